This design comes from an exercise in tuning for small area on the open sky130 flow, not from production work. The RTL was checked by simulation tests, not by an equivalence proof against the original design. Runs are listed by start time; runs that overlapped did not see each other's results, and the first one shown may already differ from the original design. Not every run is shown, and edits may drop behaviour that the tests do not exercise. No activity file was given, so power comes from the tool's default toggle rates.

===== design/flow/config.mk =====
export PLATFORM = sky130hd
export DESIGN_NAME = kt_seq_engine
export DESIGN_NICKNAME = kt_seq_engine
export VERILOG_FILES = /design/flow/design.v
export SDC_FILE = /design/flow/constraint.sdc
export NUM_CORES = 4
export LEC_CHECK = 0
export CAP_MARGIN = 20
export CORE_MARGIN = 2
export CORE_UTILIZATION = 40
export PLACE_DENSITY = 0.6
export SLEW_MARGIN = 20

===== design/flow/constraint.sdc =====
create_clock -name core_clock -period 10.0 [get_ports {clk}]
set_input_delay 2.0000 -clock core_clock [delete_from_list [all_inputs] [get_ports {clk}]]
set_output_delay 2.0000 -clock core_clock [all_outputs]
set_load 0.01 [all_outputs]

===== design/flow/design.v =====
module kt_seq_engine (
    input  wire         clk,
    input  wire         rst_n,        
    input  wire         start,
    input  wire         stop,
    input  wire         clr_trap,
    input  wire         cfg_we,
    input  wire [4:0]   cfg_addr,
    input  wire [63:0]  cfg_wdata,
    input  wire [4:0]   rd_addr,
    output reg  [63:0]  rd_data,
    output wire [11:0]  pc,
    input  wire [127:0] instr,
    output wire [11:0]  tm_addr_f,
    output wire [11:0]  tm_addr_t,
    output wire [11:0]  tm_addr_d,
    output wire [11:0]  tm_addr_z,
    input  wire [63:0]  tm_rdata_f,
    input  wire [63:0]  tm_rdata_t,
    input  wire [63:0]  tm_rdata_d,
    input  wire [63:0]  tm_rdata_z,
    input  wire         vec_ready,
    output wire         vec_valid,
    output wire [31:0]  vec_xa,
    output wire [31:0]  vec_ya,
    output wire [31:0]  vec_z,
    output wire [63:0]  vec_data,
    output wire [47:0]  vec_vctl,
    output wire         vec_mtag,
    output wire         vec_last,
    output wire [31:0]  vec_seq,
    input  wire         fail_in,
    input  wire         mres_valid,
    input  wire         mres_pass,
    input  wire [7:0]   trig,
    input  wire [15:0]  fcond,
    input  wire         slp,
    input  wire         slx,
    output wire [3:0]   evt_pulse,
    output wire         evt_post,
    output wire [15:0]  evt_payload,
    output wire         sl_req,
    output wire [3:0]   sl_prof,
    output wire [2:0]   state,
    output reg  [2:0]   stopc,
    output reg  [3:0]   trap_cause,
    output reg  [11:0]  trap_pc
);
    localparam [2:0] ST_IDLE = 3'd0, ST_RUN = 3'd2, ST_DONE = 3'd4, ST_TRAPPED = 3'd6;
    localparam [7:0] F_NOP = 8'h00, F_JMP = 8'h01, F_CALL = 8'h02, F_RET = 8'h03,
                     F_LOOP = 8'h04, F_LDLC = 8'h05, F_LDLCT = 8'h06, F_CMPLC = 8'h07,
                     F_WAIT = 8'h08, F_SETT = 8'h09, F_MATCH = 8'h0A, F_SLALOM = 8'h0B,
                     F_EVT = 8'h0C, F_CLRF = 8'h0D, F_STOP = 8'h0E;
    localparam [3:0] TC_ILLEGAL = 4'h2, TC_STACK_OVER = 4'h3, TC_STACK_UNDER = 4'h4,
                     TC_MATCH_TIMEOUT = 4'h6;
    localparam [4:0] R_X = 5'd0, R_Y = 5'd1, R_Z = 5'd2, R_XB = 5'd3, R_YB = 5'd4,
                     R_XL = 5'd5, R_YL = 5'd6, R_DMX = 5'd7,
                     R_LC0 = 5'd12, R_PRBS = 5'd20, R_TMR = 5'd21, R_DMY = 5'd22,
                     R_ENTRY = 5'd23, R_MTO = 5'd24, R_FLAGS = 5'd25, R_PCSP = 5'd26,
                     R_VCOUNT = 5'd27;
    reg  [2:0]  st;
    reg  [11:0] pc_r;
    reg  [31:0] x, y, z, xb, yb, xl, yl;
    reg  [31:0] dmx, dmy;
    reg  [63:0] d [0:3];
    reg  [31:0] lc [0:7];
    reg  [11:0] stk [0:15];
    reg  [4:0]  sp;
    reg  [30:0] prbs;
    reg  [31:0] tmr;
    reg  [11:0] entry;
    reg  [3:0]  mto;
    reg  [31:0] vcount;
    reg         f_fail, f_match, f_zero, f_cx, f_cy, f_timer;
    reg  [7:0]  f_trig;
    reg         mhold;        
    reg  [7:0]  mcnt;         
    integer i;
    wire [7:0]  flow  = instr[127:120];
    wire [23:0] fopd  = instr[119:96];
    wire [23:0] aop   = instr[95:72];
    wire [23:0] dop   = instr[71:48];
    wire [47:0] vctl  = instr[47:0];
    wire [11:0] tgt   = fopd[11:0];
    wire [5:0]  cc    = fopd[17:12];
    wire        neg   = fopd[18];
    wire        clr   = fopd[19];
    wire [2:0]  lcn   = fopd[22:20];
    wire [19:0] imm20 = fopd[19:0];
    wire [23:0] imm24 = fopd[23:0];
    wire [2:0]  xop   = aop[2:0];
    wire [2:0]  yop   = aop[5:3];
    wire [2:0]  zop   = aop[8:6];
    wire        carry = aop[9];
    wire        clrc  = aop[10];
    wire [11:0] taddr = aop[23:12];
    wire [2:0]  vsrc  = dop[2:0];
    wire        inv   = dop[3];
    wire        padv  = dop[4];
    wire [2:0]  dopc  = dop[7:5];
    wire [1:0]  dr    = dop[9:8];
    wire [11:0] daddr = dop[23:12];
    wire        emit  = vctl[0];
    reg cc_legal;
    always @(*) begin
        cc_legal = (cc <= 6'h0A) || (cc >= 6'h10 && cc <= 6'h17) || (cc >= 6'h20 && cc <= 6'h2F);
    end
    wire clr_ok = !clr || cc == 6'h01 || cc == 6'h02 || cc == 6'h04 || cc == 6'h05;
    reg flow_ok;
    always @(*) begin
        case (flow)
            F_NOP:    flow_ok = (fopd == 24'd0);
            F_JMP,
            F_CALL:   flow_ok = cc_legal && clr_ok && fopd[23:20] == 4'd0;
            F_RET:    flow_ok = cc_legal && clr_ok && fopd[23:20] == 4'd0 && tgt == 12'd0;
            F_LOOP:   flow_ok = fopd[19:12] == 8'd0 && fopd[23] == 1'b0;
            F_LDLC,
            F_CMPLC:  flow_ok = fopd[23] == 1'b0;
            F_LDLCT:  flow_ok = fopd[19:12] == 8'd0 && fopd[23] == 1'b0;
            F_WAIT:   flow_ok = cc_legal && clr_ok && fopd[23:20] == 4'd0 && tgt == 12'd0 &&
                                !(cc == 6'h00 && neg) && cc != 6'h07 && cc != 6'h08;
            F_SETT:   flow_ok = 1'b1;
            F_MATCH:  flow_ok = (fopd == 24'd0) && emit;
            F_SLALOM: flow_ok = cc_legal && fopd[11:4] == 8'd0 && !clr && fopd[23:20] == 4'd0;
            F_EVT:    flow_ok = fopd[7:5] == 3'd0;
            F_CLRF:   flow_ok = fopd[23:4] == 20'd0;
            F_STOP:   flow_ok = cc_legal && tgt == 12'd0 && !clr && fopd[22:20] == 3'd0;
            default:  flow_ok = 1'b0;
        endcase
    end
    wire illegal = !flow_ok || xop == 3'd7 || yop == 3'd7 ||
                   (carry && xop != 3'd1 && xop != 3'd2) ||
                   aop[11] || dop[11:10] != 2'd0;
    wire x_wrap = (xop == 3'd1 && x == xl) || (xop == 3'd2 && x == xb);
    wire y_step = !carry || x_wrap;
    wire y_wrap_raw = (yop == 3'd1 && y == yl) || (yop == 3'd2 && y == yb);
    wire y_wrap = y_step && y_wrap_raw;
    reg [31:0] x_nxt, y_nxt, z_nxt;
    always @(*) begin
        case (xop)
            3'd1:    x_nxt = x_wrap ? xb : x + 32'd1;
            3'd2:    x_nxt = x_wrap ? xl : x - 32'd1;
            3'd3:    x_nxt = xb;
            3'd4:    x_nxt = xl;
            3'd5:    x_nxt = y;
            3'd6:    x_nxt = tm_rdata_t[31:0];
            default: x_nxt = x;
        endcase
    end
    always @(*) begin
        if (!y_step) begin
            y_nxt = y;
        end else begin
            case (yop)
                3'd1:    y_nxt = y_wrap_raw ? yb : y + 32'd1;
                3'd2:    y_nxt = y_wrap_raw ? yl : y - 32'd1;
                3'd3:    y_nxt = yb;
                3'd4:    y_nxt = yl;
                3'd5:    y_nxt = x;
                3'd6:    y_nxt = tm_rdata_t[63:32];
                default: y_nxt = y;
            endcase
        end
    end
    always @(*) begin
        case (zop)
            3'd1:    z_nxt = z + 32'd1;
            3'd2:    z_nxt = z - 32'd1;
            3'd3:    z_nxt = 32'd0;
            3'd4:    z_nxt = x;
            3'd5:    z_nxt = y;
            3'd6:    z_nxt = {20'd0, taddr};
            3'd7:    z_nxt = tm_rdata_t[31:0];
            default: z_nxt = z;
        endcase
    end
    reg [63:0] prbs_word;
    reg [30:0] prbs_s;
    reg        prbs_b;
    integer    k;
    always @(*) begin
        prbs_s = prbs;
        for (k = 0; k < 64; k = k + 1) begin
            prbs_b = prbs_s[30] ^ prbs_s[27];
            prbs_s = {prbs_s[29:0], prbs_b};
            prbs_word[k] = prbs_b;
        end
    end
    wire [30:0] prbs_adv = prbs_s;
    wire inv_bit = ^(x & dmx) ^ ^(y & dmy);
    reg [63:0] vdata_raw;
    always @(*) begin
        case (vsrc)
            3'd0, 3'd1, 3'd2, 3'd3: vdata_raw = d[vsrc[1:0]];
            3'd4:    vdata_raw = prbs_word;
            3'd5:    vdata_raw = tm_rdata_d;
            3'd6:    vdata_raw = tm_rdata_z;
            default: vdata_raw = 64'd0;
        endcase
    end
    wire [63:0] vdata = (inv && inv_bit) ? ~vdata_raw : vdata_raw;
    wire [63:0] dsel = d[dr];
    reg  [63:0] d_nxt;
    always @(*) begin
        case (dopc)
            3'd1:    d_nxt = ~dsel;
            3'd2:    d_nxt = {dsel[62:0], dsel[63]};
            3'd3:    d_nxt = {dsel[0], dsel[63:1]};
            3'd4:    d_nxt = tm_rdata_d;
            3'd5:    d_nxt = prbs_word;
            3'd6:    d_nxt = dsel + 64'd1;
            3'd7:    d_nxt = tm_rdata_z;
            default: d_nxt = dsel;
        endcase
    end
    reg cond_raw;
    always @(*) begin
        case (cc)
            6'h00:   cond_raw = 1'b1;
            6'h01:   cond_raw = f_fail;
            6'h02:   cond_raw = f_match;
            6'h03:   cond_raw = f_zero;
            6'h04:   cond_raw = f_cx;
            6'h05:   cond_raw = f_cy;
            6'h06:   cond_raw = f_timer;
            6'h07:   cond_raw = x_wrap;
            6'h08:   cond_raw = y_wrap;
            6'h09:   cond_raw = slp;
            6'h0A:   cond_raw = slx;
            default: begin
                if (cc[5:3] == 3'b010)
                    cond_raw = f_trig[cc[2:0]];
                else if (cc[5:4] == 2'b10)
                    cond_raw = fcond[cc[3:0]];
                else
                    cond_raw = 1'b0;
            end
        endcase
    end
    wire cond = cond_raw ^ neg;
    wire running  = (st == ST_RUN);
    wire fetching = running && !stop && !mhold;
    wire [11:0] pc_next = pc_r + 12'd1;
    wire [31:0] lc_sel  = lc[lcn];
    wire is_call = (flow == F_CALL);
    wire is_ret  = (flow == F_RET);
    wire is_wait = (flow == F_WAIT);
    wire is_stop = (flow == F_STOP);
    wire trap_ill   = fetching && illegal;
    wire trap_over  = fetching && !illegal && is_call && cond && sp == 5'd16;
    wire trap_under = fetching && !illegal && is_ret && cond && sp == 5'd0;
    wire fetch_trap = trap_ill || trap_over || trap_under;
    wire wait_hold = is_wait && !cond;
    wire port_hold = emit && !vec_ready;
    wire issue = fetching && !fetch_trap && !wait_hold && !port_hold;
    wire mto_zero = (mto == 4'd0);
    wire [7:0] mlimit = mto_zero ? 8'd16 : {mto, 4'd0};
    wire match_timeout = running && !stop && mhold && !mres_valid && mcnt == mlimit;
    wire stop_taken = issue && is_stop && cond;
    wire uses_clr = (flow == F_JMP) || is_call || is_ret || is_wait;
    wire is_clrf  = (flow == F_CLRF);
    wire clr_fail  = issue && ((uses_clr && clr && cc == 6'h01) || (is_clrf && fopd[0]));
    wire clr_match = issue && ((uses_clr && clr && cc == 6'h02) || (is_clrf && fopd[1]));
    wire clr_cx    = issue && ((uses_clr && clr && cc == 6'h04) || (is_clrf && fopd[2]) || clrc);
    wire clr_cy    = issue && ((uses_clr && clr && cc == 6'h05) || (is_clrf && fopd[3]) || clrc);
    assign pc        = pc_r;
    assign tm_addr_f = fopd[11:0];
    assign tm_addr_t = taddr;
    assign tm_addr_d = daddr;
    assign tm_addr_z = z[11:0];
    assign vec_valid = issue && emit;
    assign vec_xa    = x;
    assign vec_ya    = y;
    assign vec_z     = z;
    assign vec_data  = vdata;
    assign vec_vctl  = vctl;
    assign vec_mtag  = (flow == F_MATCH);
    assign vec_last  = stop_taken;
    assign vec_seq   = vcount;
    assign evt_pulse   = (issue && flow == F_EVT) ? fopd[3:0] : 4'd0;
    assign evt_post    = issue && flow == F_EVT && fopd[4];
    assign evt_payload = fopd[23:8];
    assign sl_req      = issue && flow == F_SLALOM && cond;
    assign sl_prof     = fopd[3:0];
    assign state = st;
    wire [4:0]  rd_lc  = rd_addr - R_LC0;
    wire [4:0]  cfg_lc = cfg_addr - R_LC0;
    wire [13:0] flags = {f_timer, f_cy, f_cx, f_zero, f_trig, f_match, f_fail};
    always @(*) begin
        case (rd_addr)
            R_X:      rd_data = {32'd0, x};
            R_Y:      rd_data = {32'd0, y};
            R_Z:      rd_data = {32'd0, z};
            R_XB:     rd_data = {32'd0, xb};
            R_YB:     rd_data = {32'd0, yb};
            R_XL:     rd_data = {32'd0, xl};
            R_YL:     rd_data = {32'd0, yl};
            R_DMX:    rd_data = {32'd0, dmx};
            5'd8, 5'd9, 5'd10, 5'd11:
                      rd_data = d[rd_addr[1:0]];
            5'd12, 5'd13, 5'd14, 5'd15, 5'd16, 5'd17, 5'd18, 5'd19:
                      rd_data = {32'd0, lc[rd_lc[2:0]]};
            R_PRBS:   rd_data = {33'd0, prbs};
            R_TMR:    rd_data = {32'd0, tmr};
            R_DMY:    rd_data = {32'd0, dmy};
            R_ENTRY:  rd_data = {52'd0, entry};
            R_MTO:    rd_data = {60'd0, mto};
            R_FLAGS:  rd_data = {50'd0, flags};
            R_PCSP:   rd_data = {43'd0, sp, 4'd0, pc_r};
            R_VCOUNT: rd_data = {32'd0, vcount};
            default:  rd_data = 64'd0;
        endcase
    end
    wire cfg_ok = cfg_we && !running;
    always @(posedge clk) begin
        if (issue && is_call && cond)
            stk[sp[3:0]] <= pc_next;
    end
    always @(posedge clk) begin
        if (!rst_n) begin
            st         <= ST_IDLE;
            pc_r       <= 12'd0;
            x          <= 32'd0;
            y          <= 32'd0;
            z          <= 32'd0;
            xb         <= 32'd0;
            yb         <= 32'd0;
            xl         <= 32'hFFFF_FFFF;
            yl         <= 32'hFFFF_FFFF;
            dmx        <= 32'd0;
            dmy        <= 32'd0;
            for (i = 0; i < 4; i = i + 1) d[i] <= 64'd0;
            for (i = 0; i < 8; i = i + 1) lc[i] <= 32'd0;
            sp         <= 5'd0;
            prbs       <= 31'd1;
            tmr        <= 32'd0;
            entry      <= 12'd0;
            mto        <= 4'd0;
            vcount     <= 32'd0;
            f_fail     <= 1'b0;
            f_match    <= 1'b0;
            f_zero     <= 1'b0;
            f_cx       <= 1'b0;
            f_cy       <= 1'b0;
            f_timer    <= 1'b0;
            f_trig     <= 8'd0;
            mhold      <= 1'b0;
            mcnt       <= 8'd0;
            stopc      <= 3'd0;
            trap_cause <= 4'd0;
            trap_pc    <= 12'd0;
        end else begin
            f_trig <= trig;
            if (tmr != 32'd0)
                tmr <= tmr - 32'd1;
            if (tmr == 32'd1)
                f_timer <= 1'b1;
            if (fail_in)
                f_fail <= 1'b1;
            else if (clr_fail)
                f_fail <= 1'b0;
            if (clr_match)
                f_match <= 1'b0;
            if (clr_cx)
                f_cx <= 1'b0;
            if (clr_cy)
                f_cy <= 1'b0;
            case (st)
                ST_IDLE, ST_DONE: begin
                    if (start) begin
                        st      <= ST_RUN;
                        pc_r    <= entry;
                        sp      <= 5'd0;
                        vcount  <= 32'd0;
                        mhold   <= 1'b0;
                        f_fail  <= fail_in;
                        f_match <= 1'b0;
                        f_cx    <= 1'b0;
                        f_cy    <= 1'b0;
                    end
                end
                ST_TRAPPED: begin
                    if (clr_trap)
                        st <= ST_IDLE;
                end
                default: begin
                    if (stop) begin
                        st    <= ST_DONE;
                        stopc <= 3'd3;
                        mhold <= 1'b0;
                    end else if (mhold) begin
                        if (mres_valid) begin
                            mhold <= 1'b0;
                            if (mres_pass) begin
                                f_match <= 1'b1;
                            end else begin
                                f_match <= 1'b0;
                                f_fail  <= 1'b1;
                            end
                        end else if (match_timeout) begin
                            mhold      <= 1'b0;
                            st         <= ST_TRAPPED;
                            stopc      <= 3'd7;
                            trap_cause <= TC_MATCH_TIMEOUT;
                            trap_pc    <= pc_r;
                        end else begin
                            mcnt <= mcnt + 8'd1;
                        end
                    end else if (fetch_trap) begin
                        st      <= ST_TRAPPED;
                        stopc   <= 3'd7;
                        trap_pc <= pc_r;
                        if (trap_ill)
                            trap_cause <= TC_ILLEGAL;
                        else if (trap_over)
                            trap_cause <= TC_STACK_OVER;
                        else
                            trap_cause <= TC_STACK_UNDER;
                    end
                end
            endcase
            if (issue) begin
                pc_r <= pc_next;
                case (flow)
                    F_JMP: if (cond) pc_r <= tgt;
                    F_CALL: if (cond) begin
                        sp   <= sp + 5'd1;
                        pc_r <= tgt;
                    end
                    F_RET: if (cond) begin
                        sp   <= sp - 5'd1;
                        pc_r <= stk[sp[3:0] - 4'd1];
                    end
                    F_LOOP: begin
                        f_zero <= (lc_sel == 32'd0);
                        if (lc_sel != 32'd0) begin
                            lc[lcn] <= lc_sel - 32'd1;
                            pc_r    <= tgt;
                        end
                    end
                    F_LDLC:  lc[lcn] <= {12'd0, imm20};
                    F_LDLCT: lc[lcn] <= tm_rdata_f[31:0];
                    F_CMPLC: f_zero <= (lc_sel == {12'd0, imm20});
                    F_SETT: begin
                        tmr <= {8'd0, imm24};
                        if (imm24 != 24'd0)
                            f_timer <= 1'b0;
                        else
                            f_timer <= f_timer;
                    end
                    F_MATCH: begin
                        mhold <= 1'b1;
                        mcnt  <= 8'd1;
                    end
                    F_STOP: if (cond) begin
                        st    <= ST_DONE;
                        stopc <= 3'd1;
                    end
                    default: ;
                endcase
                x <= x_nxt;
                y <= y_nxt;
                z <= z_nxt;
                if (x_wrap) f_cx <= 1'b1;
                if (y_wrap) f_cy <= 1'b1;
                if (dopc != 3'd0)
                    d[dr] <= d_nxt;
                if (padv)
                    prbs <= prbs_adv;
                if (emit)
                    vcount <= vcount + 32'd1;
            end
            if (cfg_ok) begin
                case (cfg_addr)
                    R_X:     x   <= cfg_wdata[31:0];
                    R_Y:     y   <= cfg_wdata[31:0];
                    R_Z:     z   <= cfg_wdata[31:0];
                    R_XB:    xb  <= cfg_wdata[31:0];
                    R_YB:    yb  <= cfg_wdata[31:0];
                    R_XL:    xl  <= cfg_wdata[31:0];
                    R_YL:    yl  <= cfg_wdata[31:0];
                    R_DMX:   dmx <= cfg_wdata[31:0];
                    5'd8, 5'd9, 5'd10, 5'd11:
                             d[cfg_addr[1:0]] <= cfg_wdata;
                    5'd12, 5'd13, 5'd14, 5'd15, 5'd16, 5'd17, 5'd18, 5'd19:
                             lc[cfg_lc[2:0]] <= cfg_wdata[31:0];
                    R_PRBS:  prbs <= (cfg_wdata[30:0] == 31'd0) ? 31'd1 : cfg_wdata[30:0];
                    R_TMR: begin
                        tmr <= cfg_wdata[31:0];
                        if (cfg_wdata[31:0] != 32'd0)
                            f_timer <= 1'b0;
                        else
                            f_timer <= f_timer;
                    end
                    R_DMY:   dmy   <= cfg_wdata[31:0];
                    R_ENTRY: entry <= cfg_wdata[11:0];
                    R_MTO:   mto   <= cfg_wdata[3:0];
                    default: ;
                endcase
            end
        end
    end
endmodule

===== design/flow/run.sh =====
#!/bin/bash
# synth_recipe.tcl (not shown) runs the flow's synth.tcl, then flattens the netlist and writes it again
# the make line also repeats each setting of config.mk as NAME=value (left out here)
make -C /OpenROAD-flow-scripts/flow DESIGN_CONFIG=/design/flow/config.mk WORK_HOME=/design/flow/orfs CLKGATE_MAP_FILE= SYNTH_SCRIPT=/design/flow/synth_recipe.tcl finish

==> results of run 1 <==
==> per-stage QoR <==
stage / hold WS (ps) / utilization / setup slack (ps) / cells
after floorplan: 449 / - / 1330 / 8191
after global placement: 457 / 0.453 / 1250 / 11020
after detailed placement: 466 / 0.454 / 1260 / 11021
after CTS: 475 / 0.478 / 1260 / 11272
after global routing: 490 / 0.478 / 800 / 11289
final: 477 / 0.479 / 907 / 11328
==> flip-flops by register name, summed over array words and instances (netlist names), 4 cells and up <==
name     count
entry       12
vcount      32
trap_pc     12
prbs        31
z           32
xb          32
xl          32
lc         256
sp           5
pc_r        12
mcnt         8
y           32
yb          32
d          256
x           32
f_trig       8
mto          4
dmx         32
stk        192
tmr         32
yl          32
dmy         32
==> kinds of logic after synthesis <==
family	count (synthesis)	share of synthesized area
simple gates	2804	0.166
xor+xnor	572	0.0638
compound gates	1878	0.168
other cells	1	0.0000478
fa+ha+maj	48	0.00774
mux	653	0.148
buf+inv	1071	0.0594
flops	1164	0.387
==> critical path, delay by kind of cell <==
| kind | cells | cell delay (ps) |
|---|---|---|
| buf+inv | 4 | 1530 |
| compound gates | 2 | 680 |
| simple gates | 6 | 2850 |
==> cell type report <==
cell class,count,area [um2]
fill,18433,102000
multi-input combinational,5956,44000
sequential,1164,30400
timing repair buffer,1106,10300
clock buffer,173,3700
tap,2624,3280
clock inverter,78,986
inverter,177,671
antenna,50,125
==> metal layers <==
metal	vias up	wire length (um)
met5	-	123
met4	18	47600
met3	1826	62700
met2	6892	192000
met1	39267	161000
li1	31460	-
==> power groups by stage <==
stage / Clock (uW) / Combinational (uW) / Sequential, uW
finish: 5360 / 2700 / 5490
global placement: 0 / 2570 / 5560
detailed placement: 0 / 2570 / 5570
global route: 5520 / 2780 / 5490
CTS: 5340 / 2590 / 5470
floorplan: 0 / 1490 / 5450
==> placed cells by master, fill, tap and decap left out, types with 140 or more instances in the layout <==
cell and instances:
sky130_fd_sc_hd__xnor2_1 268, sky130_fd_sc_hd__a21oi_1 396, sky130_fd_sc_hd__edfxtp_1 704, sky130_fd_sc_hd__o21ai_0 320, sky130_fd_sc_hd__nand3_1 258, sky130_fd_sc_hd__xor2_1 297, sky130_fd_sc_hd__nor3_1 158, sky130_fd_sc_hd__nand4_1 160
sky130_fd_sc_hd__buf_4 346, sky130_fd_sc_hd__mux4_2 405, sky130_fd_sc_hd__a22oi_1 304, sky130_fd_sc_hd__clkbuf_16 140, sky130_fd_sc_hd__nor2_1 710, sky130_fd_sc_hd__nand2_1 997, sky130_fd_sc_hd__inv_1 172, sky130_fd_sc_hd__mux2i_1 235
sky130_fd_sc_hd__dfxtp_1 459, sky130_fd_sc_hd__clkdlybuf4s50_1 741
==> final timing paths <==
kind | start | end
max | instr[108] | vec_last
min | dmy[11]$_SDFFE_PN0P_ | dmy[11]$_SDFFE_PN0P_
max reg2reg | y[9]$_SDFF_PN0_ | d[3][36]$_DFFE_PP_
min reg2reg | dmy[11]$_SDFFE_PN0P_ | dmy[11]$_SDFFE_PN0P_
==> summary.txt, run 1 <==
# TYPE chip_impl_metric gauge
chip_impl_metric{name="clock_skew",unit="ps"} 55.3
chip_impl_metric{name="floorplan.die.width",unit="um"} 447
chip_impl_metric{name="critical_path.max_fanout",unit=""} 8
chip_impl_metric{name="synth_seq_area_share",unit=""} 0.387
chip_impl_metric{name="power_report.internal_total",unit="uW"} 9210
chip_impl_metric{name="max-cap-violations",unit=""} 0
chip_impl_metric{name="routed_wl",unit="mm"} 463
chip_impl_info{name="yosysMostFrequentCell",value="sky130_fd_sc_hd__nand2_1"} 1
chip_impl_metric{name="port_buffers",unit=""} 757
chip_impl_metric{name="place_hpwl",unit="mm"} 333
chip_impl_metric{name="floorplan.initialDensity",unit=""} 0.403
chip_impl_metric{name="ios",unit=""} 909
chip_impl_metric{name="post-cts-setup-buffer-count",unit=""} 0
chip_impl_metric{name="design.die.area",unit="mm2"} 0.200
chip_impl_info{name="post-synth-top-area-cell",value="sky130_fd_sc_hd__edfxtp_1"} 1
chip_impl_metric{name="avgViaCountPerCell",unit=""} 7.01
chip_impl_metric{name="yosys_warnings",unit=""} 1
chip_impl_metric{name="hold-path-cell-count",unit=""} 2
chip_impl_metric{name="postPlaceCellArea",unit="mm2"} 0.0884
chip_impl_metric{name="cts_hold_buffers",unit=""} 0
chip_impl_metric{name="cts_resized",unit=""} 0
chip_impl_metric{name="cts_htree_levels",unit=""} 4
chip_impl_metric{name="floorplan.core_area",unit="mm2"} 0.195
chip_impl_metric{name="vdd_drop_max",unit="uV"} 149
chip_impl_metric{name="placementRows",unit=""} 162
chip_impl_metric{name="clock-sinks",unit=""} 1164
chip_impl_metric{name="worst_pin_slew",unit="ps"} 1400
chip_impl_metric{name="clk_transition_reported_paths",unit="ps"} 60
chip_impl_metric{name="number_of_antenna_violations_at_the_first_check_in_global_routing",unit=""} 58
chip_impl_metric{name="reg2reg_slack",unit="ps"} 3750
chip_impl_metric{name="drt_pass1_iterations",unit=""} 9
chip_impl_metric{name="tritoncts.num_buffers",unit=""} 139
chip_impl_info{name="run_status",value="no timing/DRC/antenna violations"} 1
chip_impl_metric{name="power_switching_share",unit=""} 0.320
chip_impl_metric{name="synth_cells",unit=""} 8191
chip_impl_metric{name="buffers_from_clock_root_to_sink_at_most",unit=""} 3
chip_impl_info{name="criticalPathCategory",value="in -> out"} 1
chip_impl_metric{name="asr_flop_ratio_synth",unit=""} 0
chip_impl_metric{name="syn_area_per_cell",unit="um2"} 9.59
chip_impl_metric{name="report.final.slew_viol_count",unit=""} 0
chip_impl_metric{name="wl_per_cell",unit="um"} 40.9
chip_impl_metric{name="met1_global_route_usage",unit=""} 0.541
chip_impl_metric{name="grt.total_usage",unit=""} 0.450
chip_impl_metric{name="post-route-drc-count",unit=""} 0
chip_impl_metric{name="synth.cell_area",unit="mm2"} 0.0785
chip_impl_info{name="root_buffer",value="sky130_fd_sc_hd__clkbuf_16"} 1
chip_impl_metric{name="ant_nets",unit=""} 0
chip_impl_metric{name="chipHeight",unit="um"} 447
chip_impl_metric{name="p_seq_frac",unit=""} 0.405
chip_impl_metric{name="number_of_global_route_vias_before_repair",unit=""} 72864
chip_impl_metric{name="min_period_over_period",unit=""} 0.909
chip_impl_metric{name="final.setup.tns",unit="ps"} 0
chip_impl_metric{name="arrival",unit="ps"} 7090
chip_impl_info{name="worst_path_cell_with_the_longest_stage_delay",value="sky130_fd_sc_hd__nand3_1"} 1
chip_impl_metric{name="cp_slowest_stage_delay",unit="ps"} 960
chip_impl_metric{name="report.final.hold_viol_count",unit=""} 0
chip_impl_info{name="rsz0062_at_grt",value="false"} 1
chip_impl_metric{name="grt_first_pass_wirelength",unit="mm"} 619
chip_impl_metric{name="overflow",unit=""} 0
chip_impl_metric{name="comb_power_share",unit=""} 0.199
chip_impl_info{name="ys.flop_type",value="sky130_fd_sc_hd__edfxtp_1"} 1
chip_impl_metric{name="skew_pair_late_insertion_delay",unit="ps"} 880
chip_impl_metric{name="part_of_the_power_in_the_clock_network",unit=""} 0.396
chip_impl_info{name="global_route.peak_usage_layer",value="met2"} 1
chip_impl_metric{name="synth-edff-count",unit=""} 704
chip_impl_info{name="min_path_type",value="reg -> reg"} 1
chip_impl_metric{name="grtUsageMet2",unit=""} 0.642
chip_impl_metric{name="final_design_area_no_fill",unit="mm2"} 0.0934
chip_impl_info{name="end_kind",value="output port"} 1
chip_impl_metric{name="power_per_cell_area",unit="mW/mm2"} 145
chip_impl_metric{name="reg2reg_path_depth",unit=""} 14
chip_impl_metric{name="required",unit="ps"} 8000
chip_impl_metric{name="ys_seq_elements",unit=""} 1164
chip_impl_metric{name="max_slew_margin",unit=""} 0.0671
chip_impl_metric{name="global_route.usage.met3",unit=""} 0.158
chip_impl_metric{name="via_count",unit=""} 79463
chip_impl_metric{name="finalWorstPathRequiredPeriod",unit="ps"} 9090
chip_impl_metric{name="total_leakage_power",unit="uW"} 0.0325
chip_impl_metric{name="p_switching",unit="uW"} 4340
chip_impl_metric{name="final_nets",unit=""} 9086
chip_impl_metric{name="area_growth_syn_to_layout",unit="%"} 18.9
chip_impl_info{name="tritoncts",value="done"} 1
chip_impl_metric{name="post_route_cells_drive_above_1_share",unit=""} 0.138
chip_impl_info{name="synth_top_cells_by_area",value="sky130_fd_sc_hd__edfxtp_1 (27%), sky130_fd_sc_hd__dfxtp_1 (12%), sky130_fd_sc_hd__mux4_2 (12%), sky130_fd_sc_hd__nand2_1 (4.8%), sky130_fd_sc_hd__nor2_1 (3.5%)"} 1
chip_impl_metric{name="place_congestion",unit=""} 1.12
chip_impl_metric{name="max_freq",unit="MHz"} 110
chip_impl_metric{name="synth_top_area_frac",unit=""} 0.269
chip_impl_metric{name="design_power_total",unit="uW"} 13600
chip_impl_info{name="worstSetupStartpointType",value="input pin"} 1
chip_impl_metric{name="synthDistinctLibCells",unit=""} 100
chip_impl_metric{name="grt_max_degree",unit=""} 87
chip_impl_metric{name="setup_violations",unit=""} 0
chip_impl_info{name="netlist_top_cells_count",value="sky130_fd_sc_hd__nand2_1 (1,007), sky130_fd_sc_hd__nor2_1 (733), sky130_fd_sc_hd__edfxtp_1 (704), sky130_fd_sc_hd__clkbuf_1 (585), sky130_fd_sc_hd__dfxtp_1 (460)"} 1
chip_impl_metric{name="drt_iter0_drc",unit=""} 13912
chip_impl_info{name="critical_path.cell_chain",value="clkdlybuf4s50_1 -> nor3_1 -> nand3_1 -> nor4_1 -> a21oi_1 -> buf_4 -> o311ai_0 -> nor2_1 -> buf_4 -> nor3_2 -> and3_1 -> clkdlybuf4s50_1"} 1
==> inputs of run 2 (changes only) <==
==> design/flow/design.v (replaced) <==
module kt_seq_engine (
    input  wire         clk,
    input  wire         rst_n,        
    input  wire         start,
    input  wire         stop,
    input  wire         clr_trap,
    input  wire         cfg_we,
    input  wire [4:0]   cfg_addr,
    input  wire [63:0]  cfg_wdata,
    input  wire [4:0]   rd_addr,
    output wire [63:0]  rd_data,
    output wire [11:0]  pc,
    input  wire [127:0] instr,
    output wire [11:0]  tm_addr_f,
    output wire [11:0]  tm_addr_t,
    output wire [11:0]  tm_addr_d,
    output wire [11:0]  tm_addr_z,
    input  wire [63:0]  tm_rdata_f,
    input  wire [63:0]  tm_rdata_t,
    input  wire [63:0]  tm_rdata_d,
    input  wire [63:0]  tm_rdata_z,
    input  wire         vec_ready,
    output wire         vec_valid,
    output wire [31:0]  vec_xa,
    output wire [31:0]  vec_ya,
    output wire [31:0]  vec_z,
    output wire [63:0]  vec_data,
    output wire [47:0]  vec_vctl,
    output wire         vec_mtag,
    output wire         vec_last,
    output wire [31:0]  vec_seq,
    input  wire         fail_in,
    input  wire         mres_valid,
    input  wire         mres_pass,
    input  wire [7:0]   trig,
    input  wire [15:0]  fcond,
    input  wire         slp,
    input  wire         slx,
    output wire [3:0]   evt_pulse,
    output wire         evt_post,
    output wire [15:0]  evt_payload,
    output wire         sl_req,
    output wire [3:0]   sl_prof,
    output wire [2:0]   state,
    output reg  [2:0]   stopc,
    output reg  [3:0]   trap_cause,
    output reg  [11:0]  trap_pc
);
    localparam [7:0] F_NOP = 8'h00, F_JMP = 8'h01, F_CALL = 8'h02, F_RET = 8'h03,
                     F_LOOP = 8'h04, F_LDLC = 8'h05, F_LDLCT = 8'h06, F_CMPLC = 8'h07,
                     F_WAIT = 8'h08, F_SETT = 8'h09, F_MATCH = 8'h0A, F_SLALOM = 8'h0B,
                     F_EVT = 8'h0C, F_CLRF = 8'h0D, F_STOP = 8'h0E;
    reg  [1:0]  st;           
    reg  [11:0] pc_r;
    reg  [31:0] x, y, z, xb, yb, xl, yl;
    reg  [31:0] dmx, dmy;
    reg  [63:0] d0, d1, d2, d3;
    reg  [31:0] lc0, lc1, lc2, lc3, lc4, lc5, lc6, lc7;
    reg  [11:0] stk [0:15];
    reg  [4:0]  sp;
    reg  [30:0] prbs;
    reg  [31:0] tmr;
    reg  [11:0] entry;
    reg  [3:0]  mto;
    reg  [31:0] vcount;
    reg         f_fail, f_match, f_zero, f_cx, f_cy, f_timer;
    reg  [7:0]  f_trig;
    reg         mhold;        
    reg  [7:0]  mcnt;         
    integer i;
    wire [7:0]  flow  = instr[127:120];
    wire [23:0] fopd  = instr[119:96];
    wire [23:0] aop   = instr[95:72];
    wire [23:0] dop   = instr[71:48];
    wire [47:0] vctl  = instr[47:0];
    wire [11:0] tgt   = fopd[11:0];
    wire [5:0]  cc    = fopd[17:12];
    wire        neg   = fopd[18];
    wire        clr   = fopd[19];
    wire [2:0]  lcn   = fopd[22:20];
    wire [19:0] imm20 = fopd[19:0];
    wire [23:0] imm24 = fopd[23:0];
    wire [2:0]  xop   = aop[2:0];
    wire [2:0]  yop   = aop[5:3];
    wire [2:0]  zop   = aop[8:6];
    wire        carry = aop[9];
    wire        clrc  = aop[10];
    wire [11:0] taddr = aop[23:12];
    wire [2:0]  vsrc  = dop[2:0];
    wire        inv   = dop[3];
    wire        padv  = dop[4];
    wire [2:0]  dopc  = dop[7:5];
    wire [1:0]  dr    = dop[9:8];
    wire [11:0] daddr = dop[23:12];
    wire        emit  = vctl[0];
    wire cc_legal = (cc <= 6'h0A) || (cc >= 6'h10 && cc <= 6'h17) || (cc >= 6'h20 && cc <= 6'h2F);
    wire clr_ok = !clr || cc == 6'h01 || cc == 6'h02 || cc == 6'h04 || cc == 6'h05;
    reg flow_ok;
    always @(*) begin
        case (flow)
            F_NOP:    flow_ok = (fopd == 24'd0);
            F_JMP,
            F_CALL:   flow_ok = cc_legal && clr_ok && fopd[23:20] == 4'd0;
            F_RET:    flow_ok = cc_legal && clr_ok && fopd[23:20] == 4'd0 && tgt == 12'd0;
            F_LOOP:   flow_ok = fopd[19:12] == 8'd0 && fopd[23] == 1'b0;
            F_LDLC,
            F_CMPLC:  flow_ok = fopd[23] == 1'b0;
            F_LDLCT:  flow_ok = fopd[19:12] == 8'd0 && fopd[23] == 1'b0;
            F_WAIT:   flow_ok = cc_legal && clr_ok && fopd[23:20] == 4'd0 && tgt == 12'd0 &&
                                !(cc == 6'h00 && neg) && cc != 6'h07 && cc != 6'h08;
            F_SETT:   flow_ok = 1'b1;
            F_MATCH:  flow_ok = (fopd == 24'd0) && emit;
            F_SLALOM: flow_ok = cc_legal && fopd[11:4] == 8'd0 && !clr && fopd[23:20] == 4'd0;
            F_EVT:    flow_ok = fopd[7:5] == 3'd0;
            F_CLRF:   flow_ok = fopd[23:4] == 20'd0;
            F_STOP:   flow_ok = cc_legal && tgt == 12'd0 && !clr && fopd[22:20] == 3'd0;
            default:  flow_ok = 1'b0;
        endcase
    end
    wire illegal = !flow_ok || xop == 3'd7 || yop == 3'd7 ||
                   (carry && xop != 3'd1 && xop != 3'd2) ||
                   aop[11] || dop[11:10] != 2'd0;
    function [31:0] incdec32;
        input [31:0] a;
        input        dec;
        reg          c;
        integer      n;
        begin
            c = 1'b1;
            for (n = 0; n < 32; n = n + 1) begin
                incdec32[n] = a[n] ^ c;
                c = c & (a[n] ^ dec);
            end
        end
    endfunction
    wire running  = (st == 2'b01);
    wire start_go = start && !st[0];                  
    wire fetching = running && !stop && !mhold;
    wire cfg_ok   = cfg_we && !running;
    wire x_eq_l = (x == xl);
    wire x_eq_b = (x == xb);
    wire y_eq_l = (y == yl);
    wire y_eq_b = (y == yb);
    wire x_inc = (xop == 3'd1);
    wire x_dec = (xop == 3'd2);
    wire y_inc = (yop == 3'd1);
    wire y_dec = (yop == 3'd2);
    wire x_wrap = (x_inc && x_eq_l) || (x_dec && x_eq_b);
    wire y_step = !carry || x_wrap;
    wire y_wrap_raw = (y_inc && y_eq_l) || (y_dec && y_eq_b);
    wire y_wrap = y_step && y_wrap_raw;
    wire [31:0] x_id = incdec32(x, x_dec);
    wire [31:0] y_id = incdec32(y, y_dec);
    wire [31:0] z_id = incdec32(z, zop == 3'd2);
    reg [63:0] prbs_word;
    reg [30:0] prbs_s;
    reg        prbs_b;
    integer    k;
    always @(*) begin
        prbs_s = prbs;
        for (k = 0; k < 64; k = k + 1) begin
            prbs_b = prbs_s[30] ^ prbs_s[27];
            prbs_s = {prbs_s[29:0], prbs_b};
            prbs_word[k] = prbs_b;
        end
    end
    wire [30:0] prbs_adv = prbs_s;
    wire inv_bit = ^(x & dmx) ^ ^(y & dmy);
    wire [63:0] vdata_raw =
        ({64{vsrc == 3'd0}} & d0) | ({64{vsrc == 3'd1}} & d1) |
        ({64{vsrc == 3'd2}} & d2) | ({64{vsrc == 3'd3}} & d3) |
        ({64{vsrc == 3'd4}} & prbs_word) |
        ({64{vsrc == 3'd5}} & tm_rdata_d) |
        ({64{vsrc == 3'd6}} & tm_rdata_z);
    wire [63:0] vdata = vdata_raw ^ {64{inv && inv_bit}};
    wire [63:0] dsel =
        ({64{dr == 2'd0}} & d0) | ({64{dr == 2'd1}} & d1) |
        ({64{dr == 2'd2}} & d2) | ({64{dr == 2'd3}} & d3);
    wire [63:0] dsel_inc = dsel + 64'd1;
    reg cond_lo;
    always @(*) begin
        case (cc[3:0])
            4'h0:    cond_lo = 1'b1;
            4'h1:    cond_lo = f_fail;
            4'h2:    cond_lo = f_match;
            4'h3:    cond_lo = f_zero;
            4'h4:    cond_lo = f_cx;
            4'h5:    cond_lo = f_cy;
            4'h6:    cond_lo = f_timer;
            4'h7:    cond_lo = x_wrap;
            4'h8:    cond_lo = y_wrap;
            4'h9:    cond_lo = slp;
            default: cond_lo = slx;
        endcase
    end
    wire cond_raw = cc[5] ? fcond[cc[3:0]] : cc[4] ? f_trig[cc[2:0]] : cond_lo;
    wire cond = cond_raw ^ neg;
    wire [11:0] pc_next = pc_r + 12'd1;
    wire [31:0] lc_sel =
        ({32{lcn == 3'd0}} & lc0) | ({32{lcn == 3'd1}} & lc1) |
        ({32{lcn == 3'd2}} & lc2) | ({32{lcn == 3'd3}} & lc3) |
        ({32{lcn == 3'd4}} & lc4) | ({32{lcn == 3'd5}} & lc5) |
        ({32{lcn == 3'd6}} & lc6) | ({32{lcn == 3'd7}} & lc7);
    wire lc_zero = (lc_sel == 32'd0);
    wire is_jmp  = (flow == F_JMP);
    wire is_call = (flow == F_CALL);
    wire is_ret  = (flow == F_RET);
    wire is_loop = (flow == F_LOOP);
    wire is_ldlc = (flow == F_LDLC);
    wire is_ldlct = (flow == F_LDLCT);
    wire is_cmplc = (flow == F_CMPLC);
    wire is_wait = (flow == F_WAIT);
    wire is_sett = (flow == F_SETT);
    wire is_match = (flow == F_MATCH);
    wire is_stop = (flow == F_STOP);
    wire is_evt  = (flow == F_EVT);
    wire is_clrf = (flow == F_CLRF);
    wire trap_ill   = fetching && illegal;
    wire trap_over  = fetching && !illegal && is_call && cond && sp == 5'd16;
    wire trap_under = fetching && !illegal && is_ret && cond && sp == 5'd0;
    wire fetch_trap = trap_ill || trap_over || trap_under;
    wire wait_hold = is_wait && !cond;
    wire port_hold = emit && !vec_ready;
    wire issue = fetching && !fetch_trap && !wait_hold && !port_hold;
    wire [7:0] mlimit = {(mto == 4'd0) ? 4'd1 : mto, 4'd0};
    wire mres_now = running && !stop && mhold && mres_valid;
    wire match_timeout = running && !stop && mhold && !mres_valid && mcnt == mlimit;
    wire stop_taken = is_stop && cond;
    wire call_go = issue && is_call && cond;
    wire ret_go  = issue && is_ret && cond;
    wire loop_go = is_loop && !lc_zero;
    wire uses_clr = is_jmp || is_call || is_ret || is_wait;
    wire clr_fail  = issue && ((uses_clr && clr && cc == 6'h01) || (is_clrf && fopd[0]));
    wire clr_match = issue && ((uses_clr && clr && cc == 6'h02) || (is_clrf && fopd[1]));
    wire clr_cx    = issue && ((uses_clr && clr && cc == 6'h04) || (is_clrf && fopd[2]) || clrc);
    wire clr_cy    = issue && ((uses_clr && clr && cc == 6'h05) || (is_clrf && fopd[3]) || clrc);
    wire [3:0] sp_m1 = sp[3:0] - 4'd1;
    reg [11:0] stk_top;
    always @(*) begin
        stk_top = 12'd0;
        for (i = 0; i < 16; i = i + 1)
            stk_top = stk_top | ({12{sp_m1 == i[3:0]}} & stk[i]);
    end
    assign pc        = pc_r;
    assign tm_addr_f = fopd[11:0];
    assign tm_addr_t = taddr;
    assign tm_addr_d = daddr;
    assign tm_addr_z = z[11:0];
    assign vec_valid = issue && emit;
    assign vec_xa    = x;
    assign vec_ya    = y;
    assign vec_z     = z;
    assign vec_data  = vdata;
    assign vec_vctl  = vctl;
    assign vec_mtag  = is_match;
    assign vec_last  = stop_taken;
    assign vec_seq   = vcount;
    assign evt_pulse   = (issue && is_evt) ? fopd[3:0] : 4'd0;
    assign evt_post    = issue && is_evt && fopd[4];
    assign evt_payload = fopd[23:8];
    assign sl_req      = issue && flow == F_SLALOM && cond;
    assign sl_prof     = fopd[3:0];
    assign state = {st, 1'b0};
    wire [13:0] flags = {f_timer, f_cy, f_cx, f_zero, f_trig, f_match, f_fail};
    function sel;
        input [4:0] a;
        input [4:0] n;
        sel = (a == n);
    endfunction
    assign rd_data[63:32] =
        ({32{sel(rd_addr, 5'd8)}}  & d0[63:32]) | ({32{sel(rd_addr, 5'd9)}}  & d1[63:32]) |
        ({32{sel(rd_addr, 5'd10)}} & d2[63:32]) | ({32{sel(rd_addr, 5'd11)}} & d3[63:32]);
    assign rd_data[31:0] =
        ({32{sel(rd_addr, 5'd0)}}  & x)   | ({32{sel(rd_addr, 5'd1)}}  & y)   |
        ({32{sel(rd_addr, 5'd2)}}  & z)   | ({32{sel(rd_addr, 5'd3)}}  & xb)  |
        ({32{sel(rd_addr, 5'd4)}}  & yb)  | ({32{sel(rd_addr, 5'd5)}}  & xl)  |
        ({32{sel(rd_addr, 5'd6)}}  & yl)  | ({32{sel(rd_addr, 5'd7)}}  & dmx) |
        ({32{sel(rd_addr, 5'd8)}}  & d0[31:0]) | ({32{sel(rd_addr, 5'd9)}}  & d1[31:0]) |
        ({32{sel(rd_addr, 5'd10)}} & d2[31:0]) | ({32{sel(rd_addr, 5'd11)}} & d3[31:0]) |
        ({32{sel(rd_addr, 5'd12)}} & lc0) | ({32{sel(rd_addr, 5'd13)}} & lc1) |
        ({32{sel(rd_addr, 5'd14)}} & lc2) | ({32{sel(rd_addr, 5'd15)}} & lc3) |
        ({32{sel(rd_addr, 5'd16)}} & lc4) | ({32{sel(rd_addr, 5'd17)}} & lc5) |
        ({32{sel(rd_addr, 5'd18)}} & lc6) | ({32{sel(rd_addr, 5'd19)}} & lc7) |
        ({32{sel(rd_addr, 5'd20)}} & {1'b0, prbs}) |
        ({32{sel(rd_addr, 5'd21)}} & tmr) |
        ({32{sel(rd_addr, 5'd22)}} & dmy) |
        ({32{sel(rd_addr, 5'd23)}} & {20'd0, entry}) |
        ({32{sel(rd_addr, 5'd24)}} & {28'd0, mto}) |
        ({32{sel(rd_addr, 5'd25)}} & {18'd0, flags}) |
        ({32{sel(rd_addr, 5'd26)}} & {11'd0, sp, 4'd0, pc_r}) |
        ({32{sel(rd_addr, 5'd27)}} & vcount);
    wire        cfg_sel_any = cfg_ok;
    wire [31:0] wlo = cfg_wdata[31:0];
    function cw;    
        input [4:0] n;
        cw = cfg_ok && (cfg_addr == n);
    endfunction
    wire [31:0] wlo_r0 = {32{rst_n}} & wlo;
    wire [31:0] wlo_r1 = {32{!rst_n}} | wlo;
    wire sx_id = rst_n && running && ((x_inc && !x_eq_l) || (x_dec && !x_eq_b));
    wire sx_b  = rst_n && running && ((x_inc && x_eq_l) || xop == 3'd3);
    wire sx_l  = rst_n && running && ((x_dec && x_eq_b) || xop == 3'd4);
    wire sx_y  = rst_n && running && xop == 3'd5;
    wire sx_t  = rst_n && running && xop == 3'd6;
    wire sx_w  = rst_n && !running;
    wire [31:0] x_in = ({32{sx_id}} & x_id) | ({32{sx_b}} & xb) | ({32{sx_l}} & xl) |
                       ({32{sx_y}} & y) | ({32{sx_t}} & tm_rdata_t[31:0]) | ({32{sx_w}} & wlo);
    wire x_en = !rst_n || cw(5'd0) || (issue && xop != 3'd0);
    wire sy_id = rst_n && running && ((y_inc && !y_eq_l) || (y_dec && !y_eq_b));
    wire sy_b  = rst_n && running && ((y_inc && y_eq_l) || yop == 3'd3);
    wire sy_l  = rst_n && running && ((y_dec && y_eq_b) || yop == 3'd4);
    wire sy_x  = rst_n && running && yop == 3'd5;
    wire sy_t  = rst_n && running && yop == 3'd6;
    wire sy_w  = rst_n && !running;
    wire [31:0] y_in = ({32{sy_id}} & y_id) | ({32{sy_b}} & yb) | ({32{sy_l}} & yl) |
                       ({32{sy_x}} & x) | ({32{sy_t}} & tm_rdata_t[63:32]) | ({32{sy_w}} & wlo);
    wire y_en = !rst_n || cw(5'd1) || (issue && yop != 3'd0 && y_step);
    wire sz_id = rst_n && running && (zop == 3'd1 || zop == 3'd2);
    wire sz_x  = rst_n && running && zop == 3'd4;
    wire sz_y  = rst_n && running && zop == 3'd5;
    wire sz_a  = rst_n && running && zop == 3'd6;
    wire sz_t  = rst_n && running && zop == 3'd7;
    wire sz_w  = rst_n && !running;
    wire [31:0] z_in = ({32{sz_id}} & z_id) | ({32{sz_x}} & x) | ({32{sz_y}} & y) |
                       ({32{sz_a}} & {20'd0, taddr}) | ({32{sz_t}} & tm_rdata_t[31:0]) |
                       ({32{sz_w}} & wlo);
    wire z_en = !rst_n || cw(5'd2) || (issue && zop != 3'd0);
    wire sd_w   = rst_n && !running;
    wire sd_not = rst_n && running && dopc == 3'd1;
    wire sd_rl  = rst_n && running && dopc == 3'd2;
    wire sd_rr  = rst_n && running && dopc == 3'd3;
    wire sd_td  = rst_n && running && dopc == 3'd4;
    wire sd_pr  = rst_n && running && dopc == 3'd5;
    wire sd_inc = rst_n && running && dopc == 3'd6;
    wire sd_tz  = rst_n && running && dopc == 3'd7;
    wire [63:0] d_in = ({64{sd_w}} & cfg_wdata) | ({64{sd_not}} & ~dsel) |
                       ({64{sd_rl}} & {dsel[62:0], dsel[63]}) |
                       ({64{sd_rr}} & {dsel[0], dsel[63:1]}) |
                       ({64{sd_td}} & tm_rdata_d) | ({64{sd_pr}} & prbs_word) |
                       ({64{sd_inc}} & dsel_inc) | ({64{sd_tz}} & tm_rdata_z);
    wire d_wr = issue && dopc != 3'd0;
    wire d0_en = !rst_n || cw(5'd8)  || (d_wr && dr == 2'd0);
    wire d1_en = !rst_n || cw(5'd9)  || (d_wr && dr == 2'd1);
    wire d2_en = !rst_n || cw(5'd10) || (d_wr && dr == 2'd2);
    wire d3_en = !rst_n || cw(5'd11) || (d_wr && dr == 2'd3);
    wire sl_w   = rst_n && !running;
    wire sl_dec = rst_n && running && is_loop;
    wire sl_imm = rst_n && running && is_ldlc;
    wire sl_tf  = rst_n && running && is_ldlct;
    wire [31:0] lc_dec = lc_sel - 32'd1;
    wire [31:0] l_in = ({32{sl_w}} & wlo) | ({32{sl_dec}} & lc_dec) |
                       ({32{sl_imm}} & {12'd0, imm20}) | ({32{sl_tf}} & tm_rdata_f[31:0]);
    wire l_wr = issue && (loop_go || is_ldlc || is_ldlct);
    wire [7:0] lc_en;
    genvar g;
    generate
        for (g = 0; g < 8; g = g + 1) begin : g_lcen
            assign lc_en[g] = !rst_n || cw(5'd12 + g) || (l_wr && lcn == g);
        end
    endgenerate
    wire sp_w   = rst_n && !running;
    wire sp_adv = rst_n && running;
    wire w_prbs_zero = (cfg_wdata[30:0] == 31'd0);
    wire [30:0] prbs_in = ({31{sp_w}} & cfg_wdata[30:0]) | ({31{sp_adv}} & prbs_adv) |
                          {30'd0, !rst_n || (sp_w && w_prbs_zero)};
    wire prbs_en = !rst_n || cw(5'd20) || (issue && padv);
    wire tmr_nz  = (tmr != 32'd0);
    wire tmr_one = (tmr == 32'd1);
    wire tmr_w   = cw(5'd21);
    wire tmr_s   = issue && is_sett;
    wire [31:0] tmr_dec = tmr - 32'd1;
    wire [31:0] tmr_in = ({32{rst_n && tmr_w}} & wlo) |
                         ({32{rst_n && tmr_s}} & {8'd0, imm24}) |
                         ({32{rst_n && !tmr_w && !tmr_s}} & tmr_dec);
    wire tmr_en = !rst_n || tmr_w || tmr_s || tmr_nz;
    always @(posedge clk) begin
        if (call_go)
            stk[sp[3:0]] <= pc_next;
    end
    always @(posedge clk) begin
        if (x_en)  x  <= x_in;
        if (y_en)  y  <= y_in;
        if (z_en)  z  <= z_in;
        if (!rst_n || cw(5'd3)) xb  <= wlo_r0;
        if (!rst_n || cw(5'd4)) yb  <= wlo_r0;
        if (!rst_n || cw(5'd5)) xl  <= wlo_r1;
        if (!rst_n || cw(5'd6)) yl  <= wlo_r1;
        if (!rst_n || cw(5'd7)) dmx <= wlo_r0;
        if (!rst_n || cw(5'd22)) dmy <= wlo_r0;
        if (!rst_n || cw(5'd23)) entry <= wlo_r0[11:0];
        if (!rst_n || cw(5'd24)) mto   <= wlo_r0[3:0];
        if (d0_en) d0 <= d_in;
        if (d1_en) d1 <= d_in;
        if (d2_en) d2 <= d_in;
        if (d3_en) d3 <= d_in;
        if (lc_en[0]) lc0 <= l_in;
        if (lc_en[1]) lc1 <= l_in;
        if (lc_en[2]) lc2 <= l_in;
        if (lc_en[3]) lc3 <= l_in;
        if (lc_en[4]) lc4 <= l_in;
        if (lc_en[5]) lc5 <= l_in;
        if (lc_en[6]) lc6 <= l_in;
        if (lc_en[7]) lc7 <= l_in;
        if (prbs_en) prbs <= prbs_in;
        if (tmr_en)  tmr  <= tmr_in;
        mcnt <= (issue && is_match) ? 8'd1 : mcnt + 8'd1;
    end
    always @(posedge clk) begin
        if (!rst_n) begin
            st         <= 2'b00;
            pc_r       <= 12'd0;
            sp         <= 5'd0;
            vcount     <= 32'd0;
            f_fail     <= 1'b0;
            f_match    <= 1'b0;
            f_zero     <= 1'b0;
            f_cx       <= 1'b0;
            f_cy       <= 1'b0;
            f_timer    <= 1'b0;
            f_trig     <= 8'd0;
            mhold      <= 1'b0;
            stopc      <= 3'd0;
            trap_cause <= 4'd0;
            trap_pc    <= 12'd0;
        end else begin
            f_trig <= trig;
            if (tmr_w)
                f_timer <= f_timer && (wlo == 32'd0);
            else if (tmr_s)
                f_timer <= f_timer && (imm24 == 24'd0);
            else if (tmr_one)
                f_timer <= 1'b1;
            if (start_go)
                f_fail <= fail_in;
            else if (fail_in || (mres_now && !mres_pass))
                f_fail <= 1'b1;
            else if (clr_fail)
                f_fail <= 1'b0;
            if (start_go)
                f_match <= 1'b0;
            else if (mres_now)
                f_match <= mres_pass;
            else if (clr_match)
                f_match <= 1'b0;
            if (start_go)
                f_cx <= 1'b0;
            else if (issue && x_wrap)
                f_cx <= 1'b1;
            else if (clr_cx)
                f_cx <= 1'b0;
            if (start_go)
                f_cy <= 1'b0;
            else if (issue && y_wrap)
                f_cy <= 1'b1;
            else if (clr_cy)
                f_cy <= 1'b0;
            if (issue && is_loop)
                f_zero <= lc_zero;
            else if (issue && is_cmplc)
                f_zero <= (lc_sel == {12'd0, imm20});
            case (st)
                2'b00, 2'b10: begin
                    if (start) begin
                        st     <= 2'b01;
                        pc_r   <= entry;
                        sp     <= 5'd0;
                        vcount <= 32'd0;
                        mhold  <= 1'b0;
                    end
                end
                2'b11: begin
                    if (clr_trap)
                        st <= 2'b00;
                end
                default: begin
                    if (stop) begin
                        st    <= 2'b10;
                        stopc <= 3'd3;
                        mhold <= 1'b0;
                    end else if (mhold) begin
                        if (mres_valid) begin
                            mhold <= 1'b0;
                        end else if (match_timeout) begin
                            mhold      <= 1'b0;
                            st         <= 2'b11;
                            stopc      <= 3'd7;
                            trap_cause <= 4'h6;
                            trap_pc    <= pc_r;
                        end
                    end else if (fetch_trap) begin
                        st      <= 2'b11;
                        stopc   <= 3'd7;
                        trap_pc <= pc_r;
                        if (trap_ill)
                            trap_cause <= 4'h2;
                        else if (trap_over)
                            trap_cause <= 4'h3;
                        else
                            trap_cause <= 4'h4;
                    end
                end
            endcase
            if (issue) begin
                if ((is_jmp && cond) || call_go || loop_go)
                    pc_r <= tgt;
                else if (ret_go)
                    pc_r <= stk_top;
                else
                    pc_r <= pc_next;
                if (call_go)
                    sp <= sp + 5'd1;
                else if (ret_go)
                    sp <= sp - 5'd1;
                if (is_match)
                    mhold <= 1'b1;
                if (stop_taken) begin
                    st    <= 2'b10;
                    stopc <= 3'd1;
                end
                if (emit)
                    vcount <= vcount + 32'd1;
            end
        end
    end
endmodule
==> run 2 against run 1 <==
Net effect: cell count fell by 19%; core utilization rose by 1.5 points; combinational power rose by 77%; register-to-register slack got worse by 880 ps; fmax rose by 4.1%; clock skew rose by 3.9 ps; via count fell by 12%; critical endpoint is now evt_pulse[1]; largest cell class is now registers.
==> summary.txt, run 2 <==
# TYPE chip_impl_metric gauge
chip_impl_info{name="run_status",value="no timing/DRC/antenna violations"} 1
chip_impl_metric{name="arrival",unit="ps"} 6730
chip_impl_metric{name="tritoncts.num_buffers",unit=""} 140
chip_impl_metric{name="grt_max_degree",unit=""} 65
chip_impl_metric{name="post-route-drc-count",unit=""} 0
chip_impl_metric{name="synth-compound-area-share",unit=""} 0.192
chip_impl_info{name="critical_path.top_delay_family",value="simple AND/OR/NAND/NOR gates"} 1
chip_impl_metric{name="reg2reg_path_depth",unit=""} 12
chip_impl_metric{name="p_seq_frac",unit=""} 0.383
chip_impl_metric{name="synth_top_area_frac",unit=""} 0.469
chip_impl_metric{name="power_report.internal_total",unit="uW"} 10700
chip_impl_metric{name="placementRows",unit=""} 151
chip_impl_metric{name="power_switching_share",unit=""} 0.353
chip_impl_metric{name="routed_wl",unit="mm"} 472
chip_impl_metric{name="worst_pin_slew",unit="ps"} 1380
chip_impl_metric{name="report.final.hold_viol_count",unit=""} 0
chip_impl_info{name="rsz0062_at_grt",value="false"} 1
chip_impl_metric{name="place_inst",unit=""} 8826
chip_impl_metric{name="synthMuxAreaShare",unit=""} 0.0656
chip_impl_metric{name="place_congestion",unit=""} 1.13
chip_impl_metric{name="synth_simple_gate_area_frac",unit=""} 0.119
chip_impl_metric{name="buffers_from_clock_root_to_sink_at_most",unit=""} 3
chip_impl_metric{name="skew_pair_late_insertion_delay",unit="ps"} 840
chip_impl_metric{name="largest_reg_flops",unit=""} 192
chip_impl_info{name="tritoncts",value="done"} 1
chip_impl_metric{name="wl_per_cell",unit="um"} 51.4
chip_impl_info{name="worst_setup_path_start",value="instr[109]"} 1
chip_impl_metric{name="cts_hold_buffers",unit=""} 0
chip_impl_metric{name="design_power_total",unit="uW"} 16500
chip_impl_metric{name="hold-path-cell-count",unit=""} 1
chip_impl_metric{name="overflow",unit=""} 0
chip_impl_metric{name="report.final.slew_viol_count",unit=""} 0
chip_impl_info{name="yosysMostFrequentCell",value="sky130_fd_sc_hd__edfxtp_1"} 1
chip_impl_info{name="root_buffer",value="sky130_fd_sc_hd__clkbuf_16"} 1
chip_impl_metric{name="post-cts-setup-buffer-count",unit=""} 0
chip_impl_metric{name="yosys_warnings",unit=""} 1
chip_impl_info{name="hold_end",value="mcnt[0]$_SDFF_PP1_"} 1
chip_impl_info{name="rr_startpoint",value="x[17]$_DFFE_PP_"} 1
chip_impl_metric{name="number_of_antenna_violations_at_the_first_check_in_global_routing",unit=""} 107
chip_impl_metric{name="floorplan.initialDensity",unit=""} 0.404
chip_impl_metric{name="power_per_cell_area",unit="mW/mm2"} 197
chip_impl_metric{name="max-cap-violations",unit=""} 0
chip_impl_info{name="worst_path_cell_with_the_longest_stage_delay",value="sky130_fd_sc_hd__nand4b_1"} 1
chip_impl_info{name="netlist_top_cells_count",value="sky130_fd_sc_hd__edfxtp_1 (1,071), sky130_fd_sc_hd__a22oi_1 (461), sky130_fd_sc_hd__clkbuf_1 (440), sky130_fd_sc_hd__nand2_1 (440), sky130_fd_sc_hd__nor2_1 (337)"} 1
chip_impl_info{name="critical_path.cell_chain",value="clkdlybuf4s50_1 -> buf_4 -> nand4b_1 -> nand4b_1 -> a31oi_1 -> a31oi_2 -> xnor2_1 -> mux2i_1 -> nor2_1 -> and4_1 -> clkdlybuf4s50_1"} 1
chip_impl_metric{name="total_leakage_power",unit="uW"} 0.0285
chip_impl_metric{name="comb_power_share",unit=""} 0.289
chip_impl_metric{name="place_hpwl",unit="mm"} 355
chip_impl_metric{name="synth_seq_area_share",unit=""} 0.496
chip_impl_metric{name="max_slew_margin",unit=""} 0.0798
chip_impl_metric{name="drt_pass1_iterations",unit=""} 8
chip_impl_metric{name="floorplan.core_area",unit="mm2"} 0.170
chip_impl_metric{name="syn_area_per_cell",unit="um2"} 11.0
chip_impl_metric{name="layout.cells.non_filler",unit=""} 9187
chip_impl_metric{name="finalWorstPathRequiredPeriod",unit="ps"} 8730
chip_impl_metric{name="synth-edff-count",unit=""} 1071
chip_impl_info{name="synth_top_cells_by_area",value="sky130_fd_sc_hd__edfxtp_1 (47%), sky130_fd_sc_hd__a22oi_1 (5.0%), sky130_fd_sc_hd__xnor2_1 (4.3%), sky130_fd_sc_hd__a221oi_1 (3.9%), sky130_fd_sc_hd__xor2_1 (3.6%)"} 1
chip_impl_metric{name="synth.cell_area",unit="mm2"} 0.0686
chip_impl_metric{name="number_of_global_route_vias_before_repair",unit=""} 61165
chip_impl_metric{name="area_growth_syn_to_layout",unit="%"} 22.3
chip_impl_metric{name="avgViaCountPerCell",unit=""} 7.61
chip_impl_metric{name="final_nets",unit=""} 7263
chip_impl_metric{name="asr_flop_ratio_synth",unit=""} 0
chip_impl_info{name="final_common_cell",value="sky130_fd_sc_hd__edfxtp_1"} 1
chip_impl_metric{name="chipHeight",unit="um"} 418
chip_impl_metric{name="final.setup.tns",unit="ps"} 0
chip_impl_metric{name="cts_htree_levels",unit=""} 4
chip_impl_metric{name="reg2reg_slack",unit="ps"} 2870
chip_impl_metric{name="ys_seq_elements",unit=""} 1163
chip_impl_metric{name="design.die.area",unit="mm2"} 0.175
chip_impl_metric{name="cp_slowest_stage_delay",unit="ps"} 820
chip_impl_metric{name="required",unit="ps"} 8000
chip_impl_metric{name="part_of_the_power_in_the_clock_network",unit=""} 0.328
chip_impl_metric{name="clock-sinks",unit=""} 1163
chip_impl_metric{name="post_synthesis_share_of_cell_area_spent_on_xor_and_xnor_gates",unit=""} 0.0784
chip_impl_info{name="min_path_type",value="reg -> reg"} 1
chip_impl_metric{name="ant_nets",unit=""} 0
chip_impl_metric{name="grt.total_usage",unit=""} 0.521
chip_impl_metric{name="floorplan.die.width",unit="um"} 418
chip_impl_metric{name="max_freq",unit="MHz"} 115
chip_impl_metric{name="clk_transition_reported_paths",unit="ps"} 50
chip_impl_metric{name="vdd_drop_max",unit="uV"} 263
chip_impl_info{name="worstSetupStartpointType",value="input pin"} 1
chip_impl_info{name="post-synth-top-area-cell",value="sky130_fd_sc_hd__edfxtp_1"} 1
chip_impl_metric{name="drt_iter0_drc",unit=""} 14546
chip_impl_metric{name="post_route_cells_drive_above_1_share",unit=""} 0.126
chip_impl_info{name="synth_comb_area_leader",value="compound AO/OA/AOI/OAI gates"} 1
chip_impl_metric{name="ios",unit=""} 909
chip_impl_metric{name="grt_first_pass_wirelength",unit="mm"} 603
chip_impl_info{name="end_kind",value="output port"} 1
chip_impl_info{name="most-common-layout-cells",value="sky130_fd_sc_hd__edfxtp_1 (1,071), sky130_fd_sc_hd__clkdlybuf4s50_1 (745), sky130_fd_sc_hd__a22oi_1 (461)"} 1
chip_impl_info{name="holdCritStartpoint",value="mcnt[0]$_SDFF_PP1_"} 1
chip_impl_metric{name="p_switching",unit="uW"} 5840
chip_impl_info{name="criticalPathCategory",value="in -> out"} 1
chip_impl_metric{name="via_count",unit=""} 69869
chip_impl_metric{name="port_buffers",unit=""} 756
chip_impl_metric{name="cts_resized",unit=""} 0
chip_impl_metric{name="synthDistinctLibCells",unit=""} 93
chip_impl_metric{name="setup_violations",unit=""} 0
chip_impl_metric{name="min_period_over_period",unit=""} 0.873
chip_impl_metric{name="synth_cells",unit=""} 6210
chip_impl_metric{name="worstPathBufferInverterCount",unit=""} 3
chip_impl_metric{name="critical_path.max_fanout",unit=""} 18
chip_impl_metric{name="clock_skew",unit="ps"} 59.2
chip_impl_metric{name="arithmetic_cell_share_of_the_synthesized_area_counting_full_adders_half_adders_and_majority_gates",unit=""} 0.00274
chip_impl_info{name="ys.flop_type",value="sky130_fd_sc_hd__edfxtp_1"} 1
chip_impl_info{name="capture_instance_of_the_worst_register_to_register_path",value="prbs[8]$_DFFE_PP_"} 1
## run 2: cells by family (layout without fill, tap and decap cells)
kind of cell,Yosys count,after routing
fa+ha+maj,15,15
flops,1163,1163
simple gates,1630,1630
xor+xnor,614,614
buf+inv,714,1367
compound gates,1767,1767
other cells,1,107
mux,306,306
## run 2: power groups by stage
stage               logic, uW  clock network, uW  registers [uW]
floorplan                2050                  0            5980
global placement         4580                  0            6340
detailed placement       4570                  0            6350
CTS                      4610               5410            6250
global route             4820               5570            6290
finish                   4790               5430            6330
## run 2: worst max path at each step
| stage | end | cells after the start | slack (ps) |
|---|---|---|---|
| floorplan | d0[0]$_DFFE_PP_ | 9 | 1550 |
| global placement | sl_req | 12 | 1480 |
| detailed placement | sl_req | 12 | 1470 |
| CTS | sl_req | 12 | 1460 |
| global route | sl_req | 12 | 1110 |
| finish | evt_pulse[1] | 11 | 1270 |
## run 2: area by class of cell
cell class	count	area, um2
flip-flops and latches	1163	34000
inverters	51	193
well taps	2218	2780
fillers	15453	86000
clock buffers	165	3650
repair buffers	1064	9940
multi-input cells	4334	32000
clock inverters	87	1050
diodes	105	263
## run 2: through the flow
| stage | utilization | hold slack (ps) | cell area (um2) | setup WS (ps) |
|---|---|---|---|---|
| finish | 0.494 | 427 | 83900 | 1270 |
| floorplan | - | 396 | 68600 | 1550 |
| detailed placement | 0.464 | 420 | 78800 | 1470 |
| global route | 0.493 | 457 | 83700 | 1110 |
| global placement | 0.464 | 412 | 78800 | 1480 |
| CTS | 0.492 | 434 | 83500 | 1460 |
## run 2: layer usage
layer  GRT usage  part of all wire  vias up
met5     0.00445            0.0014        -
met4       0.376             0.088       54
met3       0.251              0.17     1787
met2       0.698              0.39     7443
met1       0.647              0.35    34979
li1            -                 -    25606
==> inputs of run 3 (changes only) <==
--- a/design/flow/design.v
+++ b/design/flow/design.v
@@ -44,4 +44,4 @@
     output wire [2:0]   state,
-    output reg  [2:0]   stopc,
-    output reg  [3:0]   trap_cause,
+    output wire [2:0]   stopc,
+    output wire [3:0]   trap_cause,
     output reg  [11:0]  trap_pc
@@ -68,2 +68,4 @@
     reg         mhold;        
+    reg  [1:0]  stopk;        
+    reg  [2:0]  tcause;       
     reg  [7:0]  mcnt;         
@@ -125,2 +127,3 @@
         input        dec;
+        input        cin;
         reg          c;
@@ -128,3 +131,3 @@
         begin
-            c = 1'b1;
+            c = cin;
             for (n = 0; n < 32; n = n + 1) begin
@@ -151,5 +154,8 @@
     wire y_wrap = y_step && y_wrap_raw;
-    wire [31:0] x_id = incdec32(x, x_dec);
-    wire [31:0] y_id = incdec32(y, y_dec);
-    wire [31:0] z_id = incdec32(z, zop == 3'd2);
+    wire x_step = issue && ((x_inc && !x_eq_l) || (x_dec && !x_eq_b));
+    wire y_stepv = issue && y_step && ((y_inc && !y_eq_l) || (y_dec && !y_eq_b));
+    wire z_step = issue && (zop == 3'd1 || zop == 3'd2);
+    wire [31:0] x_id = incdec32(x, x_dec, x_step);
+    wire [31:0] y_id = incdec32(y, y_dec, y_stepv);
+    wire [31:0] z_id = incdec32(z, zop == 3'd2, z_step);
     reg [63:0] prbs_word;
@@ -255,3 +261,3 @@
     assign vec_mtag  = is_match;
-    assign vec_last  = stop_taken;
+    assign vec_last  = issue && stop_taken;
     assign vec_seq   = vcount;
@@ -263,2 +269,4 @@
     assign state = {st, 1'b0};
+    assign stopc = {stopk[1] & stopk[0], stopk[1], stopk[1] | stopk[0]};
+    assign trap_cause = {1'b0, tcause};
     wire [13:0] flags = {f_timer, f_cy, f_cx, f_zero, f_trig, f_match, f_fail};
@@ -299,26 +307,30 @@
     wire [31:0] wlo_r1 = {32{!rst_n}} | wlo;
-    wire sx_id = rst_n && running && ((x_inc && !x_eq_l) || (x_dec && !x_eq_b));
-    wire sx_b  = rst_n && running && ((x_inc && x_eq_l) || xop == 3'd3);
-    wire sx_l  = rst_n && running && ((x_dec && x_eq_b) || xop == 3'd4);
-    wire sx_y  = rst_n && running && xop == 3'd5;
-    wire sx_t  = rst_n && running && xop == 3'd6;
-    wire sx_w  = rst_n && !running;
+    wire x_ld  = issue && !x_step && xop != 3'd0;        
+    wire x_wr  = cw(5'd0);
+    wire sx_id = rst_n && !x_ld && !x_wr;
+    wire sx_b  = rst_n && x_ld && ((x_inc && x_eq_l) || xop == 3'd3);
+    wire sx_l  = rst_n && x_ld && ((x_dec && x_eq_b) || xop == 3'd4);
+    wire sx_y  = rst_n && x_ld && xop == 3'd5;
+    wire sx_t  = rst_n && x_ld && xop == 3'd6;
+    wire sx_w  = rst_n && x_wr;
     wire [31:0] x_in = ({32{sx_id}} & x_id) | ({32{sx_b}} & xb) | ({32{sx_l}} & xl) |
                        ({32{sx_y}} & y) | ({32{sx_t}} & tm_rdata_t[31:0]) | ({32{sx_w}} & wlo);
-    wire x_en = !rst_n || cw(5'd0) || (issue && xop != 3'd0);
-    wire sy_id = rst_n && running && ((y_inc && !y_eq_l) || (y_dec && !y_eq_b));
-    wire sy_b  = rst_n && running && ((y_inc && y_eq_l) || yop == 3'd3);
-    wire sy_l  = rst_n && running && ((y_dec && y_eq_b) || yop == 3'd4);
-    wire sy_x  = rst_n && running && yop == 3'd5;
-    wire sy_t  = rst_n && running && yop == 3'd6;
-    wire sy_w  = rst_n && !running;
+    wire y_ld  = issue && y_step && !y_stepv && yop != 3'd0;
+    wire y_wr  = cw(5'd1);
+    wire sy_id = rst_n && !y_ld && !y_wr;
+    wire sy_b  = rst_n && y_ld && ((y_inc && y_eq_l) || yop == 3'd3);
+    wire sy_l  = rst_n && y_ld && ((y_dec && y_eq_b) || yop == 3'd4);
+    wire sy_x  = rst_n && y_ld && yop == 3'd5;
+    wire sy_t  = rst_n && y_ld && yop == 3'd6;
+    wire sy_w  = rst_n && y_wr;
     wire [31:0] y_in = ({32{sy_id}} & y_id) | ({32{sy_b}} & yb) | ({32{sy_l}} & yl) |
                        ({32{sy_x}} & x) | ({32{sy_t}} & tm_rdata_t[63:32]) | ({32{sy_w}} & wlo);
-    wire y_en = !rst_n || cw(5'd1) || (issue && yop != 3'd0 && y_step);
-    wire sz_id = rst_n && running && (zop == 3'd1 || zop == 3'd2);
-    wire sz_x  = rst_n && running && zop == 3'd4;
-    wire sz_y  = rst_n && running && zop == 3'd5;
-    wire sz_a  = rst_n && running && zop == 3'd6;
-    wire sz_t  = rst_n && running && zop == 3'd7;
-    wire sz_w  = rst_n && !running;
+    wire z_ld  = issue && zop >= 3'd3;              
+    wire z_wr  = cw(5'd2);
+    wire sz_id = rst_n && !z_ld && !z_wr;
+    wire sz_x  = rst_n && z_ld && zop == 3'd4;
+    wire sz_y  = rst_n && z_ld && zop == 3'd5;
+    wire sz_a  = rst_n && z_ld && zop == 3'd6;
+    wire sz_t  = rst_n && z_ld && zop == 3'd7;
+    wire sz_w  = rst_n && z_wr;
     wire [31:0] z_in = ({32{sz_id}} & z_id) | ({32{sz_x}} & x) | ({32{sz_y}} & y) |
@@ -326,3 +338,2 @@
                        ({32{sz_w}} & wlo);
-    wire z_en = !rst_n || cw(5'd2) || (issue && zop != 3'd0);
     wire sd_w   = rst_n && !running;
@@ -360,8 +371,9 @@
     endgenerate
-    wire sp_w   = rst_n && !running;
-    wire sp_adv = rst_n && running;
+    wire sp_w   = rst_n && cw(5'd20);
+    wire sp_adv = rst_n && issue && padv;
+    wire sp_h   = rst_n && !sp_w && !sp_adv;
     wire w_prbs_zero = (cfg_wdata[30:0] == 31'd0);
     wire [30:0] prbs_in = ({31{sp_w}} & cfg_wdata[30:0]) | ({31{sp_adv}} & prbs_adv) |
+                          ({31{sp_h}} & prbs) |
                           {30'd0, !rst_n || (sp_w && w_prbs_zero)};
-    wire prbs_en = !rst_n || cw(5'd20) || (issue && padv);
     wire tmr_nz  = (tmr != 32'd0);
@@ -373,4 +385,29 @@
                          ({32{rst_n && tmr_s}} & {8'd0, imm24}) |
-                         ({32{rst_n && !tmr_w && !tmr_s}} & tmr_dec);
-    wire tmr_en = !rst_n || tmr_w || tmr_s || tmr_nz;
+                         ({32{rst_n && !tmr_w && !tmr_s && tmr_nz}} & tmr_dec);
+    reg [31:0] vcount_inc;
+    reg        vc_c;
+    integer    m;
+    always @(*) begin
+        vc_c = issue && emit;
+        for (m = 0; m < 32; m = m + 1) begin
+            vcount_inc[m] = vcount[m] ^ vc_c;
+            vc_c = vc_c & vcount[m];
+        end
+    end
+    wire [31:0] vcount_in = {32{rst_n && !start_go}} & vcount_inc;
+    wire pc_tgt = issue && ((is_jmp && cond) || call_go || loop_go);
+    wire pc_ret = issue && ret_go;
+    reg [11:0] pc_inc;
+    reg        pc_c;
+    always @(*) begin
+        pc_c = issue && !pc_tgt && !pc_ret;
+        for (m = 0; m < 12; m = m + 1) begin
+            pc_inc[m] = pc_r[m] ^ pc_c;
+            pc_c = pc_c & pc_r[m];
+        end
+    end
+    wire [11:0] pc_in = ({12{rst_n && start_go}} & entry) |
+                        ({12{rst_n && pc_tgt}} & tgt) |
+                        ({12{rst_n && pc_ret}} & stk_top) |
+                        ({12{rst_n && !start_go && !pc_tgt && !pc_ret}} & pc_inc);
     always @(posedge clk) begin
@@ -380,5 +417,5 @@
     always @(posedge clk) begin
-        if (x_en)  x  <= x_in;
-        if (y_en)  y  <= y_in;
-        if (z_en)  z  <= z_in;
+        x <= x_in;
+        y <= y_in;
+        z <= z_in;
         if (!rst_n || cw(5'd3)) xb  <= wlo_r0;
@@ -403,4 +440,6 @@
         if (lc_en[7]) lc7 <= l_in;
-        if (prbs_en) prbs <= prbs_in;
-        if (tmr_en)  tmr  <= tmr_in;
+        prbs <= prbs_in;
+        tmr  <= tmr_in;
+        vcount <= vcount_in;
+        pc_r <= pc_in;
         mcnt <= (issue && is_match) ? 8'd1 : mcnt + 8'd1;
@@ -410,5 +449,3 @@
             st         <= 2'b00;
-            pc_r       <= 12'd0;
             sp         <= 5'd0;
-            vcount     <= 32'd0;
             f_fail     <= 1'b0;
@@ -421,4 +458,4 @@
             mhold      <= 1'b0;
-            stopc      <= 3'd0;
-            trap_cause <= 4'd0;
+            stopk      <= 2'b00;
+            tcause     <= 3'd0;
             trap_pc    <= 12'd0;
@@ -464,5 +501,3 @@
                         st     <= 2'b01;
-                        pc_r   <= entry;
                         sp     <= 5'd0;
-                        vcount <= 32'd0;
                         mhold  <= 1'b0;
@@ -477,3 +512,3 @@
                         st    <= 2'b10;
-                        stopc <= 3'd3;
+                        stopk <= 2'b10;
                         mhold <= 1'b0;
@@ -485,4 +520,4 @@
                             st         <= 2'b11;
-                            stopc      <= 3'd7;
-                            trap_cause <= 4'h6;
+                            stopk      <= 2'b11;
+                            tcause     <= 3'd6;
                             trap_pc    <= pc_r;
@@ -491,10 +526,10 @@
                         st      <= 2'b11;
-                        stopc   <= 3'd7;
+                        stopk   <= 2'b11;
                         trap_pc <= pc_r;
                         if (trap_ill)
-                            trap_cause <= 4'h2;
+                            tcause <= 3'd2;
                         else if (trap_over)
-                            trap_cause <= 4'h3;
+                            tcause <= 3'd3;
                         else
-                            trap_cause <= 4'h4;
+                            tcause <= 3'd4;
                     end
@@ -503,8 +538,2 @@
             if (issue) begin
-                if ((is_jmp && cond) || call_go || loop_go)
-                    pc_r <= tgt;
-                else if (ret_go)
-                    pc_r <= stk_top;
-                else
-                    pc_r <= pc_next;
                 if (call_go)
@@ -517,6 +546,4 @@
                     st    <= 2'b10;
-                    stopc <= 3'd1;
+                    stopk <= 2'b01;
                 end
-                if (emit)
-                    vcount <= vcount + 32'd1;
             end
==> design/flow/flow/run.sh (new file) <==
#!/bin/bash
# Own layout flow: the standard flow (standard.sh, its synthesis unchanged) with
#  - plain buf_1 cells as the port buffers (every port still gets its buffer);
#  - a clock tree of small clock buffers, without CTS dummy loads.
# make's full output goes to flow_make.log here; ORFS keeps each tool's log under orfs/logs/.
set -euo pipefail
export BUFFER_PORTS_ARGS="-buffer_cell sky130_fd_sc_hd__buf_1"
export CTS_ARGS="-sink_clustering_enable -repair_clock_nets -dont_use_dummy_load -buf_list {sky130_fd_sc_hd__clkbuf_4 sky130_fd_sc_hd__clkbuf_8} -sink_clustering_size 16 -sink_clustering_max_diameter 60"
bash standard.sh finish > flow_make.log 2>&1
==> design/flow/standard.sh (new file) <==
#!/bin/bash
# synth_recipe.tcl (not shown) runs the flow's synth.tcl, then flattens the netlist and writes it again
# the make line also repeats each setting of config.mk as NAME=value (left out here)
make -C /OpenROAD-flow-scripts/flow DESIGN_CONFIG=/design/flow/config.mk WORK_HOME=/design/flow/orfs CLKGATE_MAP_FILE= SYNTH_SCRIPT=/design/flow/synth_recipe.tcl "${@:-finish}"
--- a/design/flow/config.mk
+++ b/design/flow/config.mk
@@ -7,6 +7,6 @@
 export LEC_CHECK = 0
-export CAP_MARGIN = 20
+export CAP_MARGIN = 10
 export CORE_MARGIN = 2
-export CORE_UTILIZATION = 40
+export CORE_UTILIZATION = 45
 export PLACE_DENSITY = 0.6
-export SLEW_MARGIN = 20
+export SLEW_MARGIN = 10
removed: design/flow/run.sh
==> run 3 against run 2 <==
Net effect: now fails the layout checks on capacitance limit, slew limit; routed wire length fell by 17%; core utilization up 1.3 points; hold slack better by 8.1 ps; count of clock-buffer cells in the layout fell by 46; final area fell by 9.7%; critical endpoint is now vcount[31]$_DFF_P_.
==> summary.txt, run 3 <==
# TYPE chip_impl_metric gauge
chip_impl_info{name="worstSetupStartpointType",value="flop"} 1
chip_impl_info{name="post-synth-top-area-cell",value="sky130_fd_sc_hd__edfxtp_1"} 1
chip_impl_info{name="end_kind",value="flop"} 1
chip_impl_metric{name="synth_top_area_frac",unit=""} 0.406
chip_impl_metric{name="critical_path.max_fanout",unit=""} 2
chip_impl_metric{name="floorplan.initialDensity",unit=""} 0.452
chip_impl_metric{name="cts_htree_levels",unit=""} 3
chip_impl_metric{name="p_seq_frac",unit=""} 0.543
chip_impl_metric{name="tritoncts.num_buffers",unit=""} 119
chip_impl_info{name="rsz0062_at_grt",value="false"} 1
chip_impl_metric{name="clock_skew",unit="ps"} 90.8
chip_impl_metric{name="vdd_drop_max",unit="uV"} 143
chip_impl_metric{name="layout.cells.non_filler",unit=""} 9055
chip_impl_info{name="tritoncts",value="done"} 1
chip_impl_metric{name="synth.cell_area",unit="mm2"} 0.0675
chip_impl_info{name="holdCritStartpoint",value="mcnt[0]$_SDFF_PP1_"} 1
chip_impl_metric{name="ant_nets",unit=""} 0
chip_impl_metric{name="grt.total_usage",unit=""} 0.495
chip_impl_info{name="crit_top_cell",value="sky130_fd_sc_hd__ha_1"} 1
chip_impl_info{name="run_status",value="failed layout checks"} 1
chip_impl_metric{name="clk_transition_reported_paths",unit="ps"} 100
chip_impl_metric{name="syn_area_per_cell",unit="um2"} 10.6
chip_impl_info{name="worst_setup_path_start",value="yl[25]$_DFFE_PP_"} 1
chip_impl_metric{name="buffers_from_clock_root_to_sink_at_most",unit=""} 3
chip_impl_metric{name="p_switching",unit="uW"} 3570
chip_impl_metric{name="port_buffers",unit=""} 756
chip_impl_metric{name="worst_pin_slew",unit="ps"} 1530
chip_impl_metric{name="max_slew_margin",unit=""} -0.0210
chip_impl_metric{name="layout.core_utilization",unit=""} 0.507
chip_impl_metric{name="min_period_over_period",unit=""} 0.977
chip_impl_metric{name="max_freq",unit="MHz"} 102
chip_impl_info{name="netlist_top_cells_count",value="sky130_fd_sc_hd__edfxtp_1 (912), sky130_fd_sc_hd__a22oi_1 (535), sky130_fd_sc_hd__nand2_1 (500), sky130_fd_sc_hd__clkbuf_1 (454), sky130_fd_sc_hd__nor2_1 (380)"} 1
chip_impl_metric{name="drt_iter0_drc",unit=""} 13370
chip_impl_metric{name="floorplan.core_area",unit="mm2"} 0.149
chip_impl_metric{name="report.final.slew_viol_count",unit=""} 7
chip_impl_metric{name="placementRows",unit=""} 142
chip_impl_info{name="criticalPathCategory",value="reg -> reg"} 1
chip_impl_metric{name="power_report.internal_total",unit="uW"} 7300
chip_impl_metric{name="grt_max_degree",unit=""} 83
chip_impl_metric{name="part_of_the_power_in_the_clock_network",unit=""} 0.254
chip_impl_metric{name="synth_cells",unit=""} 6342
chip_impl_metric{name="avgViaCountPerCell",unit=""} 7.43
chip_impl_metric{name="clock-sinks",unit=""} 1162
chip_impl_metric{name="required",unit="ps"} 10730
chip_impl_metric{name="cts_hold_buffers",unit=""} 0
chip_impl_metric{name="synthDistinctLibCells",unit=""} 86
chip_impl_metric{name="reg2reg_slack",unit="ps"} 230
chip_impl_info{name="violations",value="capacitance limit, slew limit"} 1
chip_impl_metric{name="asr_flop_ratio_synth",unit=""} 0
chip_impl_metric{name="power_per_cell_area",unit="mW/mm2"} 143
chip_impl_metric{name="synth_seq_area_share",unit=""} 0.480
chip_impl_metric{name="overflow",unit=""} 0
chip_impl_metric{name="place_congestion",unit=""} 1.08
chip_impl_metric{name="design_power_total",unit="uW"} 10900
chip_impl_metric{name="largest_reg_flops",unit=""} 192
chip_impl_info{name="worst_path_cell_with_the_longest_stage_delay",value="sky130_fd_sc_hd__nor4_4"} 1
chip_impl_metric{name="floorplan.die.width",unit="um"} 391
chip_impl_info{name="yosysMostFrequentCell",value="sky130_fd_sc_hd__edfxtp_1"} 1
chip_impl_metric{name="number_of_antenna_violations_at_the_first_check_in_global_routing",unit=""} 72
chip_impl_metric{name="post-route-drc-count",unit=""} 0
chip_impl_metric{name="skew_pair_late_insertion_delay",unit="ps"} 940
chip_impl_info{name="final_common_cell",value="sky130_fd_sc_hd__edfxtp_1"} 1
chip_impl_metric{name="area_growth_syn_to_layout",unit="%"} 12.2
chip_impl_metric{name="post_route_cells_drive_above_1_share",unit=""} 0.124
chip_impl_metric{name="total_leakage_power",unit="uW"} 0.0259
chip_impl_metric{name="place_hpwl",unit="mm"} 289
chip_impl_info{name="root_buffer",value="sky130_fd_sc_hd__clkbuf_8"} 1
chip_impl_metric{name="report.final.hold_viol_count",unit=""} 0
chip_impl_info{name="most-common-layout-cells",value="sky130_fd_sc_hd__edfxtp_1 (912), sky130_fd_sc_hd__buf_1 (744), sky130_fd_sc_hd__a22oi_1 (535)"} 1
chip_impl_info{name="rr_startpoint",value="yl[25]$_DFFE_PP_"} 1
chip_impl_metric{name="power_switching_share",unit=""} 0.329
chip_impl_metric{name="finalWorstPathRequiredPeriod",unit="ps"} 9770
chip_impl_metric{name="ios",unit=""} 909
chip_impl_info{name="global_route.peak_usage_layer",value="met2"} 1
chip_impl_metric{name="arrival",unit="ps"} 10510
chip_impl_metric{name="via_count",unit=""} 67279
chip_impl_metric{name="place_inst",unit=""} 8872
chip_impl_metric{name="final_nets",unit=""} 7527
chip_impl_metric{name="chipHeight",unit="um"} 391
chip_impl_info{name="synth_top_cells_by_area",value="sky130_fd_sc_hd__edfxtp_1 (41%), sky130_fd_sc_hd__dfxtp_1 (7.4%), sky130_fd_sc_hd__a22oi_1 (6.0%), sky130_fd_sc_hd__xnor2_1 (4.4%), sky130_fd_sc_hd__mux4_2 (3.7%)"} 1
chip_impl_info{name="min_path_type",value="reg -> reg"} 1
chip_impl_metric{name="grt_first_pass_wirelength",unit="mm"} 520
chip_impl_metric{name="wl_per_cell",unit="um"} 43.3
chip_impl_metric{name="drt_pass1_iterations",unit=""} 13
chip_impl_metric{name="setup_violations",unit=""} 0
chip_impl_metric{name="cp_slowest_stage_delay",unit="ps"} 500
chip_impl_metric{name="yosys_warnings",unit=""} 1
chip_impl_metric{name="final.setup.tns",unit="ps"} 0
chip_impl_metric{name="max-cap-violations",unit=""} 1
chip_impl_metric{name="design.die.area",unit="mm2"} 0.153
chip_impl_metric{name="routed_wl",unit="mm"} 392
chip_impl_metric{name="number_of_global_route_vias_before_repair",unit=""} 61273
chip_impl_metric{name="ys_seq_elements",unit=""} 1162
chip_impl_metric{name="met1_global_route_usage",unit=""} 0.604
chip_impl_info{name="ys.flop_type",value="sky130_fd_sc_hd__edfxtp_1"} 1
chip_impl_metric{name="global_route.usage.met3",unit=""} 0.160
chip_impl_metric{name="comb_power_share",unit=""} 0.203
chip_impl_metric{name="grtUsageMet2",unit=""} 0.712
chip_impl_metric{name="synth-edff-count",unit=""} 912
[run 3: cell count changes in the layout (fill, tap and decap cells not counted), moves of 35 or more]
cell,previous run,this run
sky130_fd_sc_hd__clkbuf_8,1,119
sky130_fd_sc_hd__diode_2,105,64
sky130_fd_sc_hd__clkdlybuf4s50_1,745,0
sky130_fd_sc_hd__a221oi_1,308,254
sky130_fd_sc_hd__nand2_1,439,499
sky130_fd_sc_hd__buf_1,0,744
sky130_fd_sc_hd__ha_1,15,56
sky130_fd_sc_hd__o21ai_0,223,258
sky130_fd_sc_hd__edfxtp_1,1071,912
sky130_fd_sc_hd__buf_4,308,402
sky130_fd_sc_hd__dfxtp_1,92,250
sky130_fd_sc_hd__clkbuf_16,142,0
sky130_fd_sc_hd__a22oi_1,461,535
[run 3: kinds of logic after synthesis]
logic type,Yosys count,synth area share
multiplexers,297,0.0654
XOR/XNOR,586,0.0761
other,1,0.0000556
adder cells (fa/ha/maj),56,0.0104
flip-flops,1162,0.480
AND/OR/NAND/NOR,1698,0.122
buffers and inverters,732,0.0482
AO/OA/AOI/OAI,1810,0.198
[run 3: cell type report]
type | count | area (um2)
diodes | 64 | 160
clock buffers | 119 | 1640
fillers | 13809 | 73700
inverters | 78 | 293
multi-input cells | 4449 | 32700
flip-flops and latches | 1162 | 32400
well taps | 2016 | 2520
repair buffers | 1167 | 6070
[run 3: worst max-delay path, delay by kind of cell, from the launching register on]
family          cells  cell delay, ps
buf+inv             3             550
xor+xnor            2             550
compound gates      3             670
flops               1             410
simple gates        7            1300
fa+ha+maj          31            6080
[run 3: final timing paths]
check	endpoint	cells past startpoint
setup / recovery	vcount[31]$_DFF_P_	46
hold / removal	mcnt[0]$_SDFF_PP1_	1
setup reg to reg	vcount[31]$_DFF_P_	46
hold reg to reg	mcnt[0]$_SDFF_PP1_	1
[run 3: routing by layer]
| metal | wire length [um] | up-vias |
|---|---|---|
| met5 | 281 | - |
| met4 | 42700 | 28 |
| met3 | 55400 | 1758 |
| met1 | 132000 | 33147 |
| met2 | 161000 | 6533 |
| li1 | - | 25813 |
[run 3: repair_timing]
action,4_1_cts,5_1_grt
setup buffers,0,0
gates resized for setup,2,18
setup endpoints to repair,2,4
cloned,0,0
pin swaps,0,3
[run 3: power by group through the flow]
stage / combinational (uW) / clock, uW / sequential, uW
2_1_floorplan: 1210 / 0 / 5800
3_3_place_gp: 2060 / 0 / 5970
3_5_place_dp: 2070 / 0 / 5970
4_1_cts: 2080 / 2730 / 5870
5_1_grt: 2260 / 2900 / 5900
6_report: 2210 / 2760 / 5900
[run 3: stage by stage]
step	setup slack, ps	area [um2]	hold slack (ps)
floorplan	-27.8	67500	401
global placement	-579	73800	416
detailed placement	-469	73800	415
CTS	43.3	75400	439
global route	0.639	75700	478
finish	227	75700	435
==> inputs of run 4 (changes only) <==
--- a/design/flow/design.v
+++ b/design/flow/design.v
@@ -44,4 +44,4 @@
     output wire [2:0]   state,
-    output wire [2:0]   stopc,
-    output wire [3:0]   trap_cause,
+    output reg  [2:0]   stopc,
+    output reg  [3:0]   trap_cause,
     output reg  [11:0]  trap_pc
@@ -68,4 +68,2 @@
     reg         mhold;        
-    reg  [1:0]  stopk;        
-    reg  [2:0]  tcause;       
     reg  [7:0]  mcnt;         
@@ -261,3 +259,3 @@
     assign vec_mtag  = is_match;
-    assign vec_last  = issue && stop_taken;
+    assign vec_last  = stop_taken;
     assign vec_seq   = vcount;
@@ -269,4 +267,2 @@
     assign state = {st, 1'b0};
-    assign stopc = {stopk[1] & stopk[0], stopk[1], stopk[1] | stopk[0]};
-    assign trap_cause = {1'b0, tcause};
     wire [13:0] flags = {f_timer, f_cy, f_cx, f_zero, f_trig, f_match, f_fail};
@@ -376,3 +372,2 @@
     wire [30:0] prbs_in = ({31{sp_w}} & cfg_wdata[30:0]) | ({31{sp_adv}} & prbs_adv) |
-                          ({31{sp_h}} & prbs) |
                           {30'd0, !rst_n || (sp_w && w_prbs_zero)};
@@ -440,4 +435,4 @@
         if (lc_en[7]) lc7 <= l_in;
-        prbs <= prbs_in;
-        tmr  <= tmr_in;
+        if (!sp_h) prbs <= prbs_in;
+        if (!rst_n || tmr_w || tmr_s || tmr_nz) tmr <= tmr_in;
         vcount <= vcount_in;
@@ -458,4 +453,4 @@
             mhold      <= 1'b0;
-            stopk      <= 2'b00;
-            tcause     <= 3'd0;
+            stopc      <= 3'd0;
+            trap_cause <= 4'd0;
             trap_pc    <= 12'd0;
@@ -512,3 +507,3 @@
                         st    <= 2'b10;
-                        stopk <= 2'b10;
+                        stopc <= 3'd3;
                         mhold <= 1'b0;
@@ -520,4 +515,4 @@
                             st         <= 2'b11;
-                            stopk      <= 2'b11;
-                            tcause     <= 3'd6;
+                            stopc      <= 3'd7;
+                            trap_cause <= 4'h6;
                             trap_pc    <= pc_r;
@@ -526,10 +521,10 @@
                         st      <= 2'b11;
-                        stopk   <= 2'b11;
+                        stopc   <= 3'd7;
                         trap_pc <= pc_r;
                         if (trap_ill)
-                            tcause <= 3'd2;
+                            trap_cause <= 4'h2;
                         else if (trap_over)
-                            tcause <= 3'd3;
+                            trap_cause <= 4'h3;
                         else
-                            tcause <= 3'd4;
+                            trap_cause <= 4'h4;
                     end
@@ -546,3 +541,3 @@
                     st    <= 2'b10;
-                    stopk <= 2'b01;
+                    stopc <= 3'd1;
                 end
--- a/design/flow/flow/run.sh
+++ b/design/flow/flow/run.sh
@@ -1,5 +1,5 @@
 #!/bin/bash
-# Own layout flow: the standard flow (standard.sh, its synthesis unchanged) with
-#  - plain buf_1 cells as the port buffers (every port still gets its buffer);
-#  - a clock tree of small clock buffers, without CTS dummy loads.
+# Own layout flow: the standard flow (standard.sh, unchanged synthesis), with
+#  - plain buf_1 cells as the port buffers (every port still gets its buffer),
+#  - a clock tree built from small clock buffers, without CTS dummy loads.
 # make's full output goes to flow_make.log here; ORFS keeps each tool's log under orfs/logs/.
--- a/design/flow/config.mk
+++ b/design/flow/config.mk
@@ -9,4 +9,4 @@
 export CORE_MARGIN = 2
-export CORE_UTILIZATION = 45
-export PLACE_DENSITY = 0.6
+export CORE_UTILIZATION = 55
+export PLACE_DENSITY = 0.7
 export SLEW_MARGIN = 10
==> run 4 against run 3 <==
Net effect: the run now finishes clean; clock skew up 71 ps; power decreased by 0.88%; cell count fell by 4.9%; hold slack improved by 25 ps; register-to-register slack barely moved; count of clock-buffer cells in the layout fell by 6; worst setup slack got worse by 6.3 ps; area after synthesis grew 1.4%; sequential power grew 2%; via count rose by 4.8%; core utilization grew 10 points; clock power fell by 2%; critical path type unchanged; largest cell class is now registers; highest routed layer unchanged.
==> summary.txt, run 4 <==
# TYPE chip_impl_metric gauge
chip_impl_metric{name="max-cap-violations",unit=""} 0
chip_impl_info{name="netlist_top_cells_count",value="sky130_fd_sc_hd__edfxtp_1 (975), sky130_fd_sc_hd__a22oi_1 (519), sky130_fd_sc_hd__nand2_1 (426), sky130_fd_sc_hd__xnor2_1 (412), sky130_fd_sc_hd__clkbuf_1 (377)"} 1
chip_impl_metric{name="clock_skew",unit="ps"} 162
chip_impl_metric{name="cp_slowest_stage_delay",unit="ps"} 660
chip_impl_metric{name="worst_pin_slew",unit="ps"} 1440
chip_impl_metric{name="floorplan.die.width",unit="um"} 357
chip_impl_metric{name="final_critical_path_setup_slack",unit="ps"} 220
chip_impl_metric{name="post-route-drc-count",unit=""} 0
chip_impl_metric{name="synthDistinctLibCells",unit=""} 90
chip_impl_info{name="critical_path.top_delay_family",value="adder cells"} 1
chip_impl_metric{name="drt_iter0_drc",unit=""} 17648
chip_impl_info{name="worst_path_cell_with_the_longest_stage_delay",value="sky130_fd_sc_hd__edfxtp_1"} 1
chip_impl_info{name="end_kind",value="flop"} 1
chip_impl_metric{name="power_report.internal_total",unit="uW"} 7200
chip_impl_metric{name="grt_first_pass_wirelength",unit="mm"} 527
chip_impl_metric{name="area_growth_syn_to_layout",unit="%"} 10.4
chip_impl_metric{name="setup_violations",unit=""} 0
chip_impl_metric{name="max_slew_margin",unit=""} 0.0377
chip_impl_info{name="min_path_type",value="reg -> reg"} 1
chip_impl_metric{name="filler_cell_count",unit=""} 10433
chip_impl_info{name="criticalPathCategory",value="reg -> reg"} 1
chip_impl_metric{name="largest_reg_flops",unit=""} 192
chip_impl_metric{name="synth_top_area_frac",unit=""} 0.428
chip_impl_metric{name="clk_transition_reported_paths",unit="ps"} 100
chip_impl_info{name="rsz0062_at_grt",value="false"} 1
chip_impl_metric{name="min_period_over_period",unit=""} 0.978
chip_impl_metric{name="clock-sinks",unit=""} 1163
chip_impl_metric{name="overflow",unit=""} 0
chip_impl_info{name="tritoncts",value="done"} 1
chip_impl_metric{name="number_of_global_route_vias_before_repair",unit=""} 61806
chip_impl_info{name="synth_top_cells_by_area",value="sky130_fd_sc_hd__edfxtp_1 (43%), sky130_fd_sc_hd__a22oi_1 (5.7%), sky130_fd_sc_hd__dfxtp_1 (5.5%), sky130_fd_sc_hd__xnor2_1 (5.3%), sky130_fd_sc_hd__mux4_2 (3.5%)"} 1
chip_impl_metric{name="final_design_area_no_fill",unit="mm2"} 0.0756
chip_impl_metric{name="ys_seq_elements",unit=""} 1163
chip_impl_info{name="final_common_cell",value="sky130_fd_sc_hd__edfxtp_1"} 1
chip_impl_metric{name="floorplan.core_area",unit="mm2"} 0.124
chip_impl_metric{name="finalWorstPathRequiredPeriod",unit="ps"} 9780
chip_impl_metric{name="cts_hold_buffers",unit=""} 0
chip_impl_metric{name="power_per_cell_area",unit="mW/mm2"} 143
chip_impl_metric{name="layout.cells.non_filler",unit=""} 8609
chip_impl_info{name="ys.flop_type",value="sky130_fd_sc_hd__edfxtp_1"} 1
chip_impl_info{name="post-synth-top-area-cell",value="sky130_fd_sc_hd__edfxtp_1"} 1
chip_impl_metric{name="ios",unit=""} 909
chip_impl_metric{name="placementRows",unit=""} 129
chip_impl_metric{name="max_freq",unit="MHz"} 102
chip_impl_metric{name="drt_pass1_iterations",unit=""} 13
chip_impl_info{name="holdCritStartpoint",value="mcnt[0]$_SDFF_PP1_"} 1
chip_impl_metric{name="design.die.area",unit="mm2"} 0.127
chip_impl_metric{name="via_count",unit=""} 70508
chip_impl_metric{name="wl_per_cell",unit="um"} 46.7
chip_impl_info{name="most-common-layout-cells",value="sky130_fd_sc_hd__edfxtp_1 (975), sky130_fd_sc_hd__buf_1 (744), sky130_fd_sc_hd__a22oi_1 (519)"} 1
chip_impl_metric{name="avgViaCountPerCell",unit=""} 8.19
chip_impl_metric{name="p_switching",unit="uW"} 3570
chip_impl_metric{name="critical_path.max_fanout",unit=""} 3
chip_impl_metric{name="synth_cells",unit=""} 6308
chip_impl_metric{name="synth-edff-count",unit=""} 975
chip_impl_metric{name="skew_pair_late_insertion_delay",unit="ps"} 950
chip_impl_metric{name="place_congestion",unit=""} 1.15
chip_impl_metric{name="power_switching_share",unit=""} 0.331
chip_impl_metric{name="hold-worst-slack",unit="ps"} 460
chip_impl_metric{name="preCtsSetupSlack",unit="ps"} -365
chip_impl_metric{name="place_inst",unit=""} 8431
chip_impl_metric{name="cts_htree_levels",unit=""} 3
chip_impl_metric{name="vdd_drop_max",unit="uV"} 163
chip_impl_info{name="run_status",value="no timing/DRC/antenna violations"} 1
chip_impl_metric{name="part_of_the_power_in_the_clock_network",unit=""} 0.251
chip_impl_info{name="worst_setup_path_start",value="xb[24]$_DFFE_PP_"} 1
chip_impl_metric{name="required",unit="ps"} 10760
chip_impl_metric{name="synth_seq_area_share",unit=""} 0.483
chip_impl_metric{name="number_of_antenna_violations_at_the_first_check_in_global_routing",unit=""} 56
chip_impl_metric{name="postPlaceCellArea",unit="mm2"} 0.0738
chip_impl_metric{name="chipHeight",unit="um"} 357
chip_impl_metric{name="synth.cell_area",unit="mm2"} 0.0684
chip_impl_info{name="rr_startpoint",value="xb[24]$_DFFE_PP_"} 1
chip_impl_metric{name="grt.total_usage",unit=""} 0.609
chip_impl_metric{name="worstPathBufferInverterCount",unit=""} 2
chip_impl_metric{name="final.setup.tns",unit="ps"} 0
chip_impl_info{name="worstSetupStartpointType",value="flop"} 1
chip_impl_info{name="crit_top_cell",value="sky130_fd_sc_hd__ha_1"} 1
chip_impl_info{name="root_buffer",value="sky130_fd_sc_hd__clkbuf_8"} 1
chip_impl_metric{name="cts_resized",unit=""} 0
chip_impl_metric{name="port_buffers",unit=""} 756
chip_impl_metric{name="tritoncts.num_buffers",unit=""} 113
chip_impl_metric{name="post_route_cells_drive_above_1_share",unit=""} 0.119
chip_impl_metric{name="asr_flop_ratio_synth",unit=""} 0
chip_impl_metric{name="comb_power_share",unit=""} 0.191
chip_impl_metric{name="final_nets",unit=""} 7463
chip_impl_metric{name="ant_nets",unit=""} 0
chip_impl_metric{name="buffers_from_clock_root_to_sink_at_most",unit=""} 3
chip_impl_metric{name="floorplan.initialDensity",unit=""} 0.554
chip_impl_metric{name="report.final.hold_viol_count",unit=""} 0
chip_impl_metric{name="routed_wl",unit="mm"} 402
chip_impl_metric{name="p_seq_frac",unit=""} 0.558
chip_impl_metric{name="arrival",unit="ps"} 10540
chip_impl_metric{name="grt_max_degree",unit=""} 69
chip_impl_metric{name="report.final.slew_viol_count",unit=""} 0
chip_impl_metric{name="total_leakage_power",unit="uW"} 0.0251
chip_impl_info{name="yosysMostFrequentCell",value="sky130_fd_sc_hd__edfxtp_1"} 1
chip_impl_metric{name="place_hpwl",unit="mm"} 294
chip_impl_metric{name="post-cts-setup-buffer-count",unit=""} 0
chip_impl_metric{name="syn_area_per_cell",unit="um2"} 10.8
chip_impl_metric{name="yosys_warnings",unit=""} 1
==> run 4: logic make-up after synthesis <==
| family | share of synthesized area |
|---|---|
| mux | 0.0638 |
| flops | 0.483 |
| xor+xnor | 0.0752 |
| simple gates | 0.120 |
| fa+ha+maj | 0.0104 |
| compound gates | 0.199 |
| buf+inv | 0.0491 |
| other cells | 0.0000548 |
==> run 4: power by group through the flow <==
stage / Combinational, uW / Clock [uW] / Sequential (uW)
CTS: 1880 / 2630 / 5940
floorplan: 1100 / 0 / 5820
detailed placement: 1870 / 0 / 6050
global route: 2060 / 2790 / 5980
global placement: 1860 / 0 / 6040
finish: 2060 / 2700 / 6010
==> run 4: per-stage QoR <==
stage                     utilization  power, uW
final                           0.611      10800
after floorplan                     -       6920
after global routing            0.610      10800
after detailed placement        0.597       7920
after CTS                       0.609      10500
after global placement          0.597       7890
==> run 4: area by class of cell <==
| cell class | count | area (um2) | area share |
|---|---|---|---|
| inverter | 71 | 267 | 0.00353 |
| sequential | 1163 | 33000 | 0.437 |
| multi-input combinational | 4424 | 32600 | 0.432 |
| timing repair buffer | 1139 | 5870 | 0.0777 |
| antenna | 62 | 155 | 0.00205 |
| clock buffer | 113 | 1560 | 0.0206 |
| tap | 1637 | 2050 | 0.0271 |
==> run 4: final timing paths <==
| check | end | slack, ps | cells past startpoint |
|---|---|---|---|
| setup / recovery | vcount[31]$_DFF_P_ | 220 | 44 |
| hold / removal | mcnt[0]$_SDFF_PP1_ | 460 | 1 |
| setup reg to reg | vcount[31]$_DFF_P_ | 220 | 44 |
| hold reg to reg | mcnt[0]$_SDFF_PP1_ | 460 | 1 |
==> run 4: metal layers <==
| layer | vias up | part of all wire | track usage |
|---|---|---|---|
| met5 | - | 0.0036 | 0.0737 |
| li1 | 25734 | - | - |
| met3 | 2316 | 0.21 | 0.384 |
| met1 | 33795 | 0.32 | 0.727 |
| met4 | 46 | 0.11 | 0.482 |
| met2 | 8617 | 0.36 | 0.761 |

==> separate check: timing with driven ports <==
No port has a modelled driver above. Below, the same layouts with a new extraction and two added sets of constraints.
Step 1 (the two cells are an assumption about what drives the block):
set clk [get_ports {clk}]
set_driving_cell -lib_cell sky130_fd_sc_hd__clkbuf_16 $clk
set_driving_cell -lib_cell sky130_fd_sc_hd__buf_2 [delete_from_list [all_inputs] $clk]
Step 2 adds t to the input delays and takes it off the output delays; t is the mean of the earliest and latest rising clock arrival at the registers after step 1. Input paths then give back, and output paths get back, about the clock's delay inside the block.
Three values: ideal ports, drivers, drivers and shift; two values: the first two.
| run | t, ns | slack for setup (ns) | worst setup path at the end | worst data-port slew with drivers (ns) | cell pins on the clock port's net |
|---|---|---|---|---|---|
| run 1 | 0.947 | 0.907 / 0.876 / 0.876 | input to output | 0.29 | 1 |
| run 2 | 0.897 | 1.268 / 1.236 / 1.236 | input to output | 0.34 | 1 |
| run 3 | 0.980 | 0.227 / 0.227 / -0.564 | input to register | 0.19 | 1 |
| run 4 | 0.951 | 0.220 / 0.220 / -0.605 | input to register | 0.54 | 1 |
For run 4, which loses most, drivers alone change the setup slack by 0.000 ns; drivers and shift together by -0.825 ns.
